Source: an optimization exercise on an open RTL-to-GDS flow (aim: a short achievable clock period and few clock cycles). Production flows keep margins and buffers that such runs may drop.
Function was checked by simulation only, so behaviour that the tests miss may differ from the original.
Runs are listed by start time; runs that overlapped did not see each other's results, and the first one shown may already differ from the original design.
Not every run is shown, and edits may drop behaviour that the tests do not exercise.
No activity file was given, so power comes from the tool's default toggle rates.

## flow/run.sh

```bash
#!/bin/bash
# The standard layout (standard.sh: ORFS synthesis to final), with
# ORFS's timing repair asked for a setup margin, so that it improves paths
# that already meet the design's clock period. The SDC is left as it is.
set -uo pipefail
MARGIN=${SETUP_MARGIN_NS:-16}
bash standard.sh SETUP_SLACK_MARGIN=$MARGIN finish > standard_flow.log 2>&1
status=$?
tail -20 standard_flow.log
exit $status
```

## standard.sh

```bash
#!/bin/bash
# synth_recipe.tcl (not shown) runs the flow's synth.tcl, then flattens the netlist and writes it again
# the make line also repeats each setting of config.mk as NAME=value (left out here)
make -C /OpenROAD-flow-scripts/flow DESIGN_CONFIG=/design/flow/config.mk WORK_HOME=/design/flow/orfs CLKGATE_MAP_FILE= SYNTH_SCRIPT=/design/flow/synth_recipe.tcl "${@:-finish}"
```

## config.mk

```make
export PLATFORM = sky130hd
export DESIGN_NAME = tile_engine
export DESIGN_NICKNAME = tile_engine
export VERILOG_FILES = /design/flow/design.v
export SDC_FILE = /design/flow/constraint.sdc
export NUM_CORES = 4
export LEC_CHECK = 0
export ABC_CLOCK_PERIOD_IN_PS = 5000
export CAP_MARGIN = 20
export CORE_MARGIN = 2
export CORE_UTILIZATION = 30
export PLACE_DENSITY = 0.5
export SLEW_MARGIN = 20
```

## constraint.sdc

```tcl
create_clock -name core_clock -period 22.0 [get_ports {clk}]
set_input_delay 4.4000 -clock core_clock [delete_from_list [all_inputs] [get_ports {clk}]]
set_output_delay 4.4000 -clock core_clock [all_outputs]
set_load 0.01 [all_outputs]
```

## design.v

```verilog
module tile_engine (
    input  wire        clk,
    input  wire        rst,           
    input  wire        start,
    input  wire        start_mode,    
    input  wire [12:0] start_entry,   
    input  wire [31:0] start_arg1,
    input  wire [31:0] start_arg2,
    output wire        imem_req,
    output wire [12:0] imem_addr,
    input  wire [31:0] imem_rdata,
    output reg         dmem_req,
    output reg         dmem_we,
    output reg  [3:0]  dmem_be,
    output reg  [12:0] dmem_addr,
    output reg  [31:0] dmem_wdata,
    input  wire [31:0] dmem_rdata,
    output wire [2:0]  state,
    output wire [3:0]  cause,
    output wire [14:0] pc_out
);
    localparam [2:0] S_STOP  = 3'd0,
                     S_RUN   = 3'd1,
                     S_HALT  = 3'd3,
                     S_FAULT = 3'd4;
    localparam [3:0] C_ILLEGAL = 4'd1,
                     C_ALIGN   = 4'd2,
                     C_ADDRESS = 4'd3,
                     C_LOOP    = 4'd5;
    localparam FV = 0, FC = 1, FN = 2, FZ = 3;
    reg  [2:0]  st;
    reg  [3:0]  cause_r;
    reg  [15:0] stop_pc;
    reg  [31:0] regs [1:15];
    reg  [39:0] acc;
    reg  [3:0]  fl;
    reg         av;
    reg  [1:0]  lv_n;
    reg  [15:0] in_s, in_e, out_s, out_e;
    reg  [31:0] in_c, out_c;
    reg  [2:0]  st_o;
    reg  [3:0]  cause_o;
    reg  [14:0] pc_o;
    reg  [12:0] ia_o;
    reg         ireq_o;
    assign state     = st_o;
    assign cause     = cause_o;
    assign pc_out    = pc_o;
    wire running = (st == S_RUN);
    wire acc_fresh  = !rst && start && !start_mode &&
                      (st == S_STOP || st == S_HALT || st == S_FAULT);
    wire acc_resume = !rst && start && start_mode && (st == S_HALT);
    reg  [15:0] fa;           
    reg         freq;         
    reg         fdead;        
    reg  [1:0]  f_n;          
    reg  [15:0] f_in_s, f_in_e, f_out_s, f_out_e;
    reg  [31:0] f_in_c, f_out_c;
    assign imem_req  = ireq_o;
    assign imem_addr = ia_o;
    reg         f_sync;
    wire [1:0]  e_n;
    wire [15:0] e_in_s, e_in_e, e_out_s, e_out_e;
    wire [31:0] e_in_c, e_out_c;
    wire [15:0] fa4     = fa + 16'd4;
    wire        f_at_in = (e_n != 2'd0) && (fa == e_in_e);
    wire        f_at_out = (e_n == 2'd2) && (fa == e_out_e);
    reg  [15:0] nfa;
    reg  [1:0]  nf_n;
    reg  [15:0] nf_in_s, nf_in_e;
    reg  [31:0] nf_in_c;
    always @* begin
        nfa     = fa4;
        nf_n    = e_n;
        nf_in_s = e_in_s;
        nf_in_e = e_in_e;
        nf_in_c = e_in_c;
        if (f_at_in) begin
            if (e_in_c != 32'd1) begin
                nfa     = e_in_s;
                nf_in_c = e_in_c - 32'd1;
            end else if (f_at_out) begin
                nf_in_s = e_out_s;
                nf_in_e = e_out_e;
                if (e_out_c != 32'd1) begin
                    nf_n    = 2'd1;
                    nfa     = e_out_s;
                    nf_in_c = e_out_c - 32'd1;
                end else begin
                    nf_n    = 2'd0;
                end
            end else begin
                nf_n    = e_n - 2'd1;
                nf_in_s = e_out_s;
                nf_in_e = e_out_e;
                nf_in_c = e_out_c;
            end
        end
    end
    reg         if_v;
    reg  [15:0] if_pc, if_pn;
    reg         q0_v, q1_v;
    reg  [31:0] q0_ir, q1_ir;
    reg  [15:0] q0_pc, q1_pc, q0_pn, q1_pn;
    reg         ex_v;
    reg         ex_ff;        
    reg  [14:0] ex_pc;
    reg  [15:0] ex_pn;        
    reg  [31:0] ex_ir;
    reg  [1:0]  ph;           
    reg  [15:0] ex_sa, ex_sb, ex_sd;    
    reg  [15:0] ex_wd;        
    reg  [15:0] ex_br;        
    reg  [15:0] ex_skip;      
    reg  [15:0] ex_le;        
    reg  [15:0] ex_pc4;       
    reg         ex_useimm;    
    reg  [31:0] ex_bimm;
    reg  [7:0]  ex_as;        
    reg         ex_awr;       
    reg         ex_afl;       
    wire        sel_q  = q0_v;
    wire [31:0] nw     = sel_q ? q0_ir : imem_rdata;
    wire [15:0] nw_pc  = sel_q ? q0_pc : if_pc;
    wire [15:0] nw_pn  = sel_q ? q0_pn : if_pn;
    wire        nw_v   = sel_q | if_v;
    wire [5:0]  p_op   = nw[31:26];
    wire [3:0]  p_d    = nw[25:22];
    wire [3:0]  p_a    = nw[21:18];
    wire [3:0]  p_b    = nw[17:14];
    wire [13:0] p_sub  = nw[13:0];
    wire [17:0] p_imm  = nw[17:0];
    wire        p_isloop = (p_op == 6'h23) || (p_op == 6'h24);
    wire [15:0] p_br16 = {1'b0, nw_pc[14:0]} + {1'b0, nw[12:0], 2'b00};
    wire        p_brok = (nw[21:13] == 9'd0 && !p_br16[15]) || (nw[21:13] == 9'h1FF && p_br16[15]);
    wire [15:0] p_br   = {!p_brok, p_br16[14:0]};
    wire [15:0] p_le   = {1'b0, nw_pc[14:0]} + {6'd0, nw[7:0], 2'b00};
    wire [8:0]  p_len1 = {1'b0, nw[7:0]} + 9'd1;
    wire [15:0] p_skip = {1'b0, nw_pc[14:0]} + {5'd0, p_len1, 2'b00};
    wire        p_useimm = (p_op == 6'h01) || (p_op == 6'h02) || (p_op == 6'h03) || (p_op == 6'h05) ||
                           (p_op == 6'h06) || (p_op == 6'h07) || (p_op == 6'h08) || (p_op == 6'h09);
    wire [31:0] p_bimm   = (p_op == 6'h01 || p_op == 6'h08) ? {{14{p_imm[17]}}, p_imm} :
                           (p_op == 6'h09) ? {p_imm, 14'd0} : {14'd0, p_imm};
    reg  [7:0]  p_as;
    always @* begin
        p_as = 8'd0;
        case (p_op)
            6'h00: case (p_sub[3:0])
                       4'd0: p_as[0] = 1'b1;
                       4'd1, 4'd8: p_as[1] = 1'b1;
                       4'd2: p_as[2] = 1'b1;
                       4'd3: p_as[3] = 1'b1;
                       4'd4: p_as[4] = 1'b1;
                       4'd5: p_as[5] = 1'b1;
                       4'd6: p_as[6] = 1'b1;
                       default: p_as[7] = 1'b1;
                   endcase
            6'h01: p_as[0] = 1'b1;
            6'h02: p_as[2] = 1'b1;
            6'h03, 6'h09: p_as[3] = 1'b1;      
            6'h05: p_as[5] = 1'b1;
            6'h06: p_as[6] = 1'b1;
            6'h07: p_as[7] = 1'b1;
            6'h08: p_as[1] = 1'b1;
            default: ;
        endcase
    end
    wire        p_afl = (p_op == 6'h00) || (p_op == 6'h01) || (p_op == 6'h02) || (p_op == 6'h03) ||
                        (p_op == 6'h05) || (p_op == 6'h06) || (p_op == 6'h07) || (p_op == 6'h08);
    wire        p_awr = (p_op == 6'h00 && p_sub[3:0] != 4'd8) || (p_op == 6'h01) || (p_op == 6'h02) ||
                        (p_op == 6'h03) || (p_op == 6'h05) || (p_op == 6'h06) || (p_op == 6'h07) ||
                        (p_op == 6'h09);
    wire [15:0] p_wd  = 16'd1 << ((p_op == 6'h21) ? 4'd15 : p_d);
    wire [5:0]  op   = ex_ir[31:26];
    wire [3:0]  fd   = ex_ir[25:22];
    wire [3:0]  fa_  = ex_ir[21:18];
    wire [3:0]  fb   = ex_ir[17:14];
    wire [13:0] sub  = ex_ir[13:0];
    wire [17:0] imm  = ex_ir[17:0];
    wire [3:0]  cond = ex_ir[25:22];
    wire [31:0] imm_s = {{14{imm[17]}}, imm};
    wire [31:0] imm_z = {14'd0, imm};
    wire        x_mac  = (op == 6'h10) && (((sub & ~14'h300) == 14'h002) || ((sub & ~14'h300) == 14'h003));
    wire        x_srok = (imm[17:8] == 10'd0) && (imm[7:0] == 8'h00 || imm[7:0] == 8'h06 || imm[7:0] == 8'h07);
    reg x_legal;
    always @* begin
        x_legal = 1'b0;
        case (op)
            6'h00: x_legal = (sub <= 14'h007) || (sub == 14'h008 && fd == 4'd0);
            6'h01, 6'h02, 6'h03: x_legal = 1'b1;
            6'h05, 6'h06, 6'h07: x_legal = (imm[17:5] == 13'd0);
            6'h08: x_legal = (fd == 4'd0);
            6'h09: x_legal = (fa_ == 4'd0);
            6'h10: x_legal = (sub == 14'h000) || (sub == 14'h001) ||
                             (x_mac && fd == 4'd0) ||
                             (sub == 14'h004 && fd == 4'd0 && fb == 4'd0);
            6'h11: x_legal = (fa_ == 4'd0) && (imm[17:6] == 12'd0) && (imm[5:0] <= 6'd39);
            6'h18, 6'h19, 6'h1A, 6'h1C, 6'h1D, 6'h1E: x_legal = 1'b1;
            6'h20, 6'h21: x_legal = (fd != 4'd15);
            6'h22: x_legal = 1'b1;
            6'h23: x_legal = (fd == 4'd0) && (imm[17:8] == 10'd0);
            6'h24: x_legal = (fd == 4'd0) && (fa_ == 4'd0);
            6'h38: x_legal = (sub == 14'h001 || sub == 14'h002) &&
                             fd == 4'd0 && fa_ == 4'd0 && fb == 4'd0;
            6'h39: x_legal = (fa_ == 4'd0) && x_srok;
            6'h3A: x_legal = (fd == 4'd0) && x_srok;
            default: x_legal = 1'b0;
        endcase
    end
    wire        ex_ill  = !x_legal;
    wire        ex_off1 = (ex_ir[21:0] == 22'd1);
    reg  [31:0] ra, rb, rd;
    integer k;
    always @* begin
        ra = 32'd0;
        rb = 32'd0;
        rd = 32'd0;
        for (k = 1; k < 16; k = k + 1) begin
            ra = ra | (regs[k] & {32{ex_sa[k]}});
            rb = rb | (regs[k] & {32{ex_sb[k]}});
            rd = rd | (regs[k] & {32{ex_sd[k]}});
        end
    end
    wire is_mac   = (op == 6'h10) && (sub[1] == 1'b1) && (sub[2] == 1'b0);
    wire is_mul   = (op == 6'h10) && (sub[13:1] == 13'd0);
    wire is_wracc = (op == 6'h10) && (sub == 14'h004);
    wire is_rdacc = (op == 6'h11);
    wire is_load  = (op == 6'h18) || (op == 6'h19) || (op == 6'h1A);
    wire is_store = (op == 6'h1C) || (op == 6'h1D) || (op == 6'h1E);
    wire is_br    = (op == 6'h20) || (op == 6'h21);
    wire is_jalr  = (op == 6'h22);
    wire is_loop  = (op == 6'h23) || (op == 6'h24);
    wire is_halt  = (op == 6'h38) && (sub == 14'h001);
    wire is_mfs   = (op == 6'h39);
    wire is_mts   = (op == 6'h3A);
    wire sz_word  = (op == 6'h18) || (op == 6'h1C);
    wire sz_half  = (op == 6'h19) || (op == 6'h1D);
    reg  [31:0] alu_b;
    reg  [31:0] alu_r;
    reg  [3:0]  alu_f;
    reg         alu_wr;
    reg         alu_fl;       
    wire [32:0] add_full = {1'b0, ra} + {1'b0, alu_b};
    wire [32:0] sub_full = {1'b0, ra} - {1'b0, alu_b};
    wire [31:0] sub_r    = sub_full[31:0];
    wire [4:0]  shamt    = alu_b[4:0];
    wire [31:0] shl_r    = ra << shamt;
    wire [31:0] shr_r    = ra >> shamt;
    wire [31:0] sar_r    = $signed(ra) >>> shamt;
    wire        shl_c    = (shamt == 5'd0) ? 1'b0 : ra[5'd0 - shamt];
    wire        shr_c    = (shamt == 5'd0) ? 1'b0 : ra[shamt - 5'd1];
    always @* alu_b = ex_useimm ? ex_bimm : rb;
    always @* begin
        alu_r = ({32{ex_as[0]}} & add_full[31:0]) |
                ({32{ex_as[1]}} & sub_r) |
                ({32{ex_as[2]}} & (ra & alu_b)) |
                ({32{ex_as[3]}} & (ra | alu_b)) |
                ({32{ex_as[4]}} & (ra ^ alu_b)) |
                ({32{ex_as[5]}} & shl_r) |
                ({32{ex_as[6]}} & shr_r) |
                ({32{ex_as[7]}} & sar_r);
        alu_wr = ex_awr;
        alu_fl = ex_afl;
        alu_f  = fl;
        alu_f[FC] = (ex_as[0] & add_full[32]) | (ex_as[1] & ~sub_full[32]) |
                    (ex_as[5] & shl_c) | ((ex_as[6] | ex_as[7]) & shr_c);
        alu_f[FV] = (ex_as[0] & ~(ra[31] ^ alu_b[31]) & (ra[31] ^ add_full[31])) |
                    (ex_as[1] &  (ra[31] ^ alu_b[31]) & (ra[31] ^ sub_r[31])) |
                    ((ex_as[5] | ex_as[6] | ex_as[7]) & fl[FV]);
        alu_f[FZ] = (ex_as[0] & ((ra ^ alu_b) == {ra[30:0] | alu_b[30:0], 1'b0})) |
                    (ex_as[1] & (ra == alu_b)) |
                    (ex_as[2] & ((ra & alu_b) == 32'd0)) |
                    (ex_as[3] & ((ra | alu_b) == 32'd0)) |
                    (ex_as[4] & (ra == alu_b)) |
                    (ex_as[5] & (shl_r == 32'd0)) |
                    (ex_as[6] & (shr_r == 32'd0)) |
                    (ex_as[7] & (sar_r == 32'd0));
        alu_f[FN] = alu_r[31];
    end
    reg  [31:0] mul_a, mul_b;
    wire [63:0] mul_s, mul_c;
    reg  [63:0] ms_r, mc_r;
    wire [63:0] mc_r0 = {1'b0, 1'b0, 1'b0, 1'b0, 1'b0, 1'b0, 1'b0, 1'b0, 1'b0, 1'b0, 1'b0, 1'b0, 1'b0, 1'b0, 1'b0, 1'b0, 1'b0, 1'b0, 1'b0, 1'b0, 1'b0, 1'b0, 1'b0, 1'b0, 1'b0, 1'b0, 1'b0, 1'b0, 1'b0, 1'b0, 1'b0, 1'b0, ~(mul_a[31] & mul_b[0]), (mul_a[30] & mul_b[0]), (mul_a[29] & mul_b[0]), (mul_a[28] & mul_b[0]), (mul_a[27] & mul_b[0]), (mul_a[26] & mul_b[0]), (mul_a[25] & mul_b[0]), (mul_a[24] & mul_b[0]), (mul_a[23] & mul_b[0]), (mul_a[22] & mul_b[0]), (mul_a[21] & mul_b[0]), (mul_a[20] & mul_b[0]), (mul_a[19] & mul_b[0]), (mul_a[18] & mul_b[0]), (mul_a[17] & mul_b[0]), (mul_a[16] & mul_b[0]), (mul_a[15] & mul_b[0]), (mul_a[14] & mul_b[0]), (mul_a[13] & mul_b[0]), (mul_a[12] & mul_b[0]), (mul_a[11] & mul_b[0]), (mul_a[10] & mul_b[0]), (mul_a[9] & mul_b[0]), (mul_a[8] & mul_b[0]), (mul_a[7] & mul_b[0]), (mul_a[6] & mul_b[0]), (mul_a[5] & mul_b[0]), (mul_a[4] & mul_b[0]), (mul_a[3] & mul_b[0]), (mul_a[2] & mul_b[0]), (mul_a[1] & mul_b[0]), (mul_a[0] & mul_b[0])};
    wire [63:0] mc_r1 = {1'b0, 1'b0, 1'b0, 1'b0, 1'b0, 1'b0, 1'b0, 1'b0, 1'b0, 1'b0, 1'b0, 1'b0, 1'b0, 1'b0, 1'b0, 1'b0, 1'b0, 1'b0, 1'b0, 1'b0, 1'b0, 1'b0, 1'b0, 1'b0, 1'b0, 1'b0, 1'b0, 1'b0, 1'b0, 1'b0, 1'b0, ~(mul_a[31] & mul_b[1]), (mul_a[30] & mul_b[1]), (mul_a[29] & mul_b[1]), (mul_a[28] & mul_b[1]), (mul_a[27] & mul_b[1]), (mul_a[26] & mul_b[1]), (mul_a[25] & mul_b[1]), (mul_a[24] & mul_b[1]), (mul_a[23] & mul_b[1]), (mul_a[22] & mul_b[1]), (mul_a[21] & mul_b[1]), (mul_a[20] & mul_b[1]), (mul_a[19] & mul_b[1]), (mul_a[18] & mul_b[1]), (mul_a[17] & mul_b[1]), (mul_a[16] & mul_b[1]), (mul_a[15] & mul_b[1]), (mul_a[14] & mul_b[1]), (mul_a[13] & mul_b[1]), (mul_a[12] & mul_b[1]), (mul_a[11] & mul_b[1]), (mul_a[10] & mul_b[1]), (mul_a[9] & mul_b[1]), (mul_a[8] & mul_b[1]), (mul_a[7] & mul_b[1]), (mul_a[6] & mul_b[1]), (mul_a[5] & mul_b[1]), (mul_a[4] & mul_b[1]), (mul_a[3] & mul_b[1]), (mul_a[2] & mul_b[1]), (mul_a[1] & mul_b[1]), (mul_a[0] & mul_b[1]), 1'b0};
    wire [63:0] mc_r2 = {1'b0, 1'b0, 1'b0, 1'b0, 1'b0, 1'b0, 1'b0, 1'b0, 1'b0, 1'b0, 1'b0, 1'b0, 1'b0, 1'b0, 1'b0, 1'b0, 1'b0, 1'b0, 1'b0, 1'b0, 1'b0, 1'b0, 1'b0, 1'b0, 1'b0, 1'b0, 1'b0, 1'b0, 1'b0, 1'b0, ~(mul_a[31] & mul_b[2]), (mul_a[30] & mul_b[2]), (mul_a[29] & mul_b[2]), (mul_a[28] & mul_b[2]), (mul_a[27] & mul_b[2]), (mul_a[26] & mul_b[2]), (mul_a[25] & mul_b[2]), (mul_a[24] & mul_b[2]), (mul_a[23] & mul_b[2]), (mul_a[22] & mul_b[2]), (mul_a[21] & mul_b[2]), (mul_a[20] & mul_b[2]), (mul_a[19] & mul_b[2]), (mul_a[18] & mul_b[2]), (mul_a[17] & mul_b[2]), (mul_a[16] & mul_b[2]), (mul_a[15] & mul_b[2]), (mul_a[14] & mul_b[2]), (mul_a[13] & mul_b[2]), (mul_a[12] & mul_b[2]), (mul_a[11] & mul_b[2]), (mul_a[10] & mul_b[2]), (mul_a[9] & mul_b[2]), (mul_a[8] & mul_b[2]), (mul_a[7] & mul_b[2]), (mul_a[6] & mul_b[2]), (mul_a[5] & mul_b[2]), (mul_a[4] & mul_b[2]), (mul_a[3] & mul_b[2]), (mul_a[2] & mul_b[2]), (mul_a[1] & mul_b[2]), (mul_a[0] & mul_b[2]), 1'b0, 1'b0};
    wire [63:0] mc_r3 = {1'b0, 1'b0, 1'b0, 1'b0, 1'b0, 1'b0, 1'b0, 1'b0, 1'b0, 1'b0, 1'b0, 1'b0, 1'b0, 1'b0, 1'b0, 1'b0, 1'b0, 1'b0, 1'b0, 1'b0, 1'b0, 1'b0, 1'b0, 1'b0, 1'b0, 1'b0, 1'b0, 1'b0, 1'b0, ~(mul_a[31] & mul_b[3]), (mul_a[30] & mul_b[3]), (mul_a[29] & mul_b[3]), (mul_a[28] & mul_b[3]), (mul_a[27] & mul_b[3]), (mul_a[26] & mul_b[3]), (mul_a[25] & mul_b[3]), (mul_a[24] & mul_b[3]), (mul_a[23] & mul_b[3]), (mul_a[22] & mul_b[3]), (mul_a[21] & mul_b[3]), (mul_a[20] & mul_b[3]), (mul_a[19] & mul_b[3]), (mul_a[18] & mul_b[3]), (mul_a[17] & mul_b[3]), (mul_a[16] & mul_b[3]), (mul_a[15] & mul_b[3]), (mul_a[14] & mul_b[3]), (mul_a[13] & mul_b[3]), (mul_a[12] & mul_b[3]), (mul_a[11] & mul_b[3]), (mul_a[10] & mul_b[3]), (mul_a[9] & mul_b[3]), (mul_a[8] & mul_b[3]), (mul_a[7] & mul_b[3]), (mul_a[6] & mul_b[3]), (mul_a[5] & mul_b[3]), (mul_a[4] & mul_b[3]), (mul_a[3] & mul_b[3]), (mul_a[2] & mul_b[3]), (mul_a[1] & mul_b[3]), (mul_a[0] & mul_b[3]), 1'b0, 1'b0, 1'b0};
    wire [63:0] mc_r4 = {1'b0, 1'b0, 1'b0, 1'b0, 1'b0, 1'b0, 1'b0, 1'b0, 1'b0, 1'b0, 1'b0, 1'b0, 1'b0, 1'b0, 1'b0, 1'b0, 1'b0, 1'b0, 1'b0, 1'b0, 1'b0, 1'b0, 1'b0, 1'b0, 1'b0, 1'b0, 1'b0, 1'b0, ~(mul_a[31] & mul_b[4]), (mul_a[30] & mul_b[4]), (mul_a[29] & mul_b[4]), (mul_a[28] & mul_b[4]), (mul_a[27] & mul_b[4]), (mul_a[26] & mul_b[4]), (mul_a[25] & mul_b[4]), (mul_a[24] & mul_b[4]), (mul_a[23] & mul_b[4]), (mul_a[22] & mul_b[4]), (mul_a[21] & mul_b[4]), (mul_a[20] & mul_b[4]), (mul_a[19] & mul_b[4]), (mul_a[18] & mul_b[4]), (mul_a[17] & mul_b[4]), (mul_a[16] & mul_b[4]), (mul_a[15] & mul_b[4]), (mul_a[14] & mul_b[4]), (mul_a[13] & mul_b[4]), (mul_a[12] & mul_b[4]), (mul_a[11] & mul_b[4]), (mul_a[10] & mul_b[4]), (mul_a[9] & mul_b[4]), (mul_a[8] & mul_b[4]), (mul_a[7] & mul_b[4]), (mul_a[6] & mul_b[4]), (mul_a[5] & mul_b[4]), (mul_a[4] & mul_b[4]), (mul_a[3] & mul_b[4]), (mul_a[2] & mul_b[4]), (mul_a[1] & mul_b[4]), (mul_a[0] & mul_b[4]), 1'b0, 1'b0, 1'b0, 1'b0};
    wire [63:0] mc_r5 = {1'b0, 1'b0, 1'b0, 1'b0, 1'b0, 1'b0, 1'b0, 1'b0, 1'b0, 1'b0, 1'b0, 1'b0, 1'b0, 1'b0, 1'b0, 1'b0, 1'b0, 1'b0, 1'b0, 1'b0, 1'b0, 1'b0, 1'b0, 1'b0, 1'b0, 1'b0, 1'b0, ~(mul_a[31] & mul_b[5]), (mul_a[30] & mul_b[5]), (mul_a[29] & mul_b[5]), (mul_a[28] & mul_b[5]), (mul_a[27] & mul_b[5]), (mul_a[26] & mul_b[5]), (mul_a[25] & mul_b[5]), (mul_a[24] & mul_b[5]), (mul_a[23] & mul_b[5]), (mul_a[22] & mul_b[5]), (mul_a[21] & mul_b[5]), (mul_a[20] & mul_b[5]), (mul_a[19] & mul_b[5]), (mul_a[18] & mul_b[5]), (mul_a[17] & mul_b[5]), (mul_a[16] & mul_b[5]), (mul_a[15] & mul_b[5]), (mul_a[14] & mul_b[5]), (mul_a[13] & mul_b[5]), (mul_a[12] & mul_b[5]), (mul_a[11] & mul_b[5]), (mul_a[10] & mul_b[5]), (mul_a[9] & mul_b[5]), (mul_a[8] & mul_b[5]), (mul_a[7] & mul_b[5]), (mul_a[6] & mul_b[5]), (mul_a[5] & mul_b[5]), (mul_a[4] & mul_b[5]), (mul_a[3] & mul_b[5]), (mul_a[2] & mul_b[5]), (mul_a[1] & mul_b[5]), (mul_a[0] & mul_b[5]), 1'b0, 1'b0, 1'b0, 1'b0, 1'b0};
    wire [63:0] mc_r6 = {1'b0, 1'b0, 1'b0, 1'b0, 1'b0, 1'b0, 1'b0, 1'b0, 1'b0, 1'b0, 1'b0, 1'b0, 1'b0, 1'b0, 1'b0, 1'b0, 1'b0, 1'b0, 1'b0, 1'b0, 1'b0, 1'b0, 1'b0, 1'b0, 1'b0, 1'b0, ~(mul_a[31] & mul_b[6]), (mul_a[30] & mul_b[6]), (mul_a[29] & mul_b[6]), (mul_a[28] & mul_b[6]), (mul_a[27] & mul_b[6]), (mul_a[26] & mul_b[6]), (mul_a[25] & mul_b[6]), (mul_a[24] & mul_b[6]), (mul_a[23] & mul_b[6]), (mul_a[22] & mul_b[6]), (mul_a[21] & mul_b[6]), (mul_a[20] & mul_b[6]), (mul_a[19] & mul_b[6]), (mul_a[18] & mul_b[6]), (mul_a[17] & mul_b[6]), (mul_a[16] & mul_b[6]), (mul_a[15] & mul_b[6]), (mul_a[14] & mul_b[6]), (mul_a[13] & mul_b[6]), (mul_a[12] & mul_b[6]), (mul_a[11] & mul_b[6]), (mul_a[10] & mul_b[6]), (mul_a[9] & mul_b[6]), (mul_a[8] & mul_b[6]), (mul_a[7] & mul_b[6]), (mul_a[6] & mul_b[6]), (mul_a[5] & mul_b[6]), (mul_a[4] & mul_b[6]), (mul_a[3] & mul_b[6]), (mul_a[2] & mul_b[6]), (mul_a[1] & mul_b[6]), (mul_a[0] & mul_b[6]), 1'b0, 1'b0, 1'b0, 1'b0, 1'b0, 1'b0};
    wire [63:0] mc_r7 = {1'b0, 1'b0, 1'b0, 1'b0, 1'b0, 1'b0, 1'b0, 1'b0, 1'b0, 1'b0, 1'b0, 1'b0, 1'b0, 1'b0, 1'b0, 1'b0, 1'b0, 1'b0, 1'b0, 1'b0, 1'b0, 1'b0, 1'b0, 1'b0, 1'b0, ~(mul_a[31] & mul_b[7]), (mul_a[30] & mul_b[7]), (mul_a[29] & mul_b[7]), (mul_a[28] & mul_b[7]), (mul_a[27] & mul_b[7]), (mul_a[26] & mul_b[7]), (mul_a[25] & mul_b[7]), (mul_a[24] & mul_b[7]), (mul_a[23] & mul_b[7]), (mul_a[22] & mul_b[7]), (mul_a[21] & mul_b[7]), (mul_a[20] & mul_b[7]), (mul_a[19] & mul_b[7]), (mul_a[18] & mul_b[7]), (mul_a[17] & mul_b[7]), (mul_a[16] & mul_b[7]), (mul_a[15] & mul_b[7]), (mul_a[14] & mul_b[7]), (mul_a[13] & mul_b[7]), (mul_a[12] & mul_b[7]), (mul_a[11] & mul_b[7]), (mul_a[10] & mul_b[7]), (mul_a[9] & mul_b[7]), (mul_a[8] & mul_b[7]), (mul_a[7] & mul_b[7]), (mul_a[6] & mul_b[7]), (mul_a[5] & mul_b[7]), (mul_a[4] & mul_b[7]), (mul_a[3] & mul_b[7]), (mul_a[2] & mul_b[7]), (mul_a[1] & mul_b[7]), (mul_a[0] & mul_b[7]), 1'b0, 1'b0, 1'b0, 1'b0, 1'b0, 1'b0, 1'b0};
    wire [63:0] mc_r8 = {1'b0, 1'b0, 1'b0, 1'b0, 1'b0, 1'b0, 1'b0, 1'b0, 1'b0, 1'b0, 1'b0, 1'b0, 1'b0, 1'b0, 1'b0, 1'b0, 1'b0, 1'b0, 1'b0, 1'b0, 1'b0, 1'b0, 1'b0, 1'b0, ~(mul_a[31] & mul_b[8]), (mul_a[30] & mul_b[8]), (mul_a[29] & mul_b[8]), (mul_a[28] & mul_b[8]), (mul_a[27] & mul_b[8]), (mul_a[26] & mul_b[8]), (mul_a[25] & mul_b[8]), (mul_a[24] & mul_b[8]), (mul_a[23] & mul_b[8]), (mul_a[22] & mul_b[8]), (mul_a[21] & mul_b[8]), (mul_a[20] & mul_b[8]), (mul_a[19] & mul_b[8]), (mul_a[18] & mul_b[8]), (mul_a[17] & mul_b[8]), (mul_a[16] & mul_b[8]), (mul_a[15] & mul_b[8]), (mul_a[14] & mul_b[8]), (mul_a[13] & mul_b[8]), (mul_a[12] & mul_b[8]), (mul_a[11] & mul_b[8]), (mul_a[10] & mul_b[8]), (mul_a[9] & mul_b[8]), (mul_a[8] & mul_b[8]), (mul_a[7] & mul_b[8]), (mul_a[6] & mul_b[8]), (mul_a[5] & mul_b[8]), (mul_a[4] & mul_b[8]), (mul_a[3] & mul_b[8]), (mul_a[2] & mul_b[8]), (mul_a[1] & mul_b[8]), (mul_a[0] & mul_b[8]), 1'b0, 1'b0, 1'b0, 1'b0, 1'b0, 1'b0, 1'b0, 1'b0};
    wire [63:0] mc_r9 = {1'b0, 1'b0, 1'b0, 1'b0, 1'b0, 1'b0, 1'b0, 1'b0, 1'b0, 1'b0, 1'b0, 1'b0, 1'b0, 1'b0, 1'b0, 1'b0, 1'b0, 1'b0, 1'b0, 1'b0, 1'b0, 1'b0, 1'b0, ~(mul_a[31] & mul_b[9]), (mul_a[30] & mul_b[9]), (mul_a[29] & mul_b[9]), (mul_a[28] & mul_b[9]), (mul_a[27] & mul_b[9]), (mul_a[26] & mul_b[9]), (mul_a[25] & mul_b[9]), (mul_a[24] & mul_b[9]), (mul_a[23] & mul_b[9]), (mul_a[22] & mul_b[9]), (mul_a[21] & mul_b[9]), (mul_a[20] & mul_b[9]), (mul_a[19] & mul_b[9]), (mul_a[18] & mul_b[9]), (mul_a[17] & mul_b[9]), (mul_a[16] & mul_b[9]), (mul_a[15] & mul_b[9]), (mul_a[14] & mul_b[9]), (mul_a[13] & mul_b[9]), (mul_a[12] & mul_b[9]), (mul_a[11] & mul_b[9]), (mul_a[10] & mul_b[9]), (mul_a[9] & mul_b[9]), (mul_a[8] & mul_b[9]), (mul_a[7] & mul_b[9]), (mul_a[6] & mul_b[9]), (mul_a[5] & mul_b[9]), (mul_a[4] & mul_b[9]), (mul_a[3] & mul_b[9]), (mul_a[2] & mul_b[9]), (mul_a[1] & mul_b[9]), (mul_a[0] & mul_b[9]), 1'b0, 1'b0, 1'b0, 1'b0, 1'b0, 1'b0, 1'b0, 1'b0, 1'b0};
    wire [63:0] mc_r10 = {1'b0, 1'b0, 1'b0, 1'b0, 1'b0, 1'b0, 1'b0, 1'b0, 1'b0, 1'b0, 1'b0, 1'b0, 1'b0, 1'b0, 1'b0, 1'b0, 1'b0, 1'b0, 1'b0, 1'b0, 1'b0, 1'b0, ~(mul_a[31] & mul_b[10]), (mul_a[30] & mul_b[10]), (mul_a[29] & mul_b[10]), (mul_a[28] & mul_b[10]), (mul_a[27] & mul_b[10]), (mul_a[26] & mul_b[10]), (mul_a[25] & mul_b[10]), (mul_a[24] & mul_b[10]), (mul_a[23] & mul_b[10]), (mul_a[22] & mul_b[10]), (mul_a[21] & mul_b[10]), (mul_a[20] & mul_b[10]), (mul_a[19] & mul_b[10]), (mul_a[18] & mul_b[10]), (mul_a[17] & mul_b[10]), (mul_a[16] & mul_b[10]), (mul_a[15] & mul_b[10]), (mul_a[14] & mul_b[10]), (mul_a[13] & mul_b[10]), (mul_a[12] & mul_b[10]), (mul_a[11] & mul_b[10]), (mul_a[10] & mul_b[10]), (mul_a[9] & mul_b[10]), (mul_a[8] & mul_b[10]), (mul_a[7] & mul_b[10]), (mul_a[6] & mul_b[10]), (mul_a[5] & mul_b[10]), (mul_a[4] & mul_b[10]), (mul_a[3] & mul_b[10]), (mul_a[2] & mul_b[10]), (mul_a[1] & mul_b[10]), (mul_a[0] & mul_b[10]), 1'b0, 1'b0, 1'b0, 1'b0, 1'b0, 1'b0, 1'b0, 1'b0, 1'b0, 1'b0};
    wire [63:0] mc_r11 = {1'b0, 1'b0, 1'b0, 1'b0, 1'b0, 1'b0, 1'b0, 1'b0, 1'b0, 1'b0, 1'b0, 1'b0, 1'b0, 1'b0, 1'b0, 1'b0, 1'b0, 1'b0, 1'b0, 1'b0, 1'b0, ~(mul_a[31] & mul_b[11]), (mul_a[30] & mul_b[11]), (mul_a[29] & mul_b[11]), (mul_a[28] & mul_b[11]), (mul_a[27] & mul_b[11]), (mul_a[26] & mul_b[11]), (mul_a[25] & mul_b[11]), (mul_a[24] & mul_b[11]), (mul_a[23] & mul_b[11]), (mul_a[22] & mul_b[11]), (mul_a[21] & mul_b[11]), (mul_a[20] & mul_b[11]), (mul_a[19] & mul_b[11]), (mul_a[18] & mul_b[11]), (mul_a[17] & mul_b[11]), (mul_a[16] & mul_b[11]), (mul_a[15] & mul_b[11]), (mul_a[14] & mul_b[11]), (mul_a[13] & mul_b[11]), (mul_a[12] & mul_b[11]), (mul_a[11] & mul_b[11]), (mul_a[10] & mul_b[11]), (mul_a[9] & mul_b[11]), (mul_a[8] & mul_b[11]), (mul_a[7] & mul_b[11]), (mul_a[6] & mul_b[11]), (mul_a[5] & mul_b[11]), (mul_a[4] & mul_b[11]), (mul_a[3] & mul_b[11]), (mul_a[2] & mul_b[11]), (mul_a[1] & mul_b[11]), (mul_a[0] & mul_b[11]), 1'b0, 1'b0, 1'b0, 1'b0, 1'b0, 1'b0, 1'b0, 1'b0, 1'b0, 1'b0, 1'b0};
    wire [63:0] mc_r12 = {1'b0, 1'b0, 1'b0, 1'b0, 1'b0, 1'b0, 1'b0, 1'b0, 1'b0, 1'b0, 1'b0, 1'b0, 1'b0, 1'b0, 1'b0, 1'b0, 1'b0, 1'b0, 1'b0, 1'b0, ~(mul_a[31] & mul_b[12]), (mul_a[30] & mul_b[12]), (mul_a[29] & mul_b[12]), (mul_a[28] & mul_b[12]), (mul_a[27] & mul_b[12]), (mul_a[26] & mul_b[12]), (mul_a[25] & mul_b[12]), (mul_a[24] & mul_b[12]), (mul_a[23] & mul_b[12]), (mul_a[22] & mul_b[12]), (mul_a[21] & mul_b[12]), (mul_a[20] & mul_b[12]), (mul_a[19] & mul_b[12]), (mul_a[18] & mul_b[12]), (mul_a[17] & mul_b[12]), (mul_a[16] & mul_b[12]), (mul_a[15] & mul_b[12]), (mul_a[14] & mul_b[12]), (mul_a[13] & mul_b[12]), (mul_a[12] & mul_b[12]), (mul_a[11] & mul_b[12]), (mul_a[10] & mul_b[12]), (mul_a[9] & mul_b[12]), (mul_a[8] & mul_b[12]), (mul_a[7] & mul_b[12]), (mul_a[6] & mul_b[12]), (mul_a[5] & mul_b[12]), (mul_a[4] & mul_b[12]), (mul_a[3] & mul_b[12]), (mul_a[2] & mul_b[12]), (mul_a[1] & mul_b[12]), (mul_a[0] & mul_b[12]), 1'b0, 1'b0, 1'b0, 1'b0, 1'b0, 1'b0, 1'b0, 1'b0, 1'b0, 1'b0, 1'b0, 1'b0};
    wire [63:0] mc_r13 = {1'b0, 1'b0, 1'b0, 1'b0, 1'b0, 1'b0, 1'b0, 1'b0, 1'b0, 1'b0, 1'b0, 1'b0, 1'b0, 1'b0, 1'b0, 1'b0, 1'b0, 1'b0, 1'b0, ~(mul_a[31] & mul_b[13]), (mul_a[30] & mul_b[13]), (mul_a[29] & mul_b[13]), (mul_a[28] & mul_b[13]), (mul_a[27] & mul_b[13]), (mul_a[26] & mul_b[13]), (mul_a[25] & mul_b[13]), (mul_a[24] & mul_b[13]), (mul_a[23] & mul_b[13]), (mul_a[22] & mul_b[13]), (mul_a[21] & mul_b[13]), (mul_a[20] & mul_b[13]), (mul_a[19] & mul_b[13]), (mul_a[18] & mul_b[13]), (mul_a[17] & mul_b[13]), (mul_a[16] & mul_b[13]), (mul_a[15] & mul_b[13]), (mul_a[14] & mul_b[13]), (mul_a[13] & mul_b[13]), (mul_a[12] & mul_b[13]), (mul_a[11] & mul_b[13]), (mul_a[10] & mul_b[13]), (mul_a[9] & mul_b[13]), (mul_a[8] & mul_b[13]), (mul_a[7] & mul_b[13]), (mul_a[6] & mul_b[13]), (mul_a[5] & mul_b[13]), (mul_a[4] & mul_b[13]), (mul_a[3] & mul_b[13]), (mul_a[2] & mul_b[13]), (mul_a[1] & mul_b[13]), (mul_a[0] & mul_b[13]), 1'b0, 1'b0, 1'b0, 1'b0, 1'b0, 1'b0, 1'b0, 1'b0, 1'b0, 1'b0, 1'b0, 1'b0, 1'b0};
    wire [63:0] mc_r14 = {1'b0, 1'b0, 1'b0, 1'b0, 1'b0, 1'b0, 1'b0, 1'b0, 1'b0, 1'b0, 1'b0, 1'b0, 1'b0, 1'b0, 1'b0, 1'b0, 1'b0, 1'b0, ~(mul_a[31] & mul_b[14]), (mul_a[30] & mul_b[14]), (mul_a[29] & mul_b[14]), (mul_a[28] & mul_b[14]), (mul_a[27] & mul_b[14]), (mul_a[26] & mul_b[14]), (mul_a[25] & mul_b[14]), (mul_a[24] & mul_b[14]), (mul_a[23] & mul_b[14]), (mul_a[22] & mul_b[14]), (mul_a[21] & mul_b[14]), (mul_a[20] & mul_b[14]), (mul_a[19] & mul_b[14]), (mul_a[18] & mul_b[14]), (mul_a[17] & mul_b[14]), (mul_a[16] & mul_b[14]), (mul_a[15] & mul_b[14]), (mul_a[14] & mul_b[14]), (mul_a[13] & mul_b[14]), (mul_a[12] & mul_b[14]), (mul_a[11] & mul_b[14]), (mul_a[10] & mul_b[14]), (mul_a[9] & mul_b[14]), (mul_a[8] & mul_b[14]), (mul_a[7] & mul_b[14]), (mul_a[6] & mul_b[14]), (mul_a[5] & mul_b[14]), (mul_a[4] & mul_b[14]), (mul_a[3] & mul_b[14]), (mul_a[2] & mul_b[14]), (mul_a[1] & mul_b[14]), (mul_a[0] & mul_b[14]), 1'b0, 1'b0, 1'b0, 1'b0, 1'b0, 1'b0, 1'b0, 1'b0, 1'b0, 1'b0, 1'b0, 1'b0, 1'b0, 1'b0};
    wire [63:0] mc_r15 = {1'b0, 1'b0, 1'b0, 1'b0, 1'b0, 1'b0, 1'b0, 1'b0, 1'b0, 1'b0, 1'b0, 1'b0, 1'b0, 1'b0, 1'b0, 1'b0, 1'b0, ~(mul_a[31] & mul_b[15]), (mul_a[30] & mul_b[15]), (mul_a[29] & mul_b[15]), (mul_a[28] & mul_b[15]), (mul_a[27] & mul_b[15]), (mul_a[26] & mul_b[15]), (mul_a[25] & mul_b[15]), (mul_a[24] & mul_b[15]), (mul_a[23] & mul_b[15]), (mul_a[22] & mul_b[15]), (mul_a[21] & mul_b[15]), (mul_a[20] & mul_b[15]), (mul_a[19] & mul_b[15]), (mul_a[18] & mul_b[15]), (mul_a[17] & mul_b[15]), (mul_a[16] & mul_b[15]), (mul_a[15] & mul_b[15]), (mul_a[14] & mul_b[15]), (mul_a[13] & mul_b[15]), (mul_a[12] & mul_b[15]), (mul_a[11] & mul_b[15]), (mul_a[10] & mul_b[15]), (mul_a[9] & mul_b[15]), (mul_a[8] & mul_b[15]), (mul_a[7] & mul_b[15]), (mul_a[6] & mul_b[15]), (mul_a[5] & mul_b[15]), (mul_a[4] & mul_b[15]), (mul_a[3] & mul_b[15]), (mul_a[2] & mul_b[15]), (mul_a[1] & mul_b[15]), (mul_a[0] & mul_b[15]), 1'b0, 1'b0, 1'b0, 1'b0, 1'b0, 1'b0, 1'b0, 1'b0, 1'b0, 1'b0, 1'b0, 1'b0, 1'b0, 1'b0, 1'b0};
    wire [63:0] mc_r16 = {1'b0, 1'b0, 1'b0, 1'b0, 1'b0, 1'b0, 1'b0, 1'b0, 1'b0, 1'b0, 1'b0, 1'b0, 1'b0, 1'b0, 1'b0, 1'b0, ~(mul_a[31] & mul_b[16]), (mul_a[30] & mul_b[16]), (mul_a[29] & mul_b[16]), (mul_a[28] & mul_b[16]), (mul_a[27] & mul_b[16]), (mul_a[26] & mul_b[16]), (mul_a[25] & mul_b[16]), (mul_a[24] & mul_b[16]), (mul_a[23] & mul_b[16]), (mul_a[22] & mul_b[16]), (mul_a[21] & mul_b[16]), (mul_a[20] & mul_b[16]), (mul_a[19] & mul_b[16]), (mul_a[18] & mul_b[16]), (mul_a[17] & mul_b[16]), (mul_a[16] & mul_b[16]), (mul_a[15] & mul_b[16]), (mul_a[14] & mul_b[16]), (mul_a[13] & mul_b[16]), (mul_a[12] & mul_b[16]), (mul_a[11] & mul_b[16]), (mul_a[10] & mul_b[16]), (mul_a[9] & mul_b[16]), (mul_a[8] & mul_b[16]), (mul_a[7] & mul_b[16]), (mul_a[6] & mul_b[16]), (mul_a[5] & mul_b[16]), (mul_a[4] & mul_b[16]), (mul_a[3] & mul_b[16]), (mul_a[2] & mul_b[16]), (mul_a[1] & mul_b[16]), (mul_a[0] & mul_b[16]), 1'b0, 1'b0, 1'b0, 1'b0, 1'b0, 1'b0, 1'b0, 1'b0, 1'b0, 1'b0, 1'b0, 1'b0, 1'b0, 1'b0, 1'b0, 1'b0};
    wire [63:0] mc_r17 = {1'b0, 1'b0, 1'b0, 1'b0, 1'b0, 1'b0, 1'b0, 1'b0, 1'b0, 1'b0, 1'b0, 1'b0, 1'b0, 1'b0, 1'b0, ~(mul_a[31] & mul_b[17]), (mul_a[30] & mul_b[17]), (mul_a[29] & mul_b[17]), (mul_a[28] & mul_b[17]), (mul_a[27] & mul_b[17]), (mul_a[26] & mul_b[17]), (mul_a[25] & mul_b[17]), (mul_a[24] & mul_b[17]), (mul_a[23] & mul_b[17]), (mul_a[22] & mul_b[17]), (mul_a[21] & mul_b[17]), (mul_a[20] & mul_b[17]), (mul_a[19] & mul_b[17]), (mul_a[18] & mul_b[17]), (mul_a[17] & mul_b[17]), (mul_a[16] & mul_b[17]), (mul_a[15] & mul_b[17]), (mul_a[14] & mul_b[17]), (mul_a[13] & mul_b[17]), (mul_a[12] & mul_b[17]), (mul_a[11] & mul_b[17]), (mul_a[10] & mul_b[17]), (mul_a[9] & mul_b[17]), (mul_a[8] & mul_b[17]), (mul_a[7] & mul_b[17]), (mul_a[6] & mul_b[17]), (mul_a[5] & mul_b[17]), (mul_a[4] & mul_b[17]), (mul_a[3] & mul_b[17]), (mul_a[2] & mul_b[17]), (mul_a[1] & mul_b[17]), (mul_a[0] & mul_b[17]), 1'b0, 1'b0, 1'b0, 1'b0, 1'b0, 1'b0, 1'b0, 1'b0, 1'b0, 1'b0, 1'b0, 1'b0, 1'b0, 1'b0, 1'b0, 1'b0, 1'b0};
    wire [63:0] mc_r18 = {1'b0, 1'b0, 1'b0, 1'b0, 1'b0, 1'b0, 1'b0, 1'b0, 1'b0, 1'b0, 1'b0, 1'b0, 1'b0, 1'b0, ~(mul_a[31] & mul_b[18]), (mul_a[30] & mul_b[18]), (mul_a[29] & mul_b[18]), (mul_a[28] & mul_b[18]), (mul_a[27] & mul_b[18]), (mul_a[26] & mul_b[18]), (mul_a[25] & mul_b[18]), (mul_a[24] & mul_b[18]), (mul_a[23] & mul_b[18]), (mul_a[22] & mul_b[18]), (mul_a[21] & mul_b[18]), (mul_a[20] & mul_b[18]), (mul_a[19] & mul_b[18]), (mul_a[18] & mul_b[18]), (mul_a[17] & mul_b[18]), (mul_a[16] & mul_b[18]), (mul_a[15] & mul_b[18]), (mul_a[14] & mul_b[18]), (mul_a[13] & mul_b[18]), (mul_a[12] & mul_b[18]), (mul_a[11] & mul_b[18]), (mul_a[10] & mul_b[18]), (mul_a[9] & mul_b[18]), (mul_a[8] & mul_b[18]), (mul_a[7] & mul_b[18]), (mul_a[6] & mul_b[18]), (mul_a[5] & mul_b[18]), (mul_a[4] & mul_b[18]), (mul_a[3] & mul_b[18]), (mul_a[2] & mul_b[18]), (mul_a[1] & mul_b[18]), (mul_a[0] & mul_b[18]), 1'b0, 1'b0, 1'b0, 1'b0, 1'b0, 1'b0, 1'b0, 1'b0, 1'b0, 1'b0, 1'b0, 1'b0, 1'b0, 1'b0, 1'b0, 1'b0, 1'b0, 1'b0};
    wire [63:0] mc_r19 = {1'b0, 1'b0, 1'b0, 1'b0, 1'b0, 1'b0, 1'b0, 1'b0, 1'b0, 1'b0, 1'b0, 1'b0, 1'b0, ~(mul_a[31] & mul_b[19]), (mul_a[30] & mul_b[19]), (mul_a[29] & mul_b[19]), (mul_a[28] & mul_b[19]), (mul_a[27] & mul_b[19]), (mul_a[26] & mul_b[19]), (mul_a[25] & mul_b[19]), (mul_a[24] & mul_b[19]), (mul_a[23] & mul_b[19]), (mul_a[22] & mul_b[19]), (mul_a[21] & mul_b[19]), (mul_a[20] & mul_b[19]), (mul_a[19] & mul_b[19]), (mul_a[18] & mul_b[19]), (mul_a[17] & mul_b[19]), (mul_a[16] & mul_b[19]), (mul_a[15] & mul_b[19]), (mul_a[14] & mul_b[19]), (mul_a[13] & mul_b[19]), (mul_a[12] & mul_b[19]), (mul_a[11] & mul_b[19]), (mul_a[10] & mul_b[19]), (mul_a[9] & mul_b[19]), (mul_a[8] & mul_b[19]), (mul_a[7] & mul_b[19]), (mul_a[6] & mul_b[19]), (mul_a[5] & mul_b[19]), (mul_a[4] & mul_b[19]), (mul_a[3] & mul_b[19]), (mul_a[2] & mul_b[19]), (mul_a[1] & mul_b[19]), (mul_a[0] & mul_b[19]), 1'b0, 1'b0, 1'b0, 1'b0, 1'b0, 1'b0, 1'b0, 1'b0, 1'b0, 1'b0, 1'b0, 1'b0, 1'b0, 1'b0, 1'b0, 1'b0, 1'b0, 1'b0, 1'b0};
    wire [63:0] mc_r20 = {1'b0, 1'b0, 1'b0, 1'b0, 1'b0, 1'b0, 1'b0, 1'b0, 1'b0, 1'b0, 1'b0, 1'b0, ~(mul_a[31] & mul_b[20]), (mul_a[30] & mul_b[20]), (mul_a[29] & mul_b[20]), (mul_a[28] & mul_b[20]), (mul_a[27] & mul_b[20]), (mul_a[26] & mul_b[20]), (mul_a[25] & mul_b[20]), (mul_a[24] & mul_b[20]), (mul_a[23] & mul_b[20]), (mul_a[22] & mul_b[20]), (mul_a[21] & mul_b[20]), (mul_a[20] & mul_b[20]), (mul_a[19] & mul_b[20]), (mul_a[18] & mul_b[20]), (mul_a[17] & mul_b[20]), (mul_a[16] & mul_b[20]), (mul_a[15] & mul_b[20]), (mul_a[14] & mul_b[20]), (mul_a[13] & mul_b[20]), (mul_a[12] & mul_b[20]), (mul_a[11] & mul_b[20]), (mul_a[10] & mul_b[20]), (mul_a[9] & mul_b[20]), (mul_a[8] & mul_b[20]), (mul_a[7] & mul_b[20]), (mul_a[6] & mul_b[20]), (mul_a[5] & mul_b[20]), (mul_a[4] & mul_b[20]), (mul_a[3] & mul_b[20]), (mul_a[2] & mul_b[20]), (mul_a[1] & mul_b[20]), (mul_a[0] & mul_b[20]), 1'b0, 1'b0, 1'b0, 1'b0, 1'b0, 1'b0, 1'b0, 1'b0, 1'b0, 1'b0, 1'b0, 1'b0, 1'b0, 1'b0, 1'b0, 1'b0, 1'b0, 1'b0, 1'b0, 1'b0};
    wire [63:0] mc_r21 = {1'b0, 1'b0, 1'b0, 1'b0, 1'b0, 1'b0, 1'b0, 1'b0, 1'b0, 1'b0, 1'b0, ~(mul_a[31] & mul_b[21]), (mul_a[30] & mul_b[21]), (mul_a[29] & mul_b[21]), (mul_a[28] & mul_b[21]), (mul_a[27] & mul_b[21]), (mul_a[26] & mul_b[21]), (mul_a[25] & mul_b[21]), (mul_a[24] & mul_b[21]), (mul_a[23] & mul_b[21]), (mul_a[22] & mul_b[21]), (mul_a[21] & mul_b[21]), (mul_a[20] & mul_b[21]), (mul_a[19] & mul_b[21]), (mul_a[18] & mul_b[21]), (mul_a[17] & mul_b[21]), (mul_a[16] & mul_b[21]), (mul_a[15] & mul_b[21]), (mul_a[14] & mul_b[21]), (mul_a[13] & mul_b[21]), (mul_a[12] & mul_b[21]), (mul_a[11] & mul_b[21]), (mul_a[10] & mul_b[21]), (mul_a[9] & mul_b[21]), (mul_a[8] & mul_b[21]), (mul_a[7] & mul_b[21]), (mul_a[6] & mul_b[21]), (mul_a[5] & mul_b[21]), (mul_a[4] & mul_b[21]), (mul_a[3] & mul_b[21]), (mul_a[2] & mul_b[21]), (mul_a[1] & mul_b[21]), (mul_a[0] & mul_b[21]), 1'b0, 1'b0, 1'b0, 1'b0, 1'b0, 1'b0, 1'b0, 1'b0, 1'b0, 1'b0, 1'b0, 1'b0, 1'b0, 1'b0, 1'b0, 1'b0, 1'b0, 1'b0, 1'b0, 1'b0, 1'b0};
    wire [63:0] mc_r22 = {1'b0, 1'b0, 1'b0, 1'b0, 1'b0, 1'b0, 1'b0, 1'b0, 1'b0, 1'b0, ~(mul_a[31] & mul_b[22]), (mul_a[30] & mul_b[22]), (mul_a[29] & mul_b[22]), (mul_a[28] & mul_b[22]), (mul_a[27] & mul_b[22]), (mul_a[26] & mul_b[22]), (mul_a[25] & mul_b[22]), (mul_a[24] & mul_b[22]), (mul_a[23] & mul_b[22]), (mul_a[22] & mul_b[22]), (mul_a[21] & mul_b[22]), (mul_a[20] & mul_b[22]), (mul_a[19] & mul_b[22]), (mul_a[18] & mul_b[22]), (mul_a[17] & mul_b[22]), (mul_a[16] & mul_b[22]), (mul_a[15] & mul_b[22]), (mul_a[14] & mul_b[22]), (mul_a[13] & mul_b[22]), (mul_a[12] & mul_b[22]), (mul_a[11] & mul_b[22]), (mul_a[10] & mul_b[22]), (mul_a[9] & mul_b[22]), (mul_a[8] & mul_b[22]), (mul_a[7] & mul_b[22]), (mul_a[6] & mul_b[22]), (mul_a[5] & mul_b[22]), (mul_a[4] & mul_b[22]), (mul_a[3] & mul_b[22]), (mul_a[2] & mul_b[22]), (mul_a[1] & mul_b[22]), (mul_a[0] & mul_b[22]), 1'b0, 1'b0, 1'b0, 1'b0, 1'b0, 1'b0, 1'b0, 1'b0, 1'b0, 1'b0, 1'b0, 1'b0, 1'b0, 1'b0, 1'b0, 1'b0, 1'b0, 1'b0, 1'b0, 1'b0, 1'b0, 1'b0};
    wire [63:0] mc_r23 = {1'b0, 1'b0, 1'b0, 1'b0, 1'b0, 1'b0, 1'b0, 1'b0, 1'b0, ~(mul_a[31] & mul_b[23]), (mul_a[30] & mul_b[23]), (mul_a[29] & mul_b[23]), (mul_a[28] & mul_b[23]), (mul_a[27] & mul_b[23]), (mul_a[26] & mul_b[23]), (mul_a[25] & mul_b[23]), (mul_a[24] & mul_b[23]), (mul_a[23] & mul_b[23]), (mul_a[22] & mul_b[23]), (mul_a[21] & mul_b[23]), (mul_a[20] & mul_b[23]), (mul_a[19] & mul_b[23]), (mul_a[18] & mul_b[23]), (mul_a[17] & mul_b[23]), (mul_a[16] & mul_b[23]), (mul_a[15] & mul_b[23]), (mul_a[14] & mul_b[23]), (mul_a[13] & mul_b[23]), (mul_a[12] & mul_b[23]), (mul_a[11] & mul_b[23]), (mul_a[10] & mul_b[23]), (mul_a[9] & mul_b[23]), (mul_a[8] & mul_b[23]), (mul_a[7] & mul_b[23]), (mul_a[6] & mul_b[23]), (mul_a[5] & mul_b[23]), (mul_a[4] & mul_b[23]), (mul_a[3] & mul_b[23]), (mul_a[2] & mul_b[23]), (mul_a[1] & mul_b[23]), (mul_a[0] & mul_b[23]), 1'b0, 1'b0, 1'b0, 1'b0, 1'b0, 1'b0, 1'b0, 1'b0, 1'b0, 1'b0, 1'b0, 1'b0, 1'b0, 1'b0, 1'b0, 1'b0, 1'b0, 1'b0, 1'b0, 1'b0, 1'b0, 1'b0, 1'b0};
    wire [63:0] mc_r24 = {1'b0, 1'b0, 1'b0, 1'b0, 1'b0, 1'b0, 1'b0, 1'b0, ~(mul_a[31] & mul_b[24]), (mul_a[30] & mul_b[24]), (mul_a[29] & mul_b[24]), (mul_a[28] & mul_b[24]), (mul_a[27] & mul_b[24]), (mul_a[26] & mul_b[24]), (mul_a[25] & mul_b[24]), (mul_a[24] & mul_b[24]), (mul_a[23] & mul_b[24]), (mul_a[22] & mul_b[24]), (mul_a[21] & mul_b[24]), (mul_a[20] & mul_b[24]), (mul_a[19] & mul_b[24]), (mul_a[18] & mul_b[24]), (mul_a[17] & mul_b[24]), (mul_a[16] & mul_b[24]), (mul_a[15] & mul_b[24]), (mul_a[14] & mul_b[24]), (mul_a[13] & mul_b[24]), (mul_a[12] & mul_b[24]), (mul_a[11] & mul_b[24]), (mul_a[10] & mul_b[24]), (mul_a[9] & mul_b[24]), (mul_a[8] & mul_b[24]), (mul_a[7] & mul_b[24]), (mul_a[6] & mul_b[24]), (mul_a[5] & mul_b[24]), (mul_a[4] & mul_b[24]), (mul_a[3] & mul_b[24]), (mul_a[2] & mul_b[24]), (mul_a[1] & mul_b[24]), (mul_a[0] & mul_b[24]), 1'b0, 1'b0, 1'b0, 1'b0, 1'b0, 1'b0, 1'b0, 1'b0, 1'b0, 1'b0, 1'b0, 1'b0, 1'b0, 1'b0, 1'b0, 1'b0, 1'b0, 1'b0, 1'b0, 1'b0, 1'b0, 1'b0, 1'b0, 1'b0};
    wire [63:0] mc_r25 = {1'b0, 1'b0, 1'b0, 1'b0, 1'b0, 1'b0, 1'b0, ~(mul_a[31] & mul_b[25]), (mul_a[30] & mul_b[25]), (mul_a[29] & mul_b[25]), (mul_a[28] & mul_b[25]), (mul_a[27] & mul_b[25]), (mul_a[26] & mul_b[25]), (mul_a[25] & mul_b[25]), (mul_a[24] & mul_b[25]), (mul_a[23] & mul_b[25]), (mul_a[22] & mul_b[25]), (mul_a[21] & mul_b[25]), (mul_a[20] & mul_b[25]), (mul_a[19] & mul_b[25]), (mul_a[18] & mul_b[25]), (mul_a[17] & mul_b[25]), (mul_a[16] & mul_b[25]), (mul_a[15] & mul_b[25]), (mul_a[14] & mul_b[25]), (mul_a[13] & mul_b[25]), (mul_a[12] & mul_b[25]), (mul_a[11] & mul_b[25]), (mul_a[10] & mul_b[25]), (mul_a[9] & mul_b[25]), (mul_a[8] & mul_b[25]), (mul_a[7] & mul_b[25]), (mul_a[6] & mul_b[25]), (mul_a[5] & mul_b[25]), (mul_a[4] & mul_b[25]), (mul_a[3] & mul_b[25]), (mul_a[2] & mul_b[25]), (mul_a[1] & mul_b[25]), (mul_a[0] & mul_b[25]), 1'b0, 1'b0, 1'b0, 1'b0, 1'b0, 1'b0, 1'b0, 1'b0, 1'b0, 1'b0, 1'b0, 1'b0, 1'b0, 1'b0, 1'b0, 1'b0, 1'b0, 1'b0, 1'b0, 1'b0, 1'b0, 1'b0, 1'b0, 1'b0, 1'b0};
    wire [63:0] mc_r26 = {1'b0, 1'b0, 1'b0, 1'b0, 1'b0, 1'b0, ~(mul_a[31] & mul_b[26]), (mul_a[30] & mul_b[26]), (mul_a[29] & mul_b[26]), (mul_a[28] & mul_b[26]), (mul_a[27] & mul_b[26]), (mul_a[26] & mul_b[26]), (mul_a[25] & mul_b[26]), (mul_a[24] & mul_b[26]), (mul_a[23] & mul_b[26]), (mul_a[22] & mul_b[26]), (mul_a[21] & mul_b[26]), (mul_a[20] & mul_b[26]), (mul_a[19] & mul_b[26]), (mul_a[18] & mul_b[26]), (mul_a[17] & mul_b[26]), (mul_a[16] & mul_b[26]), (mul_a[15] & mul_b[26]), (mul_a[14] & mul_b[26]), (mul_a[13] & mul_b[26]), (mul_a[12] & mul_b[26]), (mul_a[11] & mul_b[26]), (mul_a[10] & mul_b[26]), (mul_a[9] & mul_b[26]), (mul_a[8] & mul_b[26]), (mul_a[7] & mul_b[26]), (mul_a[6] & mul_b[26]), (mul_a[5] & mul_b[26]), (mul_a[4] & mul_b[26]), (mul_a[3] & mul_b[26]), (mul_a[2] & mul_b[26]), (mul_a[1] & mul_b[26]), (mul_a[0] & mul_b[26]), 1'b0, 1'b0, 1'b0, 1'b0, 1'b0, 1'b0, 1'b0, 1'b0, 1'b0, 1'b0, 1'b0, 1'b0, 1'b0, 1'b0, 1'b0, 1'b0, 1'b0, 1'b0, 1'b0, 1'b0, 1'b0, 1'b0, 1'b0, 1'b0, 1'b0, 1'b0};
    wire [63:0] mc_r27 = {1'b0, 1'b0, 1'b0, 1'b0, 1'b0, ~(mul_a[31] & mul_b[27]), (mul_a[30] & mul_b[27]), (mul_a[29] & mul_b[27]), (mul_a[28] & mul_b[27]), (mul_a[27] & mul_b[27]), (mul_a[26] & mul_b[27]), (mul_a[25] & mul_b[27]), (mul_a[24] & mul_b[27]), (mul_a[23] & mul_b[27]), (mul_a[22] & mul_b[27]), (mul_a[21] & mul_b[27]), (mul_a[20] & mul_b[27]), (mul_a[19] & mul_b[27]), (mul_a[18] & mul_b[27]), (mul_a[17] & mul_b[27]), (mul_a[16] & mul_b[27]), (mul_a[15] & mul_b[27]), (mul_a[14] & mul_b[27]), (mul_a[13] & mul_b[27]), (mul_a[12] & mul_b[27]), (mul_a[11] & mul_b[27]), (mul_a[10] & mul_b[27]), (mul_a[9] & mul_b[27]), (mul_a[8] & mul_b[27]), (mul_a[7] & mul_b[27]), (mul_a[6] & mul_b[27]), (mul_a[5] & mul_b[27]), (mul_a[4] & mul_b[27]), (mul_a[3] & mul_b[27]), (mul_a[2] & mul_b[27]), (mul_a[1] & mul_b[27]), (mul_a[0] & mul_b[27]), 1'b0, 1'b0, 1'b0, 1'b0, 1'b0, 1'b0, 1'b0, 1'b0, 1'b0, 1'b0, 1'b0, 1'b0, 1'b0, 1'b0, 1'b0, 1'b0, 1'b0, 1'b0, 1'b0, 1'b0, 1'b0, 1'b0, 1'b0, 1'b0, 1'b0, 1'b0, 1'b0};
    wire [63:0] mc_r28 = {1'b0, 1'b0, 1'b0, 1'b0, ~(mul_a[31] & mul_b[28]), (mul_a[30] & mul_b[28]), (mul_a[29] & mul_b[28]), (mul_a[28] & mul_b[28]), (mul_a[27] & mul_b[28]), (mul_a[26] & mul_b[28]), (mul_a[25] & mul_b[28]), (mul_a[24] & mul_b[28]), (mul_a[23] & mul_b[28]), (mul_a[22] & mul_b[28]), (mul_a[21] & mul_b[28]), (mul_a[20] & mul_b[28]), (mul_a[19] & mul_b[28]), (mul_a[18] & mul_b[28]), (mul_a[17] & mul_b[28]), (mul_a[16] & mul_b[28]), (mul_a[15] & mul_b[28]), (mul_a[14] & mul_b[28]), (mul_a[13] & mul_b[28]), (mul_a[12] & mul_b[28]), (mul_a[11] & mul_b[28]), (mul_a[10] & mul_b[28]), (mul_a[9] & mul_b[28]), (mul_a[8] & mul_b[28]), (mul_a[7] & mul_b[28]), (mul_a[6] & mul_b[28]), (mul_a[5] & mul_b[28]), (mul_a[4] & mul_b[28]), (mul_a[3] & mul_b[28]), (mul_a[2] & mul_b[28]), (mul_a[1] & mul_b[28]), (mul_a[0] & mul_b[28]), 1'b0, 1'b0, 1'b0, 1'b0, 1'b0, 1'b0, 1'b0, 1'b0, 1'b0, 1'b0, 1'b0, 1'b0, 1'b0, 1'b0, 1'b0, 1'b0, 1'b0, 1'b0, 1'b0, 1'b0, 1'b0, 1'b0, 1'b0, 1'b0, 1'b0, 1'b0, 1'b0, 1'b0};
    wire [63:0] mc_r29 = {1'b0, 1'b0, 1'b0, ~(mul_a[31] & mul_b[29]), (mul_a[30] & mul_b[29]), (mul_a[29] & mul_b[29]), (mul_a[28] & mul_b[29]), (mul_a[27] & mul_b[29]), (mul_a[26] & mul_b[29]), (mul_a[25] & mul_b[29]), (mul_a[24] & mul_b[29]), (mul_a[23] & mul_b[29]), (mul_a[22] & mul_b[29]), (mul_a[21] & mul_b[29]), (mul_a[20] & mul_b[29]), (mul_a[19] & mul_b[29]), (mul_a[18] & mul_b[29]), (mul_a[17] & mul_b[29]), (mul_a[16] & mul_b[29]), (mul_a[15] & mul_b[29]), (mul_a[14] & mul_b[29]), (mul_a[13] & mul_b[29]), (mul_a[12] & mul_b[29]), (mul_a[11] & mul_b[29]), (mul_a[10] & mul_b[29]), (mul_a[9] & mul_b[29]), (mul_a[8] & mul_b[29]), (mul_a[7] & mul_b[29]), (mul_a[6] & mul_b[29]), (mul_a[5] & mul_b[29]), (mul_a[4] & mul_b[29]), (mul_a[3] & mul_b[29]), (mul_a[2] & mul_b[29]), (mul_a[1] & mul_b[29]), (mul_a[0] & mul_b[29]), 1'b0, 1'b0, 1'b0, 1'b0, 1'b0, 1'b0, 1'b0, 1'b0, 1'b0, 1'b0, 1'b0, 1'b0, 1'b0, 1'b0, 1'b0, 1'b0, 1'b0, 1'b0, 1'b0, 1'b0, 1'b0, 1'b0, 1'b0, 1'b0, 1'b0, 1'b0, 1'b0, 1'b0, 1'b0};
    wire [63:0] mc_r30 = {1'b0, 1'b0, ~(mul_a[31] & mul_b[30]), (mul_a[30] & mul_b[30]), (mul_a[29] & mul_b[30]), (mul_a[28] & mul_b[30]), (mul_a[27] & mul_b[30]), (mul_a[26] & mul_b[30]), (mul_a[25] & mul_b[30]), (mul_a[24] & mul_b[30]), (mul_a[23] & mul_b[30]), (mul_a[22] & mul_b[30]), (mul_a[21] & mul_b[30]), (mul_a[20] & mul_b[30]), (mul_a[19] & mul_b[30]), (mul_a[18] & mul_b[30]), (mul_a[17] & mul_b[30]), (mul_a[16] & mul_b[30]), (mul_a[15] & mul_b[30]), (mul_a[14] & mul_b[30]), (mul_a[13] & mul_b[30]), (mul_a[12] & mul_b[30]), (mul_a[11] & mul_b[30]), (mul_a[10] & mul_b[30]), (mul_a[9] & mul_b[30]), (mul_a[8] & mul_b[30]), (mul_a[7] & mul_b[30]), (mul_a[6] & mul_b[30]), (mul_a[5] & mul_b[30]), (mul_a[4] & mul_b[30]), (mul_a[3] & mul_b[30]), (mul_a[2] & mul_b[30]), (mul_a[1] & mul_b[30]), (mul_a[0] & mul_b[30]), 1'b0, 1'b0, 1'b0, 1'b0, 1'b0, 1'b0, 1'b0, 1'b0, 1'b0, 1'b0, 1'b0, 1'b0, 1'b0, 1'b0, 1'b0, 1'b0, 1'b0, 1'b0, 1'b0, 1'b0, 1'b0, 1'b0, 1'b0, 1'b0, 1'b0, 1'b0, 1'b0, 1'b0, 1'b0, 1'b0};
    wire [63:0] mc_r31 = {1'b0, (mul_a[31] & mul_b[31]), ~(mul_a[30] & mul_b[31]), ~(mul_a[29] & mul_b[31]), ~(mul_a[28] & mul_b[31]), ~(mul_a[27] & mul_b[31]), ~(mul_a[26] & mul_b[31]), ~(mul_a[25] & mul_b[31]), ~(mul_a[24] & mul_b[31]), ~(mul_a[23] & mul_b[31]), ~(mul_a[22] & mul_b[31]), ~(mul_a[21] & mul_b[31]), ~(mul_a[20] & mul_b[31]), ~(mul_a[19] & mul_b[31]), ~(mul_a[18] & mul_b[31]), ~(mul_a[17] & mul_b[31]), ~(mul_a[16] & mul_b[31]), ~(mul_a[15] & mul_b[31]), ~(mul_a[14] & mul_b[31]), ~(mul_a[13] & mul_b[31]), ~(mul_a[12] & mul_b[31]), ~(mul_a[11] & mul_b[31]), ~(mul_a[10] & mul_b[31]), ~(mul_a[9] & mul_b[31]), ~(mul_a[8] & mul_b[31]), ~(mul_a[7] & mul_b[31]), ~(mul_a[6] & mul_b[31]), ~(mul_a[5] & mul_b[31]), ~(mul_a[4] & mul_b[31]), ~(mul_a[3] & mul_b[31]), ~(mul_a[2] & mul_b[31]), ~(mul_a[1] & mul_b[31]), ~(mul_a[0] & mul_b[31]), 1'b0, 1'b0, 1'b0, 1'b0, 1'b0, 1'b0, 1'b0, 1'b0, 1'b0, 1'b0, 1'b0, 1'b0, 1'b0, 1'b0, 1'b0, 1'b0, 1'b0, 1'b0, 1'b0, 1'b0, 1'b0, 1'b0, 1'b0, 1'b0, 1'b0, 1'b0, 1'b0, 1'b0, 1'b0, 1'b0, 1'b0};
    wire [63:0] mc_k = 64'h8000000100000000;
    wire [63:0] mc_s0_0 = mc_r0 ^ mc_r1 ^ mc_r2;
    wire [63:0] mc_c0_0_m = (mc_r0 & mc_r1) | (mc_r0 & mc_r2) | (mc_r1 & mc_r2);
    wire [63:0] mc_c0_0 = {mc_c0_0_m[62:0], 1'b0};
    wire [63:0] mc_s0_1 = mc_r3 ^ mc_r4 ^ mc_r5;
    wire [63:0] mc_c0_1_m = (mc_r3 & mc_r4) | (mc_r3 & mc_r5) | (mc_r4 & mc_r5);
    wire [63:0] mc_c0_1 = {mc_c0_1_m[62:0], 1'b0};
    wire [63:0] mc_s0_2 = mc_r6 ^ mc_r7 ^ mc_r8;
    wire [63:0] mc_c0_2_m = (mc_r6 & mc_r7) | (mc_r6 & mc_r8) | (mc_r7 & mc_r8);
    wire [63:0] mc_c0_2 = {mc_c0_2_m[62:0], 1'b0};
    wire [63:0] mc_s0_3 = mc_r9 ^ mc_r10 ^ mc_r11;
    wire [63:0] mc_c0_3_m = (mc_r9 & mc_r10) | (mc_r9 & mc_r11) | (mc_r10 & mc_r11);
    wire [63:0] mc_c0_3 = {mc_c0_3_m[62:0], 1'b0};
    wire [63:0] mc_s0_4 = mc_r12 ^ mc_r13 ^ mc_r14;
    wire [63:0] mc_c0_4_m = (mc_r12 & mc_r13) | (mc_r12 & mc_r14) | (mc_r13 & mc_r14);
    wire [63:0] mc_c0_4 = {mc_c0_4_m[62:0], 1'b0};
    wire [63:0] mc_s0_5 = mc_r15 ^ mc_r16 ^ mc_r17;
    wire [63:0] mc_c0_5_m = (mc_r15 & mc_r16) | (mc_r15 & mc_r17) | (mc_r16 & mc_r17);
    wire [63:0] mc_c0_5 = {mc_c0_5_m[62:0], 1'b0};
    wire [63:0] mc_s0_6 = mc_r18 ^ mc_r19 ^ mc_r20;
    wire [63:0] mc_c0_6_m = (mc_r18 & mc_r19) | (mc_r18 & mc_r20) | (mc_r19 & mc_r20);
    wire [63:0] mc_c0_6 = {mc_c0_6_m[62:0], 1'b0};
    wire [63:0] mc_s0_7 = mc_r21 ^ mc_r22 ^ mc_r23;
    wire [63:0] mc_c0_7_m = (mc_r21 & mc_r22) | (mc_r21 & mc_r23) | (mc_r22 & mc_r23);
    wire [63:0] mc_c0_7 = {mc_c0_7_m[62:0], 1'b0};
    wire [63:0] mc_s0_8 = mc_r24 ^ mc_r25 ^ mc_r26;
    wire [63:0] mc_c0_8_m = (mc_r24 & mc_r25) | (mc_r24 & mc_r26) | (mc_r25 & mc_r26);
    wire [63:0] mc_c0_8 = {mc_c0_8_m[62:0], 1'b0};
    wire [63:0] mc_s0_9 = mc_r27 ^ mc_r28 ^ mc_r29;
    wire [63:0] mc_c0_9_m = (mc_r27 & mc_r28) | (mc_r27 & mc_r29) | (mc_r28 & mc_r29);
    wire [63:0] mc_c0_9 = {mc_c0_9_m[62:0], 1'b0};
    wire [63:0] mc_s0_10 = mc_r30 ^ mc_r31 ^ mc_k;
    wire [63:0] mc_c0_10_m = (mc_r30 & mc_r31) | (mc_r30 & mc_k) | (mc_r31 & mc_k);
    wire [63:0] mc_c0_10 = {mc_c0_10_m[62:0], 1'b0};
    wire [63:0] mc_s1_0 = mc_s0_0 ^ mc_c0_0 ^ mc_s0_1;
    wire [63:0] mc_c1_0_m = (mc_s0_0 & mc_c0_0) | (mc_s0_0 & mc_s0_1) | (mc_c0_0 & mc_s0_1);
    wire [63:0] mc_c1_0 = {mc_c1_0_m[62:0], 1'b0};
    wire [63:0] mc_s1_1 = mc_c0_1 ^ mc_s0_2 ^ mc_c0_2;
    wire [63:0] mc_c1_1_m = (mc_c0_1 & mc_s0_2) | (mc_c0_1 & mc_c0_2) | (mc_s0_2 & mc_c0_2);
    wire [63:0] mc_c1_1 = {mc_c1_1_m[62:0], 1'b0};
    wire [63:0] mc_s1_2 = mc_s0_3 ^ mc_c0_3 ^ mc_s0_4;
    wire [63:0] mc_c1_2_m = (mc_s0_3 & mc_c0_3) | (mc_s0_3 & mc_s0_4) | (mc_c0_3 & mc_s0_4);
    wire [63:0] mc_c1_2 = {mc_c1_2_m[62:0], 1'b0};
    wire [63:0] mc_s1_3 = mc_c0_4 ^ mc_s0_5 ^ mc_c0_5;
    wire [63:0] mc_c1_3_m = (mc_c0_4 & mc_s0_5) | (mc_c0_4 & mc_c0_5) | (mc_s0_5 & mc_c0_5);
    wire [63:0] mc_c1_3 = {mc_c1_3_m[62:0], 1'b0};
    wire [63:0] mc_s1_4 = mc_s0_6 ^ mc_c0_6 ^ mc_s0_7;
    wire [63:0] mc_c1_4_m = (mc_s0_6 & mc_c0_6) | (mc_s0_6 & mc_s0_7) | (mc_c0_6 & mc_s0_7);
    wire [63:0] mc_c1_4 = {mc_c1_4_m[62:0], 1'b0};
    wire [63:0] mc_s1_5 = mc_c0_7 ^ mc_s0_8 ^ mc_c0_8;
    wire [63:0] mc_c1_5_m = (mc_c0_7 & mc_s0_8) | (mc_c0_7 & mc_c0_8) | (mc_s0_8 & mc_c0_8);
    wire [63:0] mc_c1_5 = {mc_c1_5_m[62:0], 1'b0};
    wire [63:0] mc_s1_6 = mc_s0_9 ^ mc_c0_9 ^ mc_s0_10;
    wire [63:0] mc_c1_6_m = (mc_s0_9 & mc_c0_9) | (mc_s0_9 & mc_s0_10) | (mc_c0_9 & mc_s0_10);
    wire [63:0] mc_c1_6 = {mc_c1_6_m[62:0], 1'b0};
    wire [63:0] mc_s2_0 = mc_s1_0 ^ mc_c1_0 ^ mc_s1_1;
    wire [63:0] mc_c2_0_m = (mc_s1_0 & mc_c1_0) | (mc_s1_0 & mc_s1_1) | (mc_c1_0 & mc_s1_1);
    wire [63:0] mc_c2_0 = {mc_c2_0_m[62:0], 1'b0};
    wire [63:0] mc_s2_1 = mc_c1_1 ^ mc_s1_2 ^ mc_c1_2;
    wire [63:0] mc_c2_1_m = (mc_c1_1 & mc_s1_2) | (mc_c1_1 & mc_c1_2) | (mc_s1_2 & mc_c1_2);
    wire [63:0] mc_c2_1 = {mc_c2_1_m[62:0], 1'b0};
    wire [63:0] mc_s2_2 = mc_s1_3 ^ mc_c1_3 ^ mc_s1_4;
    wire [63:0] mc_c2_2_m = (mc_s1_3 & mc_c1_3) | (mc_s1_3 & mc_s1_4) | (mc_c1_3 & mc_s1_4);
    wire [63:0] mc_c2_2 = {mc_c2_2_m[62:0], 1'b0};
    wire [63:0] mc_s2_3 = mc_c1_4 ^ mc_s1_5 ^ mc_c1_5;
    wire [63:0] mc_c2_3_m = (mc_c1_4 & mc_s1_5) | (mc_c1_4 & mc_c1_5) | (mc_s1_5 & mc_c1_5);
    wire [63:0] mc_c2_3 = {mc_c2_3_m[62:0], 1'b0};
    wire [63:0] mc_s2_4 = mc_s1_6 ^ mc_c1_6 ^ mc_c0_10;
    wire [63:0] mc_c2_4_m = (mc_s1_6 & mc_c1_6) | (mc_s1_6 & mc_c0_10) | (mc_c1_6 & mc_c0_10);
    wire [63:0] mc_c2_4 = {mc_c2_4_m[62:0], 1'b0};
    wire [63:0] mc_s3_0 = mc_s2_0 ^ mc_c2_0 ^ mc_s2_1;
    wire [63:0] mc_c3_0_m = (mc_s2_0 & mc_c2_0) | (mc_s2_0 & mc_s2_1) | (mc_c2_0 & mc_s2_1);
    wire [63:0] mc_c3_0 = {mc_c3_0_m[62:0], 1'b0};
    wire [63:0] mc_s3_1 = mc_c2_1 ^ mc_s2_2 ^ mc_c2_2;
    wire [63:0] mc_c3_1_m = (mc_c2_1 & mc_s2_2) | (mc_c2_1 & mc_c2_2) | (mc_s2_2 & mc_c2_2);
    wire [63:0] mc_c3_1 = {mc_c3_1_m[62:0], 1'b0};
    wire [63:0] mc_s3_2 = mc_s2_3 ^ mc_c2_3 ^ mc_s2_4;
    wire [63:0] mc_c3_2_m = (mc_s2_3 & mc_c2_3) | (mc_s2_3 & mc_s2_4) | (mc_c2_3 & mc_s2_4);
    wire [63:0] mc_c3_2 = {mc_c3_2_m[62:0], 1'b0};
    wire [63:0] mc_s4_0 = mc_s3_0 ^ mc_c3_0 ^ mc_s3_1;
    wire [63:0] mc_c4_0_m = (mc_s3_0 & mc_c3_0) | (mc_s3_0 & mc_s3_1) | (mc_c3_0 & mc_s3_1);
    wire [63:0] mc_c4_0 = {mc_c4_0_m[62:0], 1'b0};
    wire [63:0] mc_s4_1 = mc_c3_1 ^ mc_s3_2 ^ mc_c3_2;
    wire [63:0] mc_c4_1_m = (mc_c3_1 & mc_s3_2) | (mc_c3_1 & mc_c3_2) | (mc_s3_2 & mc_c3_2);
    wire [63:0] mc_c4_1 = {mc_c4_1_m[62:0], 1'b0};
    wire [63:0] mc_s5_0 = mc_s4_0 ^ mc_c4_0 ^ mc_s4_1;
    wire [63:0] mc_c5_0_m = (mc_s4_0 & mc_c4_0) | (mc_s4_0 & mc_s4_1) | (mc_c4_0 & mc_s4_1);
    wire [63:0] mc_c5_0 = {mc_c5_0_m[62:0], 1'b0};
    wire [63:0] mc_s6_0 = mc_s5_0 ^ mc_c5_0 ^ mc_c4_1;
    wire [63:0] mc_c6_0_m = (mc_s5_0 & mc_c5_0) | (mc_s5_0 & mc_c4_1) | (mc_c5_0 & mc_c4_1);
    wire [63:0] mc_c6_0 = {mc_c6_0_m[62:0], 1'b0};
    wire [63:0] mc_s7_0 = mc_s6_0 ^ mc_c6_0 ^ mc_c2_4;
    wire [63:0] mc_c7_0_m = (mc_s6_0 & mc_c6_0) | (mc_s6_0 & mc_c2_4) | (mc_c6_0 & mc_c2_4);
    wire [63:0] mc_c7_0 = {mc_c7_0_m[62:0], 1'b0};
    assign mul_s = mc_s7_0;
    assign mul_c = mc_c7_0;
    wire [63:0] mul_p = ms_r + mc_r;
    reg         mp1_v, mp2_v, mp1_hi, mp2_hi;
    reg         mp1_wr, mp2_wr, mp1_fl, mp2_fl;
    reg  [3:0]  mp1_d, mp2_d;
    wire [31:0] mul_r = mp2_hi ? mul_p[63:32] : mul_p[31:0];
    wire signed [39:0] acc_sh = $signed(acc) >>> imm[5:0];
    wire rd_hi = !acc_sh[39] && (acc_sh[38:31] != 8'h00);
    wire rd_lo =  acc_sh[39] && (acc_sh[38:31] != 8'hFF);
    wire [31:0] rdacc_r = rd_hi ? 32'h7FFF_FFFF : rd_lo ? 32'h8000_0000 : acc_sh[31:0];
    reg cond_ok;
    always @* begin
        case (cond)
            4'd0:  cond_ok = 1'b1;
            4'd1:  cond_ok = fl[FZ];
            4'd2:  cond_ok = !fl[FZ];
            4'd3:  cond_ok = fl[FN] != fl[FV];
            4'd4:  cond_ok = fl[FN] == fl[FV];
            4'd5:  cond_ok = !fl[FZ] && (fl[FN] == fl[FV]);
            4'd6:  cond_ok = fl[FZ] || (fl[FN] != fl[FV]);
            4'd7:  cond_ok = !fl[FC];
            4'd8:  cond_ok = fl[FC];
            4'd9:  cond_ok = fl[FC] && !fl[FZ];
            4'd10: cond_ok = !fl[FC] || fl[FZ];
            4'd11: cond_ok = fl[FN];
            4'd12: cond_ok = !fl[FN];
            4'd13: cond_ok = fl[FV];
            4'd14: cond_ok = !fl[FV];
            default: cond_ok = 1'b0;
        endcase
    end
    wire [31:0] ea     = ra + imm_s;
    wire [15:0] ea_lo  = {1'b0, ra[14:0]} + {1'b0, imm[14:0]};
    wire [16:0] ea_ha  = ra[31:15];
    wire [16:0] ea_hb  = {{14{imm[17]}}, imm[17:15]};
    wire        ea_z0  = ((ea_ha ^ ea_hb) == {ea_ha[15:0] | ea_hb[15:0], 1'b0});   
    wire        ea_z1  = ((ea_ha ^ ea_hb) == 17'h1FFFF);                            
    wire        ea_bad = ea_lo[15] ? !ea_z1 : !ea_z0;
    wire        ea_mis = (sz_word && ea[1:0] != 2'd0) || (sz_half && ea[0]);
    reg         l1_v, l2_v;
    reg  [3:0]  l1_d, l2_d;
    reg  [1:0]  l1_k, l2_k, l1_o, l2_o;
    reg         m1_v, m2_v;
    reg  [16:0] m1_a;         
    reg  [15:0] m1_b;
    reg  [41:0] m2_s, m2_c;   
    wire [41:0] mac_s, mac_c;
    wire use_a = !(op == 6'h20 || op == 6'h21 || op == 6'h24);
    wire use_b = (op == 6'h00) || (op == 6'h10);
    wire use_d = is_store;
    wire ld_hit1 = l1_v && ((use_a && fa_ == l1_d) || (use_b && fb == l1_d) || (use_d && fd == l1_d));
    wire ld_hit2 = l2_v && ((use_a && fa_ == l2_d) || (use_b && fb == l2_d));
    wire st_byp  = l2_v && (fd == l2_d);
    wire mp_hit  = (mp1_v && mp1_wr && ((use_a && fa_ == mp1_d) || (use_b && fb == mp1_d) || (use_d && fd == mp1_d))) ||
                   (mp2_v && mp2_wr && ((use_a && fa_ == mp2_d) || (use_b && fb == mp2_d) || (use_d && fd == mp2_d)));
    wire zn_cond = !(cond == 4'd0 || cond == 4'd7 || cond == 4'd8 || cond == 4'd13 || cond == 4'd14);
    wire zn_use  = (is_br && zn_cond) || (is_mfs && imm[7:0] == 8'h00);
    wire acc_use = is_rdacc || is_wracc || ((is_mfs || is_mts) && imm[7:0] == 8'h00);
    wire haz     = ex_v && !ex_ff && (ph == 2'd0) &&
                   (ld_hit1 || ld_hit2 || mp_hit || (zn_use && (mp1_v || mp2_v)) ||
                    (acc_use && (m1_v || m2_v)));
    wire busy    = ex_v && !ex_ff && !ex_ill &&
                   (is_jalr && fa_ != 4'd0 && ph == 2'd0);
    wire ex_go   = ex_v && running && !haz && !busy;
    reg  [31:0] jt_r;
    wire [15:0] pc16   = {1'b0, ex_pc};
    wire [15:0] pc4    = ex_pc4;
    wire [31:0] lp_cnt = (op == 6'h23) ? ra : {22'd0, imm[17:8]};
    wire        lp_nz  = (lp_cnt != 32'd0);
    wire [15:0] jt16   = {(jt_r[31:15] != 17'd0), jt_r[14:0]};
    wire        jt_in  = (jt_r >= {16'd0, in_s}) && (jt_r <= {16'd0, in_e});
    wire        br_in  = (ex_br >= in_s) && (ex_br <= in_e);
    wire        pc_in  = (pc16 >= in_s) && (pc16 <= in_e);
    wire        eq_pc4  = (pc4   == ex_pn);
    wire        eq_br   = (ex_br == ex_pn);
    wire        eq_skip = (ex_skip == ex_pn);
    wire        eq_jt   = (jt16  == ex_pn);
    wire        eq_ins  = (in_s  == ex_pn);
    wire        eq_outs = (out_s == ex_pn);
    reg         fault;        
    reg         fault_e;      
    reg  [3:0]  fcause;
    reg  [15:0] npc;
    reg         seq;          
    reg         exit_lv;
    reg  [15:0] fin;
    reg         fin_eq;       
    reg  [1:0]  nn;
    reg  [15:0] nin_s, nin_e, nout_s, nout_e;
    reg  [31:0] nin_c, nout_c;
    reg         open_lv;
    always @* begin
        fault   = 1'b0;
        fault_e = 1'b0;
        fcause  = 4'd0;
        npc     = pc4;
        fin_eq  = eq_pc4;
        seq     = 1'b1;
        exit_lv = 1'b0;
        open_lv = 1'b0;
        if (ex_ff) begin
            fault   = 1'b1;
            fault_e = 1'b1;
            fcause  = C_ADDRESS;
        end else if (ex_ill) begin
            fault   = 1'b1;
            fault_e = 1'b1;
            fcause  = C_ILLEGAL;
        end else begin
            if (is_load || is_store) begin
                if (ea_bad) begin
                    fault  = 1'b1;
                    fcause = C_ADDRESS;
                end else if (ea_mis) begin
                    fault  = 1'b1;
                    fcause = C_ALIGN;
                end
            end
            if (is_br && cond_ok) begin
                npc     = ex_br;
                fin_eq  = eq_br;
                seq     = ex_off1;
                exit_lv = (op == 6'h20) && pc_in && !br_in;
            end
            if (is_jalr) begin
                if (jt_r[1:0] != 2'd0) begin
                    fault   = 1'b1;
                    fault_e = 1'b1;
                    fcause  = C_ALIGN;
                end
                npc     = jt16;
                fin_eq  = eq_jt;
                seq     = (jt_r == {16'd0, pc4});
                exit_lv = (fd == 4'd0) && pc_in && !jt_in;
            end
            if (is_loop) begin
                seq = 1'b0;
                if (imm[7:0] == 8'd0) begin
                    fault   = 1'b1;
                    fault_e = 1'b1;
                    fcause  = C_LOOP;
                end else if (!lp_nz) begin
                    npc    = ex_skip;
                    fin_eq = eq_skip;
                end else if (lv_n == 2'd2 || (lv_n == 2'd1 && ex_le > in_e)) begin
                    fault   = 1'b1;
                    fault_e = 1'b1;
                    fcause  = C_LOOP;
                end else begin
                    open_lv = 1'b1;
                end
            end
        end
        nn     = lv_n;
        nin_s  = in_s;
        nin_e  = in_e;
        nin_c  = in_c;
        nout_s = out_s;
        nout_e = out_e;
        nout_c = out_c;
        fin    = npc;
        if (open_lv) begin
            nn     = lv_n + 2'd1;
            nout_s = in_s;
            nout_e = in_e;
            nout_c = in_c;
            nin_s  = pc4;
            nin_e  = ex_le;
            nin_c  = lp_cnt;
        end else if (exit_lv && lv_n != 2'd0) begin
            nn    = lv_n - 2'd1;
            nin_s = out_s;
            nin_e = out_e;
            nin_c = out_c;
            if (seq && lv_n == 2'd2 && out_e == pc16) begin
                if (out_c != 32'd1) begin
                    nin_c  = out_c - 32'd1;
                    fin    = out_s;
                    fin_eq = eq_outs;
                end else begin
                    nn = 2'd0;
                end
            end
        end else if (seq && lv_n != 2'd0 && in_e == pc16) begin
            if (in_c != 32'd1) begin
                nin_c  = in_c - 32'd1;
                fin    = in_s;
                fin_eq = eq_ins;
            end else begin
                nn    = lv_n - 2'd1;
                nin_s = out_s;
                nin_e = out_e;
                nin_c = out_c;
                if (lv_n == 2'd2 && out_e == pc16) begin
                    if (out_c != 32'd1) begin
                        nin_c  = out_c - 32'd1;
                        fin    = out_s;
                        fin_eq = eq_outs;
                    end else begin
                        nn = 2'd0;
                    end
                end
            end
        end
    end
    wire f_inbody = (fa > pc16) && (fa <= ex_le);
    wire lp_one   = (lp_cnt == 32'd1);
    wire redirect = !fin_eq || (is_loop && !(open_lv && (f_inbody || lp_one)));
    wire f_lo     = ex_go && !fault_e && is_loop && open_lv && f_inbody;
    assign e_n     = f_lo ? lv_n + 2'd1 : f_sync ? lv_n  : f_n;
    assign e_in_s  = f_lo ? pc4         : f_sync ? in_s  : f_in_s;
    assign e_in_e  = f_lo ? ex_le       : f_sync ? in_e  : f_in_e;
    assign e_in_c  = f_lo ? lp_cnt      : f_sync ? in_c  : f_in_c;
    assign e_out_s = f_lo ? in_s        : f_sync ? out_s : f_out_s;
    assign e_out_e = f_lo ? in_e        : f_sync ? out_e : f_out_e;
    assign e_out_c = f_lo ? in_c        : f_sync ? out_c : f_out_c;
    reg [31:0] sr_val;
    always @* begin
        case (imm[7:0])
            8'h06:   sr_val = (lv_n != 2'd0) ? in_c : 32'd0;
            8'h07:   sr_val = (lv_n == 2'd2) ? out_c : 32'd0;
            default: sr_val = {27'd0, av, fl};
        endcase
    end
    reg [3:0]  st_be;
    reg [31:0] st_data;
    wire [31:0] rd_st;
    always @* begin
        if (sz_word) begin
            st_be   = 4'b1111;
            st_data = rd_st;
        end else if (sz_half) begin
            st_be   = ea[1] ? 4'b1100 : 4'b0011;
            st_data = {rd_st[15:0], rd_st[15:0]};
        end else begin
            st_be   = 4'b0001 << ea[1:0];
            st_data = {4{rd_st[7:0]}};
        end
    end
    reg [31:0] ld_val;
    always @* begin
        case (l2_k)
            2'd1: ld_val = l2_o[1] ? {{16{dmem_rdata[31]}}, dmem_rdata[31:16]}
                                   : {{16{dmem_rdata[15]}}, dmem_rdata[15:0]};
            2'd2: case (l2_o)
                      2'd0: ld_val = {24'd0, dmem_rdata[7:0]};
                      2'd1: ld_val = {24'd0, dmem_rdata[15:8]};
                      2'd2: ld_val = {24'd0, dmem_rdata[23:16]};
                      default: ld_val = {24'd0, dmem_rdata[31:24]};
                  endcase
            default: ld_val = dmem_rdata;
        endcase
    end
    assign rd_st = st_byp ? ld_val : rd;
    wire commit = ex_go && !fault_e;
    wire        zn_wr = commit && (alu_fl || is_rdacc || (is_mts && imm[7:0] == 8'h00));
    reg        wb_en;
    reg [31:0] wb_data;
    reg [3:0]  wb_idx;
    always @* begin
        wb_en   = 1'b0;
        wb_idx  = fd;
        wb_data = alu_r;
        if (commit) begin
            if (alu_wr) begin
                wb_en = 1'b1;
            end else if (is_rdacc) begin
                wb_en   = 1'b1;
                wb_data = rdacc_r;
            end else if (op == 6'h21) begin
                wb_en   = cond_ok;
                wb_idx  = 4'd15;
                wb_data = {16'd0, pc4};
            end else if (is_jalr) begin
                wb_en   = 1'b1;
                wb_data = {16'd0, pc4};
            end else if (is_mfs) begin
                wb_en   = 1'b1;
                wb_data = sr_val;
            end
        end
    end
    wire wb_we = wb_en && (wb_idx != 4'd0);
    wire [15:0] wb_oh = ex_wd & {16{wb_en}};
    reg        fresh_d;
    reg [31:0] arg1_r, arg2_r;
    always @(posedge clk) begin
        fresh_d <= acc_fresh;
        arg1_r  <= start_arg1;
        arg2_r  <= start_arg2;
    end
    integer i;
    always @(posedge clk) begin
        for (i = 1; i < 16; i = i + 1) begin
            if (fresh_d)
                regs[i] <= (i == 1) ? arg1_r : (i == 2) ? arg2_r : 32'd0;
            else if (wb_oh[i])
                regs[i] <= wb_data;
            else if (mp2_v && mp2_wr && mp2_d == i)
                regs[i] <= mul_r;
            else if (l2_v && l2_d == i)
                regs[i] <= ld_val;
        end
    end
    wire [15:0] ha = sub[8] ? ra[31:16] : ra[15:0];
    wire [15:0] hb = sub[9] ? rb[31:16] : rb[15:0];
    wire signed [41:0] acc_x  = {{2{acc[39]}}, acc};
    wire        [41:0] mac_t  = acc_x ^ m2_s ^ m2_c;
    wire        [41:0] mac_u  = (acc_x & m2_s) | (acc_x & m2_c) | (m2_s & m2_c);
    wire        [41:0] mac_sum = mac_t + {mac_u[40:0], 1'b0};
    wire [41:0] ac_r0 = {1'b0, 1'b0, 1'b0, 1'b0, 1'b0, 1'b0, 1'b0, 1'b0, 1'b0, 1'b0, 1'b0, 1'b0, 1'b0, 1'b0, 1'b0, 1'b0, 1'b0, 1'b0, 1'b0, 1'b0, 1'b0, 1'b0, 1'b0, 1'b0, 1'b0, ~(m1_a[16] & m1_b[0]), (m1_a[15] & m1_b[0]), (m1_a[14] & m1_b[0]), (m1_a[13] & m1_b[0]), (m1_a[12] & m1_b[0]), (m1_a[11] & m1_b[0]), (m1_a[10] & m1_b[0]), (m1_a[9] & m1_b[0]), (m1_a[8] & m1_b[0]), (m1_a[7] & m1_b[0]), (m1_a[6] & m1_b[0]), (m1_a[5] & m1_b[0]), (m1_a[4] & m1_b[0]), (m1_a[3] & m1_b[0]), (m1_a[2] & m1_b[0]), (m1_a[1] & m1_b[0]), (m1_a[0] & m1_b[0])};
    wire [41:0] ac_r1 = {1'b0, 1'b0, 1'b0, 1'b0, 1'b0, 1'b0, 1'b0, 1'b0, 1'b0, 1'b0, 1'b0, 1'b0, 1'b0, 1'b0, 1'b0, 1'b0, 1'b0, 1'b0, 1'b0, 1'b0, 1'b0, 1'b0, 1'b0, 1'b0, ~(m1_a[16] & m1_b[1]), (m1_a[15] & m1_b[1]), (m1_a[14] & m1_b[1]), (m1_a[13] & m1_b[1]), (m1_a[12] & m1_b[1]), (m1_a[11] & m1_b[1]), (m1_a[10] & m1_b[1]), (m1_a[9] & m1_b[1]), (m1_a[8] & m1_b[1]), (m1_a[7] & m1_b[1]), (m1_a[6] & m1_b[1]), (m1_a[5] & m1_b[1]), (m1_a[4] & m1_b[1]), (m1_a[3] & m1_b[1]), (m1_a[2] & m1_b[1]), (m1_a[1] & m1_b[1]), (m1_a[0] & m1_b[1]), 1'b0};
    wire [41:0] ac_r2 = {1'b0, 1'b0, 1'b0, 1'b0, 1'b0, 1'b0, 1'b0, 1'b0, 1'b0, 1'b0, 1'b0, 1'b0, 1'b0, 1'b0, 1'b0, 1'b0, 1'b0, 1'b0, 1'b0, 1'b0, 1'b0, 1'b0, 1'b0, ~(m1_a[16] & m1_b[2]), (m1_a[15] & m1_b[2]), (m1_a[14] & m1_b[2]), (m1_a[13] & m1_b[2]), (m1_a[12] & m1_b[2]), (m1_a[11] & m1_b[2]), (m1_a[10] & m1_b[2]), (m1_a[9] & m1_b[2]), (m1_a[8] & m1_b[2]), (m1_a[7] & m1_b[2]), (m1_a[6] & m1_b[2]), (m1_a[5] & m1_b[2]), (m1_a[4] & m1_b[2]), (m1_a[3] & m1_b[2]), (m1_a[2] & m1_b[2]), (m1_a[1] & m1_b[2]), (m1_a[0] & m1_b[2]), 1'b0, 1'b0};
    wire [41:0] ac_r3 = {1'b0, 1'b0, 1'b0, 1'b0, 1'b0, 1'b0, 1'b0, 1'b0, 1'b0, 1'b0, 1'b0, 1'b0, 1'b0, 1'b0, 1'b0, 1'b0, 1'b0, 1'b0, 1'b0, 1'b0, 1'b0, 1'b0, ~(m1_a[16] & m1_b[3]), (m1_a[15] & m1_b[3]), (m1_a[14] & m1_b[3]), (m1_a[13] & m1_b[3]), (m1_a[12] & m1_b[3]), (m1_a[11] & m1_b[3]), (m1_a[10] & m1_b[3]), (m1_a[9] & m1_b[3]), (m1_a[8] & m1_b[3]), (m1_a[7] & m1_b[3]), (m1_a[6] & m1_b[3]), (m1_a[5] & m1_b[3]), (m1_a[4] & m1_b[3]), (m1_a[3] & m1_b[3]), (m1_a[2] & m1_b[3]), (m1_a[1] & m1_b[3]), (m1_a[0] & m1_b[3]), 1'b0, 1'b0, 1'b0};
    wire [41:0] ac_r4 = {1'b0, 1'b0, 1'b0, 1'b0, 1'b0, 1'b0, 1'b0, 1'b0, 1'b0, 1'b0, 1'b0, 1'b0, 1'b0, 1'b0, 1'b0, 1'b0, 1'b0, 1'b0, 1'b0, 1'b0, 1'b0, ~(m1_a[16] & m1_b[4]), (m1_a[15] & m1_b[4]), (m1_a[14] & m1_b[4]), (m1_a[13] & m1_b[4]), (m1_a[12] & m1_b[4]), (m1_a[11] & m1_b[4]), (m1_a[10] & m1_b[4]), (m1_a[9] & m1_b[4]), (m1_a[8] & m1_b[4]), (m1_a[7] & m1_b[4]), (m1_a[6] & m1_b[4]), (m1_a[5] & m1_b[4]), (m1_a[4] & m1_b[4]), (m1_a[3] & m1_b[4]), (m1_a[2] & m1_b[4]), (m1_a[1] & m1_b[4]), (m1_a[0] & m1_b[4]), 1'b0, 1'b0, 1'b0, 1'b0};
    wire [41:0] ac_r5 = {1'b0, 1'b0, 1'b0, 1'b0, 1'b0, 1'b0, 1'b0, 1'b0, 1'b0, 1'b0, 1'b0, 1'b0, 1'b0, 1'b0, 1'b0, 1'b0, 1'b0, 1'b0, 1'b0, 1'b0, ~(m1_a[16] & m1_b[5]), (m1_a[15] & m1_b[5]), (m1_a[14] & m1_b[5]), (m1_a[13] & m1_b[5]), (m1_a[12] & m1_b[5]), (m1_a[11] & m1_b[5]), (m1_a[10] & m1_b[5]), (m1_a[9] & m1_b[5]), (m1_a[8] & m1_b[5]), (m1_a[7] & m1_b[5]), (m1_a[6] & m1_b[5]), (m1_a[5] & m1_b[5]), (m1_a[4] & m1_b[5]), (m1_a[3] & m1_b[5]), (m1_a[2] & m1_b[5]), (m1_a[1] & m1_b[5]), (m1_a[0] & m1_b[5]), 1'b0, 1'b0, 1'b0, 1'b0, 1'b0};
    wire [41:0] ac_r6 = {1'b0, 1'b0, 1'b0, 1'b0, 1'b0, 1'b0, 1'b0, 1'b0, 1'b0, 1'b0, 1'b0, 1'b0, 1'b0, 1'b0, 1'b0, 1'b0, 1'b0, 1'b0, 1'b0, ~(m1_a[16] & m1_b[6]), (m1_a[15] & m1_b[6]), (m1_a[14] & m1_b[6]), (m1_a[13] & m1_b[6]), (m1_a[12] & m1_b[6]), (m1_a[11] & m1_b[6]), (m1_a[10] & m1_b[6]), (m1_a[9] & m1_b[6]), (m1_a[8] & m1_b[6]), (m1_a[7] & m1_b[6]), (m1_a[6] & m1_b[6]), (m1_a[5] & m1_b[6]), (m1_a[4] & m1_b[6]), (m1_a[3] & m1_b[6]), (m1_a[2] & m1_b[6]), (m1_a[1] & m1_b[6]), (m1_a[0] & m1_b[6]), 1'b0, 1'b0, 1'b0, 1'b0, 1'b0, 1'b0};
    wire [41:0] ac_r7 = {1'b0, 1'b0, 1'b0, 1'b0, 1'b0, 1'b0, 1'b0, 1'b0, 1'b0, 1'b0, 1'b0, 1'b0, 1'b0, 1'b0, 1'b0, 1'b0, 1'b0, 1'b0, ~(m1_a[16] & m1_b[7]), (m1_a[15] & m1_b[7]), (m1_a[14] & m1_b[7]), (m1_a[13] & m1_b[7]), (m1_a[12] & m1_b[7]), (m1_a[11] & m1_b[7]), (m1_a[10] & m1_b[7]), (m1_a[9] & m1_b[7]), (m1_a[8] & m1_b[7]), (m1_a[7] & m1_b[7]), (m1_a[6] & m1_b[7]), (m1_a[5] & m1_b[7]), (m1_a[4] & m1_b[7]), (m1_a[3] & m1_b[7]), (m1_a[2] & m1_b[7]), (m1_a[1] & m1_b[7]), (m1_a[0] & m1_b[7]), 1'b0, 1'b0, 1'b0, 1'b0, 1'b0, 1'b0, 1'b0};
    wire [41:0] ac_r8 = {1'b0, 1'b0, 1'b0, 1'b0, 1'b0, 1'b0, 1'b0, 1'b0, 1'b0, 1'b0, 1'b0, 1'b0, 1'b0, 1'b0, 1'b0, 1'b0, 1'b0, ~(m1_a[16] & m1_b[8]), (m1_a[15] & m1_b[8]), (m1_a[14] & m1_b[8]), (m1_a[13] & m1_b[8]), (m1_a[12] & m1_b[8]), (m1_a[11] & m1_b[8]), (m1_a[10] & m1_b[8]), (m1_a[9] & m1_b[8]), (m1_a[8] & m1_b[8]), (m1_a[7] & m1_b[8]), (m1_a[6] & m1_b[8]), (m1_a[5] & m1_b[8]), (m1_a[4] & m1_b[8]), (m1_a[3] & m1_b[8]), (m1_a[2] & m1_b[8]), (m1_a[1] & m1_b[8]), (m1_a[0] & m1_b[8]), 1'b0, 1'b0, 1'b0, 1'b0, 1'b0, 1'b0, 1'b0, 1'b0};
    wire [41:0] ac_r9 = {1'b0, 1'b0, 1'b0, 1'b0, 1'b0, 1'b0, 1'b0, 1'b0, 1'b0, 1'b0, 1'b0, 1'b0, 1'b0, 1'b0, 1'b0, 1'b0, ~(m1_a[16] & m1_b[9]), (m1_a[15] & m1_b[9]), (m1_a[14] & m1_b[9]), (m1_a[13] & m1_b[9]), (m1_a[12] & m1_b[9]), (m1_a[11] & m1_b[9]), (m1_a[10] & m1_b[9]), (m1_a[9] & m1_b[9]), (m1_a[8] & m1_b[9]), (m1_a[7] & m1_b[9]), (m1_a[6] & m1_b[9]), (m1_a[5] & m1_b[9]), (m1_a[4] & m1_b[9]), (m1_a[3] & m1_b[9]), (m1_a[2] & m1_b[9]), (m1_a[1] & m1_b[9]), (m1_a[0] & m1_b[9]), 1'b0, 1'b0, 1'b0, 1'b0, 1'b0, 1'b0, 1'b0, 1'b0, 1'b0};
    wire [41:0] ac_r10 = {1'b0, 1'b0, 1'b0, 1'b0, 1'b0, 1'b0, 1'b0, 1'b0, 1'b0, 1'b0, 1'b0, 1'b0, 1'b0, 1'b0, 1'b0, ~(m1_a[16] & m1_b[10]), (m1_a[15] & m1_b[10]), (m1_a[14] & m1_b[10]), (m1_a[13] & m1_b[10]), (m1_a[12] & m1_b[10]), (m1_a[11] & m1_b[10]), (m1_a[10] & m1_b[10]), (m1_a[9] & m1_b[10]), (m1_a[8] & m1_b[10]), (m1_a[7] & m1_b[10]), (m1_a[6] & m1_b[10]), (m1_a[5] & m1_b[10]), (m1_a[4] & m1_b[10]), (m1_a[3] & m1_b[10]), (m1_a[2] & m1_b[10]), (m1_a[1] & m1_b[10]), (m1_a[0] & m1_b[10]), 1'b0, 1'b0, 1'b0, 1'b0, 1'b0, 1'b0, 1'b0, 1'b0, 1'b0, 1'b0};
    wire [41:0] ac_r11 = {1'b0, 1'b0, 1'b0, 1'b0, 1'b0, 1'b0, 1'b0, 1'b0, 1'b0, 1'b0, 1'b0, 1'b0, 1'b0, 1'b0, ~(m1_a[16] & m1_b[11]), (m1_a[15] & m1_b[11]), (m1_a[14] & m1_b[11]), (m1_a[13] & m1_b[11]), (m1_a[12] & m1_b[11]), (m1_a[11] & m1_b[11]), (m1_a[10] & m1_b[11]), (m1_a[9] & m1_b[11]), (m1_a[8] & m1_b[11]), (m1_a[7] & m1_b[11]), (m1_a[6] & m1_b[11]), (m1_a[5] & m1_b[11]), (m1_a[4] & m1_b[11]), (m1_a[3] & m1_b[11]), (m1_a[2] & m1_b[11]), (m1_a[1] & m1_b[11]), (m1_a[0] & m1_b[11]), 1'b0, 1'b0, 1'b0, 1'b0, 1'b0, 1'b0, 1'b0, 1'b0, 1'b0, 1'b0, 1'b0};
    wire [41:0] ac_r12 = {1'b0, 1'b0, 1'b0, 1'b0, 1'b0, 1'b0, 1'b0, 1'b0, 1'b0, 1'b0, 1'b0, 1'b0, 1'b0, ~(m1_a[16] & m1_b[12]), (m1_a[15] & m1_b[12]), (m1_a[14] & m1_b[12]), (m1_a[13] & m1_b[12]), (m1_a[12] & m1_b[12]), (m1_a[11] & m1_b[12]), (m1_a[10] & m1_b[12]), (m1_a[9] & m1_b[12]), (m1_a[8] & m1_b[12]), (m1_a[7] & m1_b[12]), (m1_a[6] & m1_b[12]), (m1_a[5] & m1_b[12]), (m1_a[4] & m1_b[12]), (m1_a[3] & m1_b[12]), (m1_a[2] & m1_b[12]), (m1_a[1] & m1_b[12]), (m1_a[0] & m1_b[12]), 1'b0, 1'b0, 1'b0, 1'b0, 1'b0, 1'b0, 1'b0, 1'b0, 1'b0, 1'b0, 1'b0, 1'b0};
    wire [41:0] ac_r13 = {1'b0, 1'b0, 1'b0, 1'b0, 1'b0, 1'b0, 1'b0, 1'b0, 1'b0, 1'b0, 1'b0, 1'b0, ~(m1_a[16] & m1_b[13]), (m1_a[15] & m1_b[13]), (m1_a[14] & m1_b[13]), (m1_a[13] & m1_b[13]), (m1_a[12] & m1_b[13]), (m1_a[11] & m1_b[13]), (m1_a[10] & m1_b[13]), (m1_a[9] & m1_b[13]), (m1_a[8] & m1_b[13]), (m1_a[7] & m1_b[13]), (m1_a[6] & m1_b[13]), (m1_a[5] & m1_b[13]), (m1_a[4] & m1_b[13]), (m1_a[3] & m1_b[13]), (m1_a[2] & m1_b[13]), (m1_a[1] & m1_b[13]), (m1_a[0] & m1_b[13]), 1'b0, 1'b0, 1'b0, 1'b0, 1'b0, 1'b0, 1'b0, 1'b0, 1'b0, 1'b0, 1'b0, 1'b0, 1'b0};
    wire [41:0] ac_r14 = {1'b0, 1'b0, 1'b0, 1'b0, 1'b0, 1'b0, 1'b0, 1'b0, 1'b0, 1'b0, 1'b0, ~(m1_a[16] & m1_b[14]), (m1_a[15] & m1_b[14]), (m1_a[14] & m1_b[14]), (m1_a[13] & m1_b[14]), (m1_a[12] & m1_b[14]), (m1_a[11] & m1_b[14]), (m1_a[10] & m1_b[14]), (m1_a[9] & m1_b[14]), (m1_a[8] & m1_b[14]), (m1_a[7] & m1_b[14]), (m1_a[6] & m1_b[14]), (m1_a[5] & m1_b[14]), (m1_a[4] & m1_b[14]), (m1_a[3] & m1_b[14]), (m1_a[2] & m1_b[14]), (m1_a[1] & m1_b[14]), (m1_a[0] & m1_b[14]), 1'b0, 1'b0, 1'b0, 1'b0, 1'b0, 1'b0, 1'b0, 1'b0, 1'b0, 1'b0, 1'b0, 1'b0, 1'b0, 1'b0};
    wire [41:0] ac_r15 = {1'b0, 1'b0, 1'b0, 1'b0, 1'b0, 1'b0, 1'b0, 1'b0, 1'b0, 1'b0, (m1_a[16] & m1_b[15]), ~(m1_a[15] & m1_b[15]), ~(m1_a[14] & m1_b[15]), ~(m1_a[13] & m1_b[15]), ~(m1_a[12] & m1_b[15]), ~(m1_a[11] & m1_b[15]), ~(m1_a[10] & m1_b[15]), ~(m1_a[9] & m1_b[15]), ~(m1_a[8] & m1_b[15]), ~(m1_a[7] & m1_b[15]), ~(m1_a[6] & m1_b[15]), ~(m1_a[5] & m1_b[15]), ~(m1_a[4] & m1_b[15]), ~(m1_a[3] & m1_b[15]), ~(m1_a[2] & m1_b[15]), ~(m1_a[1] & m1_b[15]), ~(m1_a[0] & m1_b[15]), 1'b0, 1'b0, 1'b0, 1'b0, 1'b0, 1'b0, 1'b0, 1'b0, 1'b0, 1'b0, 1'b0, 1'b0, 1'b0, 1'b0, 1'b0};
    wire [41:0] ac_k = 42'h3ff00018000;
    wire [41:0] ac_s0_0 = ac_r0 ^ ac_r1 ^ ac_r2;
    wire [41:0] ac_c0_0_m = (ac_r0 & ac_r1) | (ac_r0 & ac_r2) | (ac_r1 & ac_r2);
    wire [41:0] ac_c0_0 = {ac_c0_0_m[40:0], 1'b0};
    wire [41:0] ac_s0_1 = ac_r3 ^ ac_r4 ^ ac_r5;
    wire [41:0] ac_c0_1_m = (ac_r3 & ac_r4) | (ac_r3 & ac_r5) | (ac_r4 & ac_r5);
    wire [41:0] ac_c0_1 = {ac_c0_1_m[40:0], 1'b0};
    wire [41:0] ac_s0_2 = ac_r6 ^ ac_r7 ^ ac_r8;
    wire [41:0] ac_c0_2_m = (ac_r6 & ac_r7) | (ac_r6 & ac_r8) | (ac_r7 & ac_r8);
    wire [41:0] ac_c0_2 = {ac_c0_2_m[40:0], 1'b0};
    wire [41:0] ac_s0_3 = ac_r9 ^ ac_r10 ^ ac_r11;
    wire [41:0] ac_c0_3_m = (ac_r9 & ac_r10) | (ac_r9 & ac_r11) | (ac_r10 & ac_r11);
    wire [41:0] ac_c0_3 = {ac_c0_3_m[40:0], 1'b0};
    wire [41:0] ac_s0_4 = ac_r12 ^ ac_r13 ^ ac_r14;
    wire [41:0] ac_c0_4_m = (ac_r12 & ac_r13) | (ac_r12 & ac_r14) | (ac_r13 & ac_r14);
    wire [41:0] ac_c0_4 = {ac_c0_4_m[40:0], 1'b0};
    wire [41:0] ac_s1_0 = ac_s0_0 ^ ac_c0_0 ^ ac_s0_1;
    wire [41:0] ac_c1_0_m = (ac_s0_0 & ac_c0_0) | (ac_s0_0 & ac_s0_1) | (ac_c0_0 & ac_s0_1);
    wire [41:0] ac_c1_0 = {ac_c1_0_m[40:0], 1'b0};
    wire [41:0] ac_s1_1 = ac_c0_1 ^ ac_s0_2 ^ ac_c0_2;
    wire [41:0] ac_c1_1_m = (ac_c0_1 & ac_s0_2) | (ac_c0_1 & ac_c0_2) | (ac_s0_2 & ac_c0_2);
    wire [41:0] ac_c1_1 = {ac_c1_1_m[40:0], 1'b0};
    wire [41:0] ac_s1_2 = ac_s0_3 ^ ac_c0_3 ^ ac_s0_4;
    wire [41:0] ac_c1_2_m = (ac_s0_3 & ac_c0_3) | (ac_s0_3 & ac_s0_4) | (ac_c0_3 & ac_s0_4);
    wire [41:0] ac_c1_2 = {ac_c1_2_m[40:0], 1'b0};
    wire [41:0] ac_s1_3 = ac_c0_4 ^ ac_r15 ^ ac_k;
    wire [41:0] ac_c1_3_m = (ac_c0_4 & ac_r15) | (ac_c0_4 & ac_k) | (ac_r15 & ac_k);
    wire [41:0] ac_c1_3 = {ac_c1_3_m[40:0], 1'b0};
    wire [41:0] ac_s2_0 = ac_s1_0 ^ ac_c1_0 ^ ac_s1_1;
    wire [41:0] ac_c2_0_m = (ac_s1_0 & ac_c1_0) | (ac_s1_0 & ac_s1_1) | (ac_c1_0 & ac_s1_1);
    wire [41:0] ac_c2_0 = {ac_c2_0_m[40:0], 1'b0};
    wire [41:0] ac_s2_1 = ac_c1_1 ^ ac_s1_2 ^ ac_c1_2;
    wire [41:0] ac_c2_1_m = (ac_c1_1 & ac_s1_2) | (ac_c1_1 & ac_c1_2) | (ac_s1_2 & ac_c1_2);
    wire [41:0] ac_c2_1 = {ac_c2_1_m[40:0], 1'b0};
    wire [41:0] ac_s3_0 = ac_s2_0 ^ ac_c2_0 ^ ac_s2_1;
    wire [41:0] ac_c3_0_m = (ac_s2_0 & ac_c2_0) | (ac_s2_0 & ac_s2_1) | (ac_c2_0 & ac_s2_1);
    wire [41:0] ac_c3_0 = {ac_c3_0_m[40:0], 1'b0};
    wire [41:0] ac_s3_1 = ac_c2_1 ^ ac_s1_3 ^ ac_c1_3;
    wire [41:0] ac_c3_1_m = (ac_c2_1 & ac_s1_3) | (ac_c2_1 & ac_c1_3) | (ac_s1_3 & ac_c1_3);
    wire [41:0] ac_c3_1 = {ac_c3_1_m[40:0], 1'b0};
    wire [41:0] ac_s4_0 = ac_s3_0 ^ ac_c3_0 ^ ac_s3_1;
    wire [41:0] ac_c4_0_m = (ac_s3_0 & ac_c3_0) | (ac_s3_0 & ac_s3_1) | (ac_c3_0 & ac_s3_1);
    wire [41:0] ac_c4_0 = {ac_c4_0_m[40:0], 1'b0};
    wire [41:0] ac_s5_0 = ac_s4_0 ^ ac_c4_0 ^ ac_c3_1;
    wire [41:0] ac_c5_0_m = (ac_s4_0 & ac_c4_0) | (ac_s4_0 & ac_c3_1) | (ac_c4_0 & ac_c3_1);
    wire [41:0] ac_c5_0 = {ac_c5_0_m[40:0], 1'b0};
    assign mac_s = ac_s5_0;
    assign mac_c = ac_c5_0;
    wire mac_hi = !mac_sum[41] && (mac_sum[40] || mac_sum[39]);
    wire mac_lo =  mac_sum[41] && !(mac_sum[40] && mac_sum[39]);
    wire [39:0] mac_r = mac_hi ? 40'h7F_FFFF_FFFF :
                        mac_lo ? 40'h80_0000_0000 : mac_sum[39:0];
    always @(posedge clk) begin
        if (ex_v && is_mul && !haz) begin
            mul_a <= ra;
            mul_b <= rb;
        end
        mp1_v  <= commit && is_mul;
        mp1_d  <= fd;
        mp1_hi <= sub[0];
        mp1_wr <= (fd != 4'd0);
        mp1_fl <= 1'b1;
        mp2_v  <= mp1_v;
        mp2_d  <= mp1_d;
        mp2_hi <= mp1_hi;
        mp2_wr <= mp1_wr && !(wb_we && wb_idx == mp1_d);
        mp2_fl <= mp1_fl && !zn_wr;
        ms_r   <= mul_s;
        mc_r   <= mul_c;
        if (ex_take)
            jt_r <= {{14{nw[17]}}, nw[17:0]};
        else if (ex_v && is_jalr && ph == 2'd0)
            jt_r <= ra + imm_s;
        m1_v   <= commit && is_mac;
        m1_a   <= sub[0] ? -{ha[15], ha} : {ha[15], ha};
        m1_b   <= hb;
        m2_v   <= m1_v;
        m2_s   <= mac_s;
        m2_c   <= mac_c;
        if (fresh_d)
            acc <= 40'd0;
        else if (commit && is_wracc)
            acc <= {{8{ra[31]}}, ra};
        else if (m2_v)
            acc <= mac_r;
        if (fresh_d)
            av <= 1'b0;
        else if (commit && is_mts && imm[7:0] == 8'h00)
            av <= ra[4];
        else if (m2_v && (mac_hi || mac_lo))
            av <= 1'b1;
        if (fresh_d)
            fl <= 4'd0;
        else begin
            if (mp2_v && mp2_fl) begin
                fl[FZ] <= (mul_r == 32'd0);
                fl[FN] <= mul_r[31];
            end
            if (commit) begin
                if (alu_fl)
                    fl <= alu_f;
                if (is_rdacc) begin
                    fl[FZ] <= (rdacc_r == 32'd0);
                    fl[FN] <= rdacc_r[31];
                    fl[FV] <= rd_hi || rd_lo;
                end
                if (is_mts && imm[7:0] == 8'h00)
                    fl <= ra[3:0];
            end
        end
    end
    always @(posedge clk) begin
        l2_v <= l1_v && !(wb_we && wb_idx == l1_d);
        l2_d <= l1_d;
        l2_k <= l1_k;
        l2_o <= l1_o;
        l1_v <= commit && is_load && (fd != 4'd0);
        l1_d <= fd;
        l1_k <= (op == 6'h18) ? 2'd0 : (op == 6'h19) ? 2'd1 : 2'd2;
        l1_o <= ea[1:0];
        dmem_req   <= commit && !fault && (is_load || is_store) && !rst;
        dmem_we    <= is_store;
        dmem_be    <= is_store ? st_be : 4'b1111;
        dmem_addr  <= ea[14:2];
        dmem_wdata <= st_data;
    end
    wire stop_now = ex_go && (fault || is_halt);
    wire flush    = ex_go && redirect;
    wire ex_take  = !ex_v || ex_go;           
    wire take_q   = ex_take && q0_v;
    wire take_arr = ex_take && !q0_v && if_v;
    wire push_arr = if_v && !take_arr;
    wire issue    = freq && running;
    wire f_ok_take = !q0_v || !(q1_v && if_v) && !((q1_v || if_v) && issue);
    wire f_ok_hold = !q0_v ? !(if_v && issue) : (!q1_v && !if_v && !issue);
    wire f_ok      = ex_take ? f_ok_take : f_ok_hold;
    wire f_load_n = flush;
    wire        nw_halt  = nw_v && !nw_pc[15] && (nw == 32'hE000_0001) &&
                           !(lv_n != 2'd0 && nw_pc == in_e);
    wire        ex_plain = ex_go && !fault_e && !is_halt && !is_load && !is_store &&
                           !is_br && !is_jalr && !is_loop && (ex_pn == pc4) &&
                           !(lv_n != 2'd0 && pc16 == in_e);
    wire        early_halt = running && nw_halt && (!ex_v || ex_plain);
    wire [15:0] nw_pc4   = nw_pc + 16'd4;
    reg  [2:0]  st_nx;
    reg  [3:0]  ca_nx;
    reg  [15:0] sp_nx, fa_nx;
    reg         freq_nx, fdead_nx;
    always @* begin
        st_nx    = st;
        ca_nx    = cause_r;
        sp_nx    = stop_pc;
        fa_nx    = fa;
        freq_nx  = freq;
        fdead_nx = fdead;
        if (rst) begin
            st_nx   = S_STOP;
            ca_nx   = 4'd0;
            freq_nx = 1'b0;
        end else if (acc_fresh || acc_resume) begin
            st_nx    = S_RUN;
            ca_nx    = 4'd0;
            freq_nx  = 1'b1;
            fdead_nx = 1'b0;
            fa_nx    = acc_fresh ? {1'b0, start_entry, 2'b00} : stop_pc;
        end else if (running) begin
            if (stop_now) begin
                st_nx = fault ? S_FAULT : S_HALT;
                ca_nx = fault ? fcause : 4'd0;
                sp_nx = fault ? pc16 : fin;
            end
            if (flush) begin
                freq_nx  = 1'b1;
                fdead_nx = 1'b0;
                fa_nx    = fin;
            end else begin
                if (issue)
                    fa_nx = nfa;
                fdead_nx = fdead || (issue && fa[15]);
                freq_nx  = !(fdead || (issue && fa[15])) && f_ok;
            end
            if (stop_now)
                freq_nx = 1'b0;
            if (early_halt) begin
                st_nx   = S_HALT;
                ca_nx   = 4'd0;
                sp_nx   = nw_pc4;
                freq_nx = 1'b0;
            end
        end
    end
    always @(posedge clk) begin
        if (ex_take)
            ph <= 2'd0;
        else if (!haz && busy)
            ph <= ph + 2'd1;
        if (ex_take) begin
            ex_ff   <= nw_pc[15];
            ex_pc   <= nw_pc[14:0];
            ex_pn   <= nw_pn;
            ex_ir   <= nw;
            ex_sa   <= 16'd1 << p_a;
            ex_sb   <= 16'd1 << p_b;
            ex_sd   <= 16'd1 << p_d;
            ex_wd   <= p_wd;
            ex_br   <= p_br;
            ex_skip <= p_skip;
            ex_le   <= p_le;
            ex_pc4  <= nw_pc4;
            ex_useimm <= p_useimm;
            ex_bimm <= p_bimm;
            ex_as   <= p_as;
            ex_awr  <= p_awr;
            ex_afl  <= p_afl;
        end
        if (take_q) begin
            q0_ir <= q1_v ? q1_ir : imem_rdata;
            q0_pc <= q1_v ? q1_pc : if_pc;
            q0_pn <= q1_v ? q1_pn : if_pn;
            q1_ir <= imem_rdata;
            q1_pc <= if_pc;
            q1_pn <= if_pn;
        end else if (push_arr) begin
            if (!q0_v) begin
                q0_ir <= imem_rdata;
                q0_pc <= if_pc;
                q0_pn <= if_pn;
            end else begin
                q1_ir <= imem_rdata;
                q1_pc <= if_pc;
                q1_pn <= if_pn;
            end
        end
        if_pc <= fa;
        if_pn <= nfa;
        if (acc_fresh)
            lv_n <= 2'd0;
        else if (running && commit) begin
            lv_n  <= nn;
            in_s  <= nin_s;
            in_e  <= nin_e;
            in_c  <= nin_c;
            out_s <= nout_s;
            out_e <= nout_e;
            out_c <= nout_c;
        end
        if (!running) begin
            f_n     <= acc_fresh ? 2'd0 : lv_n;
            f_in_s  <= in_s;
            f_in_e  <= in_e;
            f_in_c  <= in_c;
            f_out_s <= out_s;
            f_out_e <= out_e;
            f_out_c <= out_c;
        end else if (issue) begin
            f_n     <= nf_n;
            f_in_s  <= nf_in_s;
            f_in_e  <= nf_in_e;
            f_in_c  <= nf_in_c;
            f_out_s <= e_out_s;
            f_out_e <= e_out_e;
            f_out_c <= e_out_c;
        end else if (f_lo || f_sync) begin
            f_n     <= e_n;
            f_in_s  <= e_in_s;
            f_in_e  <= e_in_e;
            f_in_c  <= e_in_c;
            f_out_s <= e_out_s;
            f_out_e <= e_out_e;
            f_out_c <= e_out_c;
        end
        f_sync <= running && f_load_n;
        st      <= st_nx;
        cause_r <= ca_nx;
        stop_pc <= sp_nx;
        fa      <= fa_nx;
        freq    <= freq_nx;
        fdead   <= fdead_nx;
        st_o    <= st_nx;
        cause_o <= ca_nx;
        pc_o    <= sp_nx[14:0];
        ia_o    <= fa_nx[14:2];
        ireq_o  <= freq_nx & ~fa_nx[15];
        if (rst || acc_fresh || acc_resume) begin
            if_v    <= 1'b0;
            q0_v    <= 1'b0;
            q1_v    <= 1'b0;
            ex_v    <= 1'b0;
        end else if (running) begin
            if (flush) begin
                if_v  <= 1'b0;
                q0_v  <= 1'b0;
                q1_v  <= 1'b0;
                ex_v  <= 1'b0;
            end else begin
                if (ex_take)
                    ex_v <= nw_v;
                if (take_q) begin
                    q0_v <= q1_v || push_arr;
                    q1_v <= q1_v && push_arr;
                end else if (push_arr) begin
                    if (!q0_v)
                        q0_v <= 1'b1;
                    else
                        q1_v <= 1'b1;
                end
                if_v <= issue;
            end
        end
    end
endmodule
```

==> key figures, run 1 <==
Route
  – WL/cell: between 30 and 40 microns
  – Drt total wl: roughly 870000 microns
  – ANT nets after route: 0
  – Initial DRC Count: between 20000 and 30000
  – Vias post-DR: 153000
  – Pre-antenna DRT Iters: 14
  – Via density: roughly 6.2
  – DRC: 0

Min path
  – Worst Hold Class: flip-flop to flip-flop
  – HP Start: m1_v

STA
  – Tcrit/Tclk final: between 30% and 40%
  – Worst Skew: between 100 and 150 ps
  – Final Setup Violations: 0
  – Unrepaired setup endpoints after global routing: true
  – Fmax: between 150 and 200 MHz
  – Hold_ws: 330 ps
  – Fin crit period: approximately 6600 ps
  – Setup TNS: 0 ps
  – Max_slew headroom: a little over a tenth
  – Worst slew pin tran: ~1300 ps
  – Setup ws final: between 15000 and 20000 ps
  – Slew Limit Fails: 0
  – Final Hold Vio Count: 0

Power and ir drop
  – Comb pwr share: between 20% and 30%
  – Reg power frac: 37.1%
  – Clock power frac: 38.7%
  – P_leak: 72.1 nW
  – Power Total: 0.00945 W
  – Switching pwr: ~0.0032 W
  – Int Pwr: ~0.0063 W
  – Pwr/cell area: about 52 mW/mm^2
  – Sw Share: 33.7%
  – Worst VDD drop: a little under 0.06 mV

Critical path
  – Worst setup EP type: flip-flop
  – Critical path's top delay family: simple AND/OR/NAND/NOR gates
  – Reg2reg start: ex_sa[14]
  – Critical path's largest stage delay: around 530 ps
  – Crit-path cells: buf_8 -> mux2_4 -> or2_4 -> or4_4 -> nor2_4 -> nand4_1 -> a21oi_2 -> and2_4 -> inv_8 -> and2_4 -> nand2b_4 -> clkinvlp_4 -> buf_6 -> buf_12
  – Critical path data arrival time: between 7000 and 8000 ps
  – WS Path Type: input port to flip-flop
  – Most used cell, CP: and2_4
  – Startpoint Class: input port
  – Crit path buf inv count: 5
  – Critical-path top delay cell: or4_4
  – Crit Path Max Fanout: 5
  – Required time of the critical path: ~23000 ps
  – Crit. Startpoint: imem_rdata[21]

CTS
  – Max clock buf depth: 4
  – Root Buffer Master: clkbuf_16
  – TritonCTS clock tree: built
  – Clock transition at the registers of the reported paths: around 60 ps
  – Cts bufs inserted: 200
  – Worst-Skew Late Latency: between 900 and 1000 ps
  – Clock Sinks: approximately 1700
  – H-Tree Level Count: 4

Die
  – Die area: slightly above 0.5 sq mm
  – I/O pin cnt: approximately 230
  – FP Rows: 261
  – Initial Utilization: 30.1%
  – Die W: between 700 and 800 microns
  – Chip height: between 700 and 800 microns
  – Core Area: just over 0.5 sq mm

Global route
  – Largest net degree at the start of global routing: 161
  – GRT overflow: 0
  – Vias in the first global route: 142000
  – Global-route wire length before repair: between 1000000 and 1500000 microns
  – Initial antenna violation count: roughly 110
  – Overall Global Routing Usage: 32.6%

Placement
  – IO Port Bufs: 230
  – Gpl congestion: 1.06
  – DP Worst Slack: 12650 ps
  – Final HPWL DP: 590000 microns

Run
  – MaxCap Viol Count: 0

Synth
  – Area leader, netlist: edfxtp_1
  – Synth async-reset ratio: 0%
  – Post-synth EDFFs: ~800
  – Distinct cells, synth: 103
  – YS warnings: 2
  – Seq/Total Area, Yosys: about 27%
  – Share of the synthesized area in the top cell type: ~16%
  – Syn Area/Cell: ~8.7 sq um
  – Largest cells by area after synthesis: edfxtp_1 16%, fa_1 15%, dfxtp_1 11%
  – Area of the mapped netlist: about 0.15 sq mm
  – FF+latch count, synth: around 1700
  – Gate Count Post-Synth: approximately 17000
  – Syn nets: 19400
  – Most used DFF post-synth: dfxtp_1

Layout
  – Net total in the final layout: 19600
  – Area grow syn2layout: 20.4%
  – Commonest cells after routing, fill and taps aside: 1408 x nor2_1, 1389 x nand2_1, 1353 x inv_1
  – Most common cell after layout, fill and taps aside: nor2_1
  – Share of cells above drive strength 1: between 15 and 20%
  – Fin util: roughly 36%
  – Area of the multi-input gates: 0.106 sq mm
  – Reg area: a little over 0.04 sq mm
  – Fill cell count: 51400

Status
  – Status: complete, no violations
## worst reg2reg max path: stages (launching register included)
cell	delay (ps)
edfxtp_1	540
buf_12	210
buf_16	180
buf_4	200
a22o_1	230
a221oi_1	210
nand4_1	160
buf_4	260
buf_4	370
ha_1	360
nor4_2	610
nand2_1	130
a211oi_2	170
buf_4	170
nor3_2	40
and3b_2	330
o41ai_4	120
a21oi_2	240
o31ai_4	90
a311oi_2	410
xnor2_1	160
a221oi_2	370
or3_4	210
buf_12	140
o21ai_2	70
or3_1	320
## power by group through the flow
stage                     clock (W)  combinational, W  sequential (W)
after global placement            0           0.00192         0.00357
final                       0.00366           0.00229         0.00350
after CTS                   0.00366           0.00208         0.00350
after detailed placement          0           0.00191         0.00357
after global routing        0.00376           0.00239         0.00351
after floorplan                   0           0.00119         0.00348
## state kept, by name, summed over array words and instances, names as in the netlist, 33 cells and up
signal	cells
regs	480
ms_r	64
mc_r	55
acc	40
m2_s	33
## cell type report
class | count | share of cell area (%)
multi-input cells | 12900 | 57.8
flip-flops and latches | 1659 | 22.5
repair buffers | 1455 | 8.18
well taps | 6706 | 4.59
clock buffers | 270 | 3.15
inverters | 1411 | 3.02
clock inverters | 100 | 0.612
diodes | 82 | 0.112
repair inverters | 1 | 0.00342
## timing repair
item,in CTS,in global routing
setup buffers,352,218
pin swaps,159,333
hold buffers,0,0
endpoints found under the setup margin,1194,640
gates resized for setup,1039,800
cloned,38,18
## kinds of logic (layout without fill, tap and decap cells)
| family | after synthesis | in the layout | share of synthesized area [%] |
|---|---|---|---|
| xor+xnor | 543 | 543 | 3.13 |
| buf+inv | 2864 | 3237 | 7.22 |
| flops | 1659 | 1659 | 27.1 |
| compound gates | 4517 | 4518 | 20.3 |
| fa+ha+maj | 1841 | 1841 | 20.9 |
| other cells | 1 | 83 | 0.00247 |
| simple gates | 5416 | 5423 | 17.1 |
| mux | 589 | 589 | 4.29 |
## routing by layer
layer | up-vias | part of all wire (%) | track usage, %
li1 | 62100 | - | -
met1 | 75800 | 38 | 41.0
met2 | 11800 | 40 | 46.2
met3 | 3405 | 13 | 12.1
met4 | 72 | 8.5 | 21.7
met5 | - | 0.10 | 0.566
## path summary, 6_finish.rpt
check	end	slack (ps)	cells past startpoint
max	pc_o[7]	15360	14
min	m2_v	330	0
min reg2reg	m2_v	330	0
max reg2reg	regs[2][30]	15440	25
## cells in the mapped netlist, types with 111 or more instances
library cell	count
o211ai_1	133
and2_1	966
a222oi_1	113
edfxtp_1	793
xnor2_1	364
ha_1	689
a21oi_1	872
mux2i_1	419
a22oi_1	457
dfxtp_1	866
buf_1	111
nor3_1	440
clkbuf_1	1266
xor2_1	179
nand2_1	1435
a211oi_1	1023
o21ai_0	770
inv_1	1391
a21o_1	152
a221oi_1	154
fa_1	1152
mux2_2	135
nand3_1	240
nand4_1	175
nor2_1	1506
## through the flow
| stage | area [sq um] | cells |
|---|---|---|
| 2_1_floorplan | 153000 | 17400 |
| 3_3_place_gp | 163000 | 23500 |
| 3_5_place_dp | 163000 | 23500 |
| 4_1_cts | 177000 | 24300 |
| 5_1_grt | 183000 | 24500 |
| 6_report | 183000 | 24600 |
Testbench counts, summed over its fixed seeds: cycles 68,779.
==> run 2: changes to the inputs <==
--- a/config.mk
+++ b/config.mk
@@ -9,5 +9,4 @@
 export CAP_MARGIN = 20
 export CORE_MARGIN = 2
 export CORE_UTILIZATION = 30
-export PLACE_DENSITY = 0.5
 export SLEW_MARGIN = 20
==> run 2 against run 1 <==
Clock skew rose by 13 ps. Clock power barely moved. Clock-buffer cell count rose by 12. Global-route usage fell by 1.0 points. Critical path depth did not move. Core utilization fell by 0.58 points. Power fell by 1.4%. Synthesized cell count did not move. Worst hold slack got worse by 4.4 ps. Fmax rose by 1.8%. Non-clock buffer count fell by 95. Highest routed layer unchanged.
==> key figures, run 2 <==
Status
  – Status: complete, no violations

Synth
  – Top cells by count, synth: 1506 x nor2_1, 1435 x nand2_1, 1391 x inv_1
  – Largest cells by area after synthesis: edfxtp_1 16%, fa_1 15%, dfxtp_1 11%
  – Most used DFF post-synth: dfxtp_1
  – FF+latch count, synth: 1659 (unchanged)
  – Compound-Gate Fraction of Synth Area: 20.3% (unchanged)
  – Simple-Gate Fraction of Synth Area: 17.1% (unchanged)
  – Area leader, netlist: edfxtp_1
  – Synth async-reset ratio: 0% (unchanged)
  – Adder-cell area share of the yosys netlist: 20.9% (unchanged)
  – Largest family of logic cells by synthesized area: adder cells
  – Post-synth EDFFs: 793 (unchanged)
  – XOR/XNOR Fraction of Synth Area: 3.13% (unchanged)
  – Share of the synthesized area in the top cell type: 15.7% (unchanged)
  – Gate Count Post-Synth: 17400 (unchanged)
  – Area of the mapped netlist: 0.152 sq mm (unchanged)
  – Count leader, synth: nor2_1
  – Distinct cells, synth: 103 (unchanged)
  – Syn Area/Cell: 8.71 sq um (unchanged)
  – Seq/Total Area, Yosys: 27.1% (unchanged)
  – Syn nets: 19400 (unchanged)
  – YS warnings: 2 (unchanged)
  – Mux cell area share after synthesis: 4.29% (unchanged)

CTS
  – Max clock buf depth: 4 (unchanged)
  – Root Buffer Master: clkbuf_16
  – H-Tree Level Count: 4 (unchanged)
  – Cts bufs inserted: 202 (+1.0%)
  – CTS hold repair buffers: 0 (unchanged)
  – Clock Sinks: 1659 (unchanged)
  – TritonCTS clock tree: built
  – Clock transition at the registers of the reported paths: 60 ps (about the same)
  – Worst-Skew Late Latency: 1020 ps (+40 ps)

STA
  – Unrepaired setup endpoints after global routing: true
  – Max_slew headroom: 9.46% (-1.3 points)
  – Tcrit/Tclk final: 29.6% (-0.53 points)
  – Fin crit period: 6520 ps (-117 ps)
  – Final Hold Vio Count: 0 (unchanged)
  – Final Setup Violations: 0 (unchanged)
  – Fmax: 153 MHz (+1.8%)
  – Setup TNS: 0 ps (unchanged)
  – Worst slew pin tran: 1360 ps (+24.9 ps)
  – Worst Skew: 117 ps (+13.5 ps)
  – Slew Limit Fails: 0 (unchanged)

Layout
  – Net total in the final layout: 19500 (-0.45%)
  – Largest register FFs: 480 (unchanged)
  – Share of cells above drive strength 1: 14.3% (-1.5 points)
  – Fin util: 35.6% (-0.58 points)
  – Finished Cell Area: 0.180 sq mm (-1.6%)
  – Largest reg by FF count: regs
  – Most common cell after layout, fill and taps aside: nor2_1
  – Commonest cells after routing, fill and taps aside: 1453 x nor2_1, 1380 x nand2_1, 1353 x inv_1
  – Fill cell count: 51200 (-0.48%)
  – Reg area: 0.0412 sq mm (about the same)
  – Area grow syn2layout: 18.4%
  – Largest regs: regs x480, ms_r x64, mc_r x55
  – Area of the multi-input gates: 0.104 sq mm (-1.3%)

Route
  – Via density: 6.20 (-0.44%)
  – WL/cell: 34.4 microns (-2.9%)
  – Pre-antenna DRT Iters: 11 (-3)
  – Drt total wl: 843000 microns (-3.3%)
  – DRC: 0 (unchanged)
  – Initial DRC Count: 24800 (-1.3%)
  – ANT nets after route: 0 (unchanged)
  – Vias post-DR: 152000 (-0.91%)

Die
  – Chip height: 715 microns (unchanged)
  – FP Rows: 261 (unchanged)
  – Initial Utilization: 30.1% (unchanged)
  – Core Area: 0.505 sq mm (unchanged)
  – Die area: 0.512 sq mm (unchanged)
  – I/O pin cnt: 232 (unchanged)
  – Die W: 715 microns (unchanged)

Critical path
  – Startpoint Class: input port
  – Worst setup EP type: flip-flop
  – Required time of the critical path: 22730 ps (+60 ps)
  – WS Path Type: input port to flip-flop
  – Critical path data arrival time: 7250 ps (-60 ps)
  – Crit Path Max Fanout: 6 (+1)

Placement
  – Placed Area: 0.163 sq mm (about the same)
  – IO Port Bufs: 230 (unchanged)
  – Gpl congestion: 1.04 (-2.1%)
  – Final HPWL DP: 574000 microns (-2.8%)

Power and ir drop
  – Pwr/cell area: 51.8 mW/mm^2 (+0.22%)
  – P_leak: 71.2 nW (-1.2%)
  – Worst VDD drop: 0.0588 mV (-0.71%)

Global route
  – Global-route wire length before repair: 1150000 microns (-2.3%)
  – Largest net degree at the start of global routing: 147 (-8.7%)
  – Vias in the first global route: 143000 (+0.61%)
  – Initial antenna violation count: 99 (-6.6%)
  – GRT overflow: 0 (unchanged)
  – Overall Global Routing Usage: 31.5% (-1.0 points)

Min path
  – Worst Hold Class: flip-flop to flip-flop

Run
  – MaxCap Viol Count: 0 (unchanged)
run 2: cell counts after synthesis:
Identical to the previous run, type by type.
run 2: layout make-up:
class                   count  area share, %
repair buffers           1360           7.47
well taps                6706           4.67
clock inverters            90          0.560
repair inverters            4         0.0223
diodes                     53         0.0738
clock buffers             282           3.27
multi-input cells       12900           57.9
inverters                1411           3.08
flip-flops and latches   1659           22.9
run 2: timing repair:
action	4_1_cts	5_1_grt
pin swaps	141	227
setup endpoints to repair	1138	718
resized for setup	925	544
setup buffers	351	162
cloned	27	15
run 2: final timing paths:
kind / startpoint / slack (ps) / cells past startpoint / endpoint
setup / recovery: imem_rdata[18] / 15480 / 14 / pc_o[4]
hold / removal: l1_o[0] / 330 / 0 / l2_o[0]
setup reg to reg: ex_sa[9] / 15550 / 37 / f_in_c[10]
hold reg to reg: l1_o[0] / 330 / 0 / l2_o[0]
run 2: cell families after synthesis:
group | after synthesis
adders and majority gates | 1841
and+or+nand+nor | 5416
other | 1
AOI/OAI and AO/OA | 4517
DFF | 1659
muxes | 589
buffers and inverters | 2864
xor gates and xnor gates | 543
run 2: per-stage QoR:
step / power, W / instances / hold WS, ps / setup slack, ps
after floorplan: 0.00467 / 17400 / 310 / 15050
after global routing: 0.00955 / 24400 / 334 / 15440
after detailed placement: 0.00544 / 23500 / 315 / 12730
final: 0.00932 / 24500 / 325 / 15480
after global placement: 0.00544 / 23500 / 317 / 12820
after CTS: 0.00915 / 24300 / 329 / 15560
run 2: critical path, stage by stage:
cell	delay, ps
buf_2	120
mux2_4	320
or2_4	240
or4_4	510
nor2_4	110
nand4_1	290
a21oi_1	220
and2_4	310
inv_8	40
and2_4	160
nand2b_4	170
clkinvlp_4	120
buf_6	110
buf_12	110
run 2: routing by layer:
layer  wire (microns)  global-route usage (%)
met5              453                   0.160
met4            74300                    22.0
met3           114000                    10.8
met2           341000                    45.1
met1           313000                    39.7
run 2: report_power, final:
group / leakage [nW] / internal (W) / switching (W)
clock network: 3.35 / 0.00206 / 0.00160
logic: 52.9 / 0.000782 / 0.00138
registers: 15.0 / 0.00336 / 0.000146
total: 71.2 / 0.00620 / 0.00312

[afterwards: timing with drivers on the ports]
The results above use ideal ports. As a check the final layouts listed here were re-extracted and re-timed, cells and wires unchanged. Step 1: set_driving_cell puts a clkbuf_16 on clk and a buf_2 on each other input, an assumption about the parent block. Step 2 adds t to the input delays and takes it off the output delays; t is the mean of the earliest and latest rising clock arrival at the registers after step 1. Input paths then give back, and output paths get back, about the clock's delay inside the block. a / b / c = no drivers / after step 1 / after step 2; a / b = the first two.
run	t (ns)	slack for setup (ns)	hold WS [ns]	worst setup path after step 2	worst slew at a driven data input, ns
run 1	1.058	15.364 / 15.438 / 14.382	0.330 / 0.330 / 0.330	input to register	0.13
run 2	1.083	15.481 / 15.545 / 14.463	0.325 / 0.325 / 0.325	input to register	0.11
After both steps every run listed still meets setup and hold. The setup slack of run 2, which loses most, moves by +0.064 ns with the drivers and by -1.018 ns with both steps.
